Context: an optimization exercise on an open-source flow, tuned for small area, a short achievable clock period and few clock cycles. The choices shown serve that exercise and are no tape-out recipe.
In this exercise RTL edits were held to simulation tests only and were not proved equivalent to the original.
The runs stand in the order in which they began. Some may have run side by side, so a run need not build on the results above it, and the first need not be the original design.
Not every run is shown, and edits may drop behaviour that the tests do not exercise.

==> flow/design.v <==
module aes_sbox (
    input  wire [7:0] a,
    output reg  [7:0] s
);
  always @(*) begin
    case (a)
      8'h00: s = 8'h63; 8'h01: s = 8'h7c; 8'h02: s = 8'h77; 8'h03: s = 8'h7b;
      8'h04: s = 8'hf2; 8'h05: s = 8'h6b; 8'h06: s = 8'h6f; 8'h07: s = 8'hc5;
      8'h08: s = 8'h30; 8'h09: s = 8'h01; 8'h0a: s = 8'h67; 8'h0b: s = 8'h2b;
      8'h0c: s = 8'hfe; 8'h0d: s = 8'hd7; 8'h0e: s = 8'hab; 8'h0f: s = 8'h76;
      8'h10: s = 8'hca; 8'h11: s = 8'h82; 8'h12: s = 8'hc9; 8'h13: s = 8'h7d;
      8'h14: s = 8'hfa; 8'h15: s = 8'h59; 8'h16: s = 8'h47; 8'h17: s = 8'hf0;
      8'h18: s = 8'had; 8'h19: s = 8'hd4; 8'h1a: s = 8'ha2; 8'h1b: s = 8'haf;
      8'h1c: s = 8'h9c; 8'h1d: s = 8'ha4; 8'h1e: s = 8'h72; 8'h1f: s = 8'hc0;
      8'h20: s = 8'hb7; 8'h21: s = 8'hfd; 8'h22: s = 8'h93; 8'h23: s = 8'h26;
      8'h24: s = 8'h36; 8'h25: s = 8'h3f; 8'h26: s = 8'hf7; 8'h27: s = 8'hcc;
      8'h28: s = 8'h34; 8'h29: s = 8'ha5; 8'h2a: s = 8'he5; 8'h2b: s = 8'hf1;
      8'h2c: s = 8'h71; 8'h2d: s = 8'hd8; 8'h2e: s = 8'h31; 8'h2f: s = 8'h15;
      8'h30: s = 8'h04; 8'h31: s = 8'hc7; 8'h32: s = 8'h23; 8'h33: s = 8'hc3;
      8'h34: s = 8'h18; 8'h35: s = 8'h96; 8'h36: s = 8'h05; 8'h37: s = 8'h9a;
      8'h38: s = 8'h07; 8'h39: s = 8'h12; 8'h3a: s = 8'h80; 8'h3b: s = 8'he2;
      8'h3c: s = 8'heb; 8'h3d: s = 8'h27; 8'h3e: s = 8'hb2; 8'h3f: s = 8'h75;
      8'h40: s = 8'h09; 8'h41: s = 8'h83; 8'h42: s = 8'h2c; 8'h43: s = 8'h1a;
      8'h44: s = 8'h1b; 8'h45: s = 8'h6e; 8'h46: s = 8'h5a; 8'h47: s = 8'ha0;
      8'h48: s = 8'h52; 8'h49: s = 8'h3b; 8'h4a: s = 8'hd6; 8'h4b: s = 8'hb3;
      8'h4c: s = 8'h29; 8'h4d: s = 8'he3; 8'h4e: s = 8'h2f; 8'h4f: s = 8'h84;
      8'h50: s = 8'h53; 8'h51: s = 8'hd1; 8'h52: s = 8'h00; 8'h53: s = 8'hed;
      8'h54: s = 8'h20; 8'h55: s = 8'hfc; 8'h56: s = 8'hb1; 8'h57: s = 8'h5b;
      8'h58: s = 8'h6a; 8'h59: s = 8'hcb; 8'h5a: s = 8'hbe; 8'h5b: s = 8'h39;
      8'h5c: s = 8'h4a; 8'h5d: s = 8'h4c; 8'h5e: s = 8'h58; 8'h5f: s = 8'hcf;
      8'h60: s = 8'hd0; 8'h61: s = 8'hef; 8'h62: s = 8'haa; 8'h63: s = 8'hfb;
      8'h64: s = 8'h43; 8'h65: s = 8'h4d; 8'h66: s = 8'h33; 8'h67: s = 8'h85;
      8'h68: s = 8'h45; 8'h69: s = 8'hf9; 8'h6a: s = 8'h02; 8'h6b: s = 8'h7f;
      8'h6c: s = 8'h50; 8'h6d: s = 8'h3c; 8'h6e: s = 8'h9f; 8'h6f: s = 8'ha8;
      8'h70: s = 8'h51; 8'h71: s = 8'ha3; 8'h72: s = 8'h40; 8'h73: s = 8'h8f;
      8'h74: s = 8'h92; 8'h75: s = 8'h9d; 8'h76: s = 8'h38; 8'h77: s = 8'hf5;
      8'h78: s = 8'hbc; 8'h79: s = 8'hb6; 8'h7a: s = 8'hda; 8'h7b: s = 8'h21;
      8'h7c: s = 8'h10; 8'h7d: s = 8'hff; 8'h7e: s = 8'hf3; 8'h7f: s = 8'hd2;
      8'h80: s = 8'hcd; 8'h81: s = 8'h0c; 8'h82: s = 8'h13; 8'h83: s = 8'hec;
      8'h84: s = 8'h5f; 8'h85: s = 8'h97; 8'h86: s = 8'h44; 8'h87: s = 8'h17;
      8'h88: s = 8'hc4; 8'h89: s = 8'ha7; 8'h8a: s = 8'h7e; 8'h8b: s = 8'h3d;
      8'h8c: s = 8'h64; 8'h8d: s = 8'h5d; 8'h8e: s = 8'h19; 8'h8f: s = 8'h73;
      8'h90: s = 8'h60; 8'h91: s = 8'h81; 8'h92: s = 8'h4f; 8'h93: s = 8'hdc;
      8'h94: s = 8'h22; 8'h95: s = 8'h2a; 8'h96: s = 8'h90; 8'h97: s = 8'h88;
      8'h98: s = 8'h46; 8'h99: s = 8'hee; 8'h9a: s = 8'hb8; 8'h9b: s = 8'h14;
      8'h9c: s = 8'hde; 8'h9d: s = 8'h5e; 8'h9e: s = 8'h0b; 8'h9f: s = 8'hdb;
      8'ha0: s = 8'he0; 8'ha1: s = 8'h32; 8'ha2: s = 8'h3a; 8'ha3: s = 8'h0a;
      8'ha4: s = 8'h49; 8'ha5: s = 8'h06; 8'ha6: s = 8'h24; 8'ha7: s = 8'h5c;
      8'ha8: s = 8'hc2; 8'ha9: s = 8'hd3; 8'haa: s = 8'hac; 8'hab: s = 8'h62;
      8'hac: s = 8'h91; 8'had: s = 8'h95; 8'hae: s = 8'he4; 8'haf: s = 8'h79;
      8'hb0: s = 8'he7; 8'hb1: s = 8'hc8; 8'hb2: s = 8'h37; 8'hb3: s = 8'h6d;
      8'hb4: s = 8'h8d; 8'hb5: s = 8'hd5; 8'hb6: s = 8'h4e; 8'hb7: s = 8'ha9;
      8'hb8: s = 8'h6c; 8'hb9: s = 8'h56; 8'hba: s = 8'hf4; 8'hbb: s = 8'hea;
      8'hbc: s = 8'h65; 8'hbd: s = 8'h7a; 8'hbe: s = 8'hae; 8'hbf: s = 8'h08;
      8'hc0: s = 8'hba; 8'hc1: s = 8'h78; 8'hc2: s = 8'h25; 8'hc3: s = 8'h2e;
      8'hc4: s = 8'h1c; 8'hc5: s = 8'ha6; 8'hc6: s = 8'hb4; 8'hc7: s = 8'hc6;
      8'hc8: s = 8'he8; 8'hc9: s = 8'hdd; 8'hca: s = 8'h74; 8'hcb: s = 8'h1f;
      8'hcc: s = 8'h4b; 8'hcd: s = 8'hbd; 8'hce: s = 8'h8b; 8'hcf: s = 8'h8a;
      8'hd0: s = 8'h70; 8'hd1: s = 8'h3e; 8'hd2: s = 8'hb5; 8'hd3: s = 8'h66;
      8'hd4: s = 8'h48; 8'hd5: s = 8'h03; 8'hd6: s = 8'hf6; 8'hd7: s = 8'h0e;
      8'hd8: s = 8'h61; 8'hd9: s = 8'h35; 8'hda: s = 8'h57; 8'hdb: s = 8'hb9;
      8'hdc: s = 8'h86; 8'hdd: s = 8'hc1; 8'hde: s = 8'h1d; 8'hdf: s = 8'h9e;
      8'he0: s = 8'he1; 8'he1: s = 8'hf8; 8'he2: s = 8'h98; 8'he3: s = 8'h11;
      8'he4: s = 8'h69; 8'he5: s = 8'hd9; 8'he6: s = 8'h8e; 8'he7: s = 8'h94;
      8'he8: s = 8'h9b; 8'he9: s = 8'h1e; 8'hea: s = 8'h87; 8'heb: s = 8'he9;
      8'hec: s = 8'hce; 8'hed: s = 8'h55; 8'hee: s = 8'h28; 8'hef: s = 8'hdf;
      8'hf0: s = 8'h8c; 8'hf1: s = 8'ha1; 8'hf2: s = 8'h89; 8'hf3: s = 8'h0d;
      8'hf4: s = 8'hbf; 8'hf5: s = 8'he6; 8'hf6: s = 8'h42; 8'hf7: s = 8'h68;
      8'hf8: s = 8'h41; 8'hf9: s = 8'h99; 8'hfa: s = 8'h2d; 8'hfb: s = 8'h0f;
      8'hfc: s = 8'hb0; 8'hfd: s = 8'h54; 8'hfe: s = 8'hbb; 8'hff: s = 8'h16;
      default: s = 8'h00;
    endcase
  end
endmodule
module aes256_core (
    input  wire         clk,
    input  wire         rst_n,      
    input  wire         start,      
    input  wire [255:0] key,
    input  wire [127:0] block_in,
    output wire         ready,
    output reg          done,       
    output wire [127:0] block_out
);
  reg [127:0] state;
  reg [255:0] kreg;       
  reg [3:0]   round;      
  reg [7:0]   rcon;
  reg         busy;
  assign ready     = !busy;
  assign block_out = state;
  wire [127:0] sb;        
  genvar i;
  generate
    for (i = 0; i < 16; i = i + 1) begin : g_sb
      aes_sbox u_sbox (.a(state[127-8*i -: 8]), .s(sb[127-8*i -: 8]));
    end
  endgenerate
  wire [127:0] sr;
  generate
    for (i = 0; i < 16; i = i + 1) begin : g_sr
      localparam integer R = i % 4;
      localparam integer C = i / 4;
      localparam integer SRC = 4 * ((C + R) % 4) + R;
      assign sr[127-8*i -: 8] = sb[127-8*SRC -: 8];
    end
  endgenerate
  function [7:0] xtime(input [7:0] b);
    xtime = {b[6:0], 1'b0} ^ (b[7] ? 8'h1b : 8'h00);
  endfunction
  function [31:0] mix_column(input [31:0] col);
    reg [7:0] a0, a1, a2, a3;
    begin
      a0 = col[31:24]; a1 = col[23:16]; a2 = col[15:8]; a3 = col[7:0];
      mix_column[31:24] = xtime(a0) ^ (xtime(a1) ^ a1) ^ a2 ^ a3;
      mix_column[23:16] = a0 ^ xtime(a1) ^ (xtime(a2) ^ a2) ^ a3;
      mix_column[15:8]  = a0 ^ a1 ^ xtime(a2) ^ (xtime(a3) ^ a3);
      mix_column[7:0]   = (xtime(a0) ^ a0) ^ a1 ^ a2 ^ xtime(a3);
    end
  endfunction
  wire [127:0] mc = {mix_column(sr[127:96]), mix_column(sr[95:64]),
                     mix_column(sr[63:32]),  mix_column(sr[31:0])};
  wire [127:0] rkey = kreg[127:0];            
  wire         last = (round == 4'd14);
  wire [127:0] next_state = (last ? sr : mc) ^ rkey;
  wire [31:0] w_prev3 = kreg[31:0];           
  wire [31:0] ksub;
  generate
    for (i = 0; i < 4; i = i + 1) begin : g_ks
      aes_sbox u_sbox (.a(w_prev3[31-8*i -: 8]), .s(ksub[31-8*i -: 8]));
    end
  endgenerate
  wire [31:0] kt = round[0] ? ({ksub[23:0], ksub[31:24]} ^ {rcon, 24'h0})
                            : ksub;
  wire [31:0] n0 = kreg[255:224] ^ kt;
  wire [31:0] n1 = kreg[223:192] ^ n0;
  wire [31:0] n2 = kreg[191:160] ^ n1;
  wire [31:0] n3 = kreg[159:128] ^ n2;
  always @(posedge clk) begin
    if (!rst_n) begin
      busy  <= 1'b0;
      done  <= 1'b0;
      round <= 4'd0;
      rcon  <= 8'h01;
    end else begin
      done <= 1'b0;
      if (busy) begin
        state <= next_state;
        kreg  <= {kreg[127:0], n0, n1, n2, n3};
        if (round[0])
          rcon <= xtime(rcon);
        if (last) begin
          busy <= 1'b0;
          done <= 1'b1;
        end else begin
          round <= round + 4'd1;
        end
      end else if (start) begin
        state <= block_in ^ key[255:128];    
        kreg  <= key;
        round <= 4'd1;
        rcon  <= 8'h01;
        busy  <= 1'b1;
      end
    end
  end
endmodule
==> flow/run.sh <==
#!/bin/bash
# synth_recipe.tcl (not shown) runs the flow's synth.tcl, then flattens the netlist and writes it again
# the make line also repeats each setting of config.mk as NAME=value (left out here)
make -C /OpenROAD-flow-scripts/flow DESIGN_CONFIG=/design/flow/config.mk WORK_HOME=/design/flow/orfs CLKGATE_MAP_FILE= SYNTH_SCRIPT=/design/flow/synth_recipe.tcl finish
==> flow/config.mk <==
export PLATFORM = sky130hd
export DESIGN_NAME = aes256_core
export DESIGN_NICKNAME = aes256_core
export VERILOG_FILES = /design/flow/design.v
export SDC_FILE = /design/flow/constraint.sdc
export NUM_CORES = 8
export LEC_CHECK = 0
export CAP_MARGIN = 20
export CORE_MARGIN = 2
export CORE_UTILIZATION = 25
export PLACE_DENSITY = 0.45
export SLEW_MARGIN = 20
==> flow/constraint.sdc <==
create_clock -name core_clock -period 8.0 [get_ports {clk}]
set_input_delay 1.6000 -clock core_clock [delete_from_list [all_inputs] [get_ports {clk}]]
set_output_delay 1.6000 -clock core_clock [all_outputs]
set_load 0.01 [all_outputs]
==> results.ini, run 1 <==
[timing]
max_freq_ghz=0.148
setup_tns_ns=0
skew_ns=0.102
tightest_slew_ns=1.29
relSlewSlack=0.117
grt_setup_unrepaired=no
hold_violations=0
post-route-min-period_ns=6.75
fin_ws_ns=1.25
slew_viol_final=0
min_period_over_period=0.844
setup_viol=0

[setup_path]
cp_num_buf_inv=2
cp_max_fo=30
crit_chain=inv_1 -> ha_1 -> nand3_4 -> mux2i_1 -> xor2_1 -> a21o_1 -> buf_4 -> ha_1 -> o21ai_1 -> o21ai_0 -> a2111oi_0 -> a32oi_1 -> a31oi_1 -> or3_1
cp_slowest_cell=mux2i_1
cp.required_ns=8.68
critical_path.top_delay_family=compound AO/OA/AOI/OAI gates
cpPeakStageDelay_ns=1.05
endpoint_kind=register
crit_path_start_kind=register
critPathArrivalTime_ns=7.43
criticalPathCategory=register to register
cpMostUsedCell=ha_1

[synthesis]
synthDistinctLibCells=121
netlist_area_sq_um=96600
synthFlopType=edfxtp_1
yosysSeqAreaShare=0.155
syn_nets=14691
syn_inst=14042
syn_area_per_cell_sq_um=6.88
synth-edff-count=384
synth_async_sr_flop_share=0
yosys_warnings=2
synth_top_area_frac=0.119
synth.area.top_cells=edfxtp_1, o21ai_0, a21oi_1
yosys.area.top_type=edfxtp_1
ys_ff_latch=558

[global_route]
antenna_found_initial=31
grt_max_degree=100
grt_pass1_wl_um=968000
grt_use_total=0.341
grt_remaining_overflow=0
grt_pass1_vias=117366

[clocking]
cts_max_level=3
cts_buffers=83
clock_path_buffers=3
cts_tree=built
cts_resized=0
clock-sinks=558
postCtsHoldBufs=0
clk_pin_slew_ns=0.06
cts_root_buffer=clkbuf_16
cts_setup_buffers=0
insertion_delay_ns=0.81

[layout]
final_common_cell=nand2_1
drive_gt1_frac=0.0939
mostFrequentLayoutCells=nand2_1, nor2_1, o21ai_0, a21oi_1, buf_4
area_growth_syn_to_layout_pct=14.7
nFillCells=42779
final_nets=14499

[status]
status=no timing/DRC/antenna violations

[routing]
detail-route-antenna-nets=0
drt_iter0_markers=23697
drc_errors=0
dr.pass1.iters=7
wire_per_inst_um=37.1
finalWirelength_um=704000
viasPerCell=6.70
vias=127250

[die]
row_count=228
io_pins=517
core_area_sq_um=385000
initial_core_util=0.251
dieArea_sq_um=392000
fp.dieH_um=626
die_w_um=626

[place]
io_buffers=516
place_worst_setup_slack_ns=1.34
dp_hpwl_um=529000
gp_congestion=1.07

[worst_hold_path]
hp-class=register to register

[job]
cap_violations=0

## layer usage
metal  track usage  up-vias  share of wire
li1              -    53152              -
met2         0.514    10437           0.42
met4         0.280       22           0.10
met3        0.0752     2315           0.11
met5             0        -        0.00020
met1         0.414    61324           0.37
## logic make-up (layout without fill, tap and decap cells)
| group | count (synthesis) | in the layout | share of synthesized area |
|---|---|---|---|
| xor+xnor | 842 | 842 | 0.0986 |
| fa+ha+maj | 263 | 263 | 0.0340 |
| flops | 558 | 558 | 0.155 |
| simple gates | 4673 | 4673 | 0.214 |
| mux | 318 | 318 | 0.0361 |
| buf+inv | 1634 | 1510 | 0.0724 |
| other cells | 0 | 13 | 0 |
| compound gates | 5754 | 5754 | 0.390 |
## synth_stat cells, types with 174 or more instances
library cell	number
o22ai_1	194
a31oi_1	353
nor3_1	484
o21ai_0	1412
mux2_2	184
buf_2	453
nand3_1	473
xnor2_1	427
a311oi_1	185
ha_1	262
a221oi_1	212
o211ai_1	321
nor2_1	1496
edfxtp_1	384
xor2_1	259
a211oi_1	343
a21oi_1	1369
dfxtp_1	174
nand2_1	1562
clkbuf_1	825
o311ai_0	183
## path summary, 6_finish.rpt
kind             from  cells past startpoint                   to  slack [ns]
max          round[0]                     14  g_sb[1].u_sbox.s[4]        1.25
min          kreg[79]                      1            kreg[207]        0.57
max reg2reg  round[0]                     14  g_sb[1].u_sbox.s[4]        1.25
min reg2reg  kreg[79]                      1            kreg[207]        0.57
## sequential cells by signal, indices dropped and copies added, names as in the netlist
name and count:
kreg 256, g_sb.u_sbox.s 128, state 128, g_ks.u_sbox.s 32, rcon 8, round 4, busy 1, done 1
## worst reg2reg max path: cells and delay by family, from the launching register on
kind	cells	cell delay [ns]
muxes	1	1.06
buffers and inverters	2	0.56
xor gates and xnor gates	1	0.25
AOI/OAI and AO/OA	6	2.43
and+or+nand+nor	2	0.70
DFF	1	0.68
adders and majority gates	2	0.95
## final cells by class
| type | instances | area, sq um | share of cell area |
|---|---|---|---|
| timing repair buffer | 1234 | 10800 | 0.0972 |
| clock inverter | 50 | 549 | 0.00496 |
| multi-input combinational | 11850 | 75400 | 0.681 |
| sequential | 558 | 15000 | 0.136 |
| clock buffer | 103 | 2180 | 0.0197 |
| tap | 5060 | 6330 | 0.0571 |
| antenna | 13 | 32.5 | 0.000294 |
| inverter | 123 | 478 | 0.00431 |
## stage by stage
step / std cells / utilization / cell area, sq um / hold WS, ns
after detailed placement: 18824 / 0.280 / 108000 / 0.551
after CTS: 18977 / 0.288 / 111000 / 0.561
final: 18991 / 0.288 / 111000 / 0.566
after global routing: 18985 / 0.288 / 111000 / 0.581
after global placement: 18823 / 0.280 / 108000 / 0.542
after floorplan: 14042 / - / 96600 / 0.508
Testbench counts, summed over its fixed seeds: cycles 19,200.
Power of run 1 is not shown: the default activity estimate is doubtful for this run.
==> run 2, diff against run 1 <==
==> flow/design.v (replaced) <==
module aes_sbox_f (
    input  wire [7:0] a,
    output wire [3:0] m
);
  wire U0 = a[7], U1 = a[6], U2 = a[5], U3 = a[4],
       U4 = a[3], U5 = a[2], U6 = a[1], U7 = a[0];
  wire T1 = U0 ^ U3;
  wire T2 = U0 ^ U5;
  wire T3 = U0 ^ U6;
  wire T4 = U3 ^ U5;
  wire T5 = U4 ^ U6;
  wire T6 = T1 ^ T5;
  wire T7 = U1 ^ U2;
  wire T8 = U7 ^ T6;
  wire T9 = U7 ^ T7;
  wire T10 = T6 ^ T7;
  wire T11 = U1 ^ U5;
  wire T12 = U2 ^ U5;
  wire T13 = T3 ^ T4;
  wire T14 = T6 ^ T11;
  wire T15 = T5 ^ T11;
  wire T16 = T5 ^ T12;
  wire T17 = T9 ^ T16;
  wire T18 = U3 ^ U7;
  wire T19 = T7 ^ T18;
  wire T20 = T1 ^ T19;
  wire T21 = U6 ^ U7;
  wire T22 = T7 ^ T21;
  wire T23 = T2 ^ T22;
  wire T24 = T2 ^ T10;
  wire T25 = T20 ^ T17;
  wire T26 = T3 ^ T16;
  wire T27 = T1 ^ T12;
  wire M1 = T13 & T6;
  wire M2 = T23 & T8;
  wire M3 = T14 ^ M1;
  wire M4 = T19 & U7;
  wire M5 = M4 ^ M1;
  wire M6 = T3 & T16;
  wire M7 = T22 & T9;
  wire M8 = T26 ^ M6;
  wire M9 = T20 & T17;
  wire M10 = M9 ^ M6;
  wire M11 = T1 & T15;
  wire M12 = T4 & T27;
  wire M13 = M12 ^ M11;
  wire M14 = T2 & T10;
  wire M15 = M14 ^ M11;
  wire M16 = M3 ^ M2;
  wire M17 = M5 ^ T24;
  wire M18 = M8 ^ M7;
  wire M19 = M10 ^ M15;
  assign m[3] = M16 ^ M13;
  assign m[2] = M17 ^ M15;
  assign m[1] = M18 ^ M13;
  assign m[0] = M19 ^ T25;
endmodule
module aes_sbox_b (
    input  wire [7:0] a,
    input  wire [3:0] m,
    output wire [7:0] s
);
  wire M20 = m[3], M21 = m[2], M22 = m[1], M23 = m[0];
  wire U0 = a[7], U1 = a[6], U2 = a[5], U3 = a[4],
       U4 = a[3], U5 = a[2], U6 = a[1], U7 = a[0];
  wire T1 = U0 ^ U3;
  wire T2 = U0 ^ U5;
  wire T3 = U0 ^ U6;
  wire T4 = U3 ^ U5;
  wire T5 = U4 ^ U6;
  wire T6 = T1 ^ T5;
  wire T7 = U1 ^ U2;
  wire T8 = U7 ^ T6;
  wire T9 = U7 ^ T7;
  wire T10 = T6 ^ T7;
  wire T11 = U1 ^ U5;
  wire T12 = U2 ^ U5;
  wire T13 = T3 ^ T4;
  wire T15 = T5 ^ T11;
  wire T16 = T5 ^ T12;
  wire T17 = T9 ^ T16;
  wire T18 = U3 ^ U7;
  wire T19 = T7 ^ T18;
  wire T20 = T1 ^ T19;
  wire T21 = U6 ^ U7;
  wire T22 = T7 ^ T21;
  wire T23 = T2 ^ T22;
  wire T27 = T1 ^ T12;
  wire M24 = M22 ^ M23;
  wire M25 = M22 & M20;
  wire M26 = M21 ^ M25;
  wire M27 = M20 ^ M21;
  wire M28 = M23 ^ M25;
  wire M29 = M28 & M27;
  wire M30 = M26 & M24;
  wire M31 = M20 & M23;
  wire M32 = M27 & M31;
  wire M33 = M27 ^ M25;
  wire M34 = M21 & M22;
  wire M35 = M24 & M34;
  wire M36 = M24 ^ M25;
  wire M37 = M21 ^ M29;
  wire M38 = M32 ^ M33;
  wire M39 = M23 ^ M30;
  wire M40 = M35 ^ M36;
  wire M41 = M38 ^ M40;
  wire M42 = M37 ^ M39;
  wire M43 = M37 ^ M38;
  wire M44 = M39 ^ M40;
  wire M45 = M42 ^ M41;
  wire M46 = M44 & T6;
  wire M47 = M40 & T8;
  wire M48 = M39 & U7;
  wire M49 = M43 & T16;
  wire M50 = M38 & T9;
  wire M51 = M37 & T17;
  wire M52 = M42 & T15;
  wire M53 = M45 & T27;
  wire M54 = M41 & T10;
  wire M55 = M44 & T13;
  wire M56 = M40 & T23;
  wire M57 = M39 & T19;
  wire M58 = M43 & T3;
  wire M59 = M38 & T22;
  wire M60 = M37 & T20;
  wire M61 = M42 & T1;
  wire M62 = M45 & T4;
  wire M63 = M41 & T2;
  wire L0 = M61 ^ M62;
  wire L1 = M50 ^ M56;
  wire L2 = M46 ^ M48;
  wire L3 = M47 ^ M55;
  wire L4 = M54 ^ M58;
  wire L5 = M49 ^ M61;
  wire L6 = M62 ^ L5;
  wire L7 = M46 ^ L3;
  wire L8 = M51 ^ M59;
  wire L9 = M52 ^ M53;
  wire L10 = M53 ^ L4;
  wire L11 = M60 ^ L2;
  wire L12 = M48 ^ M51;
  wire L13 = M50 ^ L0;
  wire L14 = M52 ^ M61;
  wire L15 = M55 ^ L1;
  wire L16 = M56 ^ L0;
  wire L17 = M57 ^ L1;
  wire L18 = M58 ^ L8;
  wire L19 = M63 ^ L4;
  wire L20 = L0 ^ L1;
  wire L21 = L1 ^ L7;
  wire L22 = L3 ^ L12;
  wire L23 = L18 ^ L2;
  wire L24 = L15 ^ L9;
  wire L25 = L6 ^ L10;
  wire L26 = L7 ^ L9;
  wire L27 = L8 ^ L10;
  wire L28 = L11 ^ L14;
  wire L29 = L11 ^ L17;
  assign s[7] = L6 ^ L24;
  assign s[6] = ~(L16 ^ L26);
  assign s[5] = ~(L19 ^ L28);
  assign s[4] = L6 ^ L21;
  assign s[3] = L20 ^ L22;
  assign s[2] = L25 ^ L29;
  assign s[1] = ~(L13 ^ L27);
  assign s[0] = ~(L6 ^ L23);
endmodule
module aes256_core (
    input  wire         clk,
    input  wire         rst_n,      
    input  wire         start,      
    input  wire [255:0] key,
    input  wire [127:0] block_in,
    output wire         ready,
    output wire         done,       
    output wire [127:0] block_out
);
  reg [127:0] sa;
  reg [255:0] ka;
  reg [3:0]   ra;         
  reg         va;         
  reg         fa;         
  reg [127:0] sb_in;
  reg [63:0]  sb_mid;
  reg [255:0] kb;
  reg [15:0]  kb_mid;
  reg [3:0]   rb;
  reg         vb;
  reg [127:0] out_q;
  reg         done_q;
  reg         ready_q;
  assign ready     = ready_q;
  assign done      = done_q;
  assign block_out = out_q;
  genvar i;
  function [7:0] xtime(input [7:0] b);
    xtime = {b[6:0], 1'b0} ^ (b[7] ? 8'h1b : 8'h00);
  endfunction
  function [31:0] mix_column(input [31:0] col);
    reg [7:0] a0, a1, a2, a3;
    begin
      a0 = col[31:24]; a1 = col[23:16]; a2 = col[15:8]; a3 = col[7:0];
      mix_column[31:24] = xtime(a0) ^ (xtime(a1) ^ a1) ^ a2 ^ a3;
      mix_column[23:16] = a0 ^ xtime(a1) ^ (xtime(a2) ^ a2) ^ a3;
      mix_column[15:8]  = a0 ^ a1 ^ xtime(a2) ^ (xtime(a3) ^ a3);
      mix_column[7:0]   = (xtime(a0) ^ a0) ^ a1 ^ a2 ^ xtime(a3);
    end
  endfunction
  wire [127:0] mc = {mix_column(sa[127:96]), mix_column(sa[95:64]),
                     mix_column(sa[63:32]),  mix_column(sa[31:0])};
  wire [127:0] x  = (fa ? sa : mc) ^ ka[255:128];    
  wire [63:0]  xm;
  generate
    for (i = 0; i < 16; i = i + 1) begin : g_f
      aes_sbox_f u_f (.a(x[127-8*i -: 8]), .m(xm[63-4*i -: 4]));
    end
  endgenerate
  wire [31:0] kw  = ka[31:0];
  wire [31:0] kwr = ra[0] ? {kw[23:0], kw[31:24]} : kw;
  wire [15:0] kwm;
  generate
    for (i = 0; i < 4; i = i + 1) begin : g_kf
      aes_sbox_f u_f (.a(kwr[31-8*i -: 8]), .m(kwm[15-4*i -: 4]));
    end
  endgenerate
  wire [127:0] sbo;
  generate
    for (i = 0; i < 16; i = i + 1) begin : g_b
      aes_sbox_b u_b (.a(sb_in[127-8*i -: 8]), .m(sb_mid[63-4*i -: 4]),
                      .s(sbo[127-8*i -: 8]));
    end
  endgenerate
  wire [127:0] sr;
  generate
    for (i = 0; i < 16; i = i + 1) begin : g_sr
      localparam integer R = i % 4;
      localparam integer C = i / 4;
      localparam integer SRC = 4 * ((C + R) % 4) + R;
      assign sr[127-8*i -: 8] = sbo[127-8*SRC -: 8];
    end
  endgenerate
  wire [31:0] kb_w = rb[0] ? {kb[23:0], kb[31:24]} : kb[31:0];
  wire [31:0] ksub;
  generate
    for (i = 0; i < 4; i = i + 1) begin : g_kb
      aes_sbox_b u_b (.a(kb_w[31-8*i -: 8]), .m(kb_mid[15-4*i -: 4]),
                      .s(ksub[31-8*i -: 8]));
    end
  endgenerate
  reg [7:0] rcon;
  always @(*) begin
    case (rb)
      4'd1:    rcon = 8'h01;
      4'd3:    rcon = 8'h02;
      4'd5:    rcon = 8'h04;
      4'd7:    rcon = 8'h08;
      4'd9:    rcon = 8'h10;
      4'd11:   rcon = 8'h20;
      4'd13:   rcon = 8'h40;
      default: rcon = 8'h00;
    endcase
  end
  wire [31:0] p0 = kb[255:224] ^ {rcon, 24'h0};
  wire [31:0] p1 = p0 ^ kb[223:192];
  wire [31:0] p2 = p1 ^ kb[191:160];
  wire [31:0] p3 = p2 ^ kb[159:128];
  wire [127:0] knew = {p0 ^ ksub, p1 ^ ksub, p2 ^ ksub, p3 ^ ksub};
  always @(posedge clk) begin
    sb_in  <= x;
    sb_mid <= xm;
    kb     <= ka;
    kb_mid <= kwm;
    rb     <= ra;
    out_q  <= sr ^ kb[127:0];                  
    if (ready_q) begin
      sa <= block_in;
      ka <= key;
      ra <= 4'd1;
      fa <= 1'b1;
    end else begin
      sa <= sr;
      ka <= {kb[127:0], knew};
      ra <= rb + 4'd1;
      fa <= 1'b0;
    end
    if (!rst_n) begin
      va      <= 1'b0;
      vb      <= 1'b0;
      done_q  <= 1'b0;
      ready_q <= 1'b1;
    end else begin
      vb      <= va;
      va      <= ready_q ? start : vb;
      done_q  <= vb && rb == 4'd14;
      ready_q <= !va || ra == 4'd14;
    end
  end
endmodule
--- a/flow/config.mk
+++ b/flow/config.mk
@@ -7,6 +7,7 @@
 export LEC_CHECK = 0
 export CAP_MARGIN = 20
 export CORE_MARGIN = 2
-export CORE_UTILIZATION = 25
-export PLACE_DENSITY = 0.45
+export CORE_UTILIZATION = 50
+export PLACE_DENSITY = 0.6
+export SETUP_SLACK_MARGIN = 4.8
 export SLEW_MARGIN = 20
==> results.ini, run 2 <==
[job]
cap_violations=0  ; unchanged

[setup_path]
crit_path_start_kind=register
cp_max_fo=6  ; -80%
cp_num_buf_inv=0  ; -2
cp_slowest_cell=xnor2_2
criticalPathCategory=register to register
rrSetupSlack_ns=4.62  ; +3.37 ns
cpPeakStageDelay_ns=0.50  ; -0.55 ns
cpMostUsedCell=xnor2_1
critPathArrivalTime_ns=4.07  ; -3.36 ns
critPathLaunch=sa[69]
cp.required_ns=8.69  ; about the same
crit_chain=xnor3_1 -> xor2_1 -> mux2i_1 -> xnor2_2 -> xor2_4 -> xnor2_2 -> xnor2_1 -> ha_1 -> xor2_1 -> xnor2_1 -> xnor2_1 -> xnor2_1
reg2regPathDepth=12  ; -2
r2r_start=sa[69]
endpoint_kind=register
crit_cells=12  ; -2
critical_path.top_delay_family=XOR/XNOR gates

[die]
dieArea_sq_um=134000  ; -66%
io_pins=517  ; unchanged
initial_core_util=0.502  ; +0.251
die_w_um=367  ; -41%
fp.dieH_um=367  ; -41%
row_count=133  ; -42%
core_area_sq_um=131000  ; -66%

[synthesis]
syn_nets=7441  ; -49%
yosysSeqAreaShare=0.301  ; +0.146
synth.most_common_cell=xnor2_1
syn_area_per_cell_sq_um=9.38  ; +36%
synthDistinctLibCells=109  ; -9.9%
yosys_warnings=1  ; -1
synth-edff-count=0  ; -100%
synth.area.top_cells=dfxtp_1, xnor2_1, xor2_1
synth.top_cells.by_count=xnor2_1, dfxtp_1, xor2_1
yosys.area.top_type=dfxtp_1
ys_ff_latch=989  ; +77%
syn_inst=7011  ; -50%
synth_async_sr_flop_share=0  ; unchanged
synth_top_area_frac=0.301  ; +0.182
synthFlopType=dfxtp_1
netlist_area_sq_um=65800  ; -32%

[routing]
finalWirelength_um=246000  ; -65%
drt_iter0_markers=4450  ; -81%
detail-route-antenna-nets=0  ; unchanged
viasPerCell=5.58  ; -17%
vias=53914  ; -58%
wire_per_inst_um=25.5  ; -31%
drc_errors=0  ; unchanged
dr.pass1.iters=5  ; -2

[timing]
tightest_slew_ns=1.13  ; -0.162 ns
setup_tns_ns=0  ; unchanged
skew_ns=0.0512  ; -0.0511 ns
grt_setup_unrepaired=yes
post-route-min-period_ns=3.38  ; -3.37 ns
relSlewSlack=0.249  ; +0.133
fin_ws_ns=4.62  ; +3.37 ns
min_period_over_period=0.423  ; -0.421
setup_viol=0  ; unchanged
max_freq_ghz=0.295  ; +100%
slew_viol_final=0  ; unchanged
hold_violations=0  ; unchanged

[clocking]
clock_path_buffers=3  ; unchanged
cts_tree=built
cts_root_buffer=clkbuf_16
cts_buffers=109  ; +31%
clk_pin_slew_ns=0.07  ; about the same
insertion_delay_ns=0.78  ; -0.03 ns
clock-sinks=989  ; +77%
cts_max_level=3  ; unchanged

[place]
dp_hpwl_um=185000  ; -65%
io_buffers=516  ; unchanged
dpl.cell_count=8947  ; -52%
place_worst_setup_slack_ns=3.28  ; +1.94 ns
gp_congestion=1.00  ; -6.1%

[layout]
final_nets=8230  ; -43%
drive_gt1_frac=0.273  ; +0.179
area_growth_syn_to_layout_pct=34.5
mostFrequentLayoutCells=xnor2_1, dfxtp_1, nand2_1, xor2_1, buf_4
layout.cells.non_filler=9664  ; -49%
final_common_cell=xnor2_1

[worst_hold_path]
hp-start=ka[77]
hold_depth=0  ; -1
hp-class=register to register

[global_route]
grt_pass1_vias=49996  ; -57%
antenna_found_initial=26  ; -16%
grt_pass1_wl_um=341000  ; -65%
grt_max_degree=135  ; +35%
grt_remaining_overflow=0  ; unchanged
grt_use_total=0.344  ; +0.00305

[status]
status=no timing/DRC/antenna violations

run 2: cell types whose count changed after synthesis, sizes merged, moves of 335 or more:
cell    change
xnor2    +1045
a21oi    -1136
xor2      +441
nand3     -363
nor3      -444
a31oi     -335
o21ai     -939
edfxtp    -384
buf       -584
clkbuf    -561
dfxtp     +815
nor2     -1112
nand2     -974
run 2: routing by layer:
layer / up-vias / wire, um / global-route usage
met1: 26216 / 102000 / 0.457
met5: - / 63 / 0
met2: 2205 / 111000 / 0.537
met4: 10 / 15200 / 0.178
met3: 453 / 17900 / 0.0583
li1: 25030 / - / -
run 2: cell families after synthesis:
kind of cell,Yosys count,synth area share
AO/OA/AOI/OAI,1208,0.115
flip-flops,989,0.301
buffers and inverters,492,0.0310
AND/OR/NAND/NOR,1481,0.102
XOR/XNOR,2378,0.373
adder cells (fa/ha/maj),48,0.00900
multiplexers,415,0.0691
run 2: final cells by class:
cell class                      instances  area, sq um
Tap cell                             1755         2200
Inverter                              126          509
Clock buffer                          145         3090
Sequential cell                       989        20300
Timing Repair Buffer                 1042         9770
Multi-Input combinational cell       5531        51700
Fill cell                           10221        42500
Clock inverter                         58          871
Antenna cell                           17         42.5
Timing Repair inverter                  1         16.3
run 2: final timing paths:
check                    end
setup / recovery  sb_mid[36]
hold / removal        kb[77]
setup reg to reg  sb_mid[36]
hold reg to reg       kb[77]
run 2: per-stage QoR:
stage	instance area [sq um]	hold WS, ns	util
floorplan	65900	0.310	-
global placement	72000	0.310	0.550
detailed placement	72000	0.312	0.550
CTS	82300	0.319	0.628
global route	88500	0.318	0.675
finish	88500	0.320	0.676
run 2: what timing repair did:
| action | 4_1_cts | 5_1_grt |
|---|---|---|
| gates resized for setup | 969 | 679 |
| cloned | 4 | 6 |
| setup buffers | 230 | 257 |
| endpoints found under the setup margin | 501 | 317 |
| hold buffers | 0 | 0 |
| pin swaps | 194 | 370 |
Testbench counts for the RTL of run 2, summed over its fixed seeds: cycles 17,936.
Power of run 2 is not shown: default switching activity piles up to over one toggle a cycle in this logic, so the estimate is an artifact.
==> run 3, diff against run 2 <==
==> flow/flow/run.sh (new file) <==
#!/bin/bash
# The standard layout, with one change in synthesis: Yosys's ABC maps the
# combinational logic with an area-oriented script (abc_area.script here:
# strash; dch; amap) instead of ORFS's. Registers and their names are those of
# the standard synthesis; timing is then repaired by the standard flow.
set -euo pipefail
W=$PWD
rm -rf "$W/scripts_abc"
cp -r "$FLOW_HOME/scripts" "$W/scripts_abc"
cp "$W/flow/abc_area.script" "$W/scripts_abc/abc_area.script"
bash standard.sh SCRIPTS_DIR="$W/scripts_abc" ABC_AREA=1 synth > "$W/synth.log" 2>&1
bash standard.sh > "$W/layout.log" 2>&1
==> flow/flow/abc_area.script (new file) <==
strash
dch
amap
==> flow/standard.sh (new file) <==
#!/bin/bash
# synth_recipe.tcl (not shown) runs the flow's synth.tcl, then flattens the netlist and writes it again
# the make line also repeats each setting of config.mk as NAME=value (left out here)
make -C /OpenROAD-flow-scripts/flow DESIGN_CONFIG=/design/flow/config.mk WORK_HOME=/design/flow/orfs CLKGATE_MAP_FILE= SYNTH_SCRIPT=/design/flow/synth_recipe.tcl "${@:-finish}"
removed: flow/run.sh
==> results.ini, run 3 <==
[status]
status=aborted with a tool error
lastStage=global routing
error=[ERROR GRT-0232] Routing congestion too high. Check the congestion heatmap in the GUI.

[synthesis]
synth_comb_area_leader=compound AO/OA/AOI/OAI gates
synth_top_area_frac=0.361  ; +0.0597
synth-edff-count=0  ; unchanged
yosys_warnings=1  ; unchanged
syn_area_per_cell_sq_um=6.78  ; -28%
ys_ff_latch=989  ; unchanged
synth_mux_area_frac=0  ; -0.0691
synth_fa_ha_area_frac=0.00980  ; +0.000804
synth.area.top_cells=dfxtp_1, o22ai_1, a21oi_1
synthDistinctLibCells=31  ; -72%
yosys.area_share.simple=0.147  ; +0.0452
netlist_area_sq_um=54900  ; -17%
yosysSeqAreaShare=0.361  ; +0.0597
synth_async_sr_flop_share=0  ; unchanged
yosys.area.top_type=dfxtp_1
synth.most_common_cell=clkinv_1
syn_nets=8526  ; +15%
synthFlopType=dfxtp_1
synthXorXnorAreaFrac=0.0223  ; -0.351
synth.top_cells.by_count=clkinv_1, nor2_1, o22ai_1
syn_inst=8096  ; +15%
synth_compound_area_frac=0.367  ; +0.252

[timing]
postGrtWorstEndpoint=ka[10]$_DFF_P_/D
worst-ep-kind=register data pin

[clocking]
cts_root_buffer=clkbuf_16
cts_buffers=105  ; -3.7%
cts_max_level=3  ; unchanged
clock_path_buffers=3  ; unchanged
clock-sinks=989  ; unchanged

[place]
dp_hpwl_um=186000  ; +0.15%
place_area_sq_um=63600  ; -12%
dpl.cell_count=10050  ; +12%
io_buffers=516  ; unchanged
gp_congestion=1.06  ; +5.5%

[global_route]
grt_use_total=0.775
grt_remaining_overflow=170
grt_max_degree=112

[die]
io_pins=517  ; unchanged
die_w_um=335  ; -8.6%
row_count=121  ; -9.0%
initial_core_util=0.504  ; +0.00206
fp.dieH_um=335  ; -8.6%

[run 3: cell types whose count changed after synthesis, moves of 161 or more]
cell | before | now
mux2_2 | 225 | 0
clkbuf_1 | 268 | 0
o22ai_1 | 71 | 1230
a21oi_1 | 239 | 1044
xor2_1 | 643 | 109
xnor2_1 | 1431 | 31
nor2_1 | 405 | 1293
nand2_1 | 597 | 758
mux2i_1 | 179 | 0
o21ai_0 | 459 | 792
clkinv_1 | 2 | 1361
[run 3: how the worst max path moves through the flow]
stage	endpoint	startpoint	cells past startpoint	slack (ns)
after CTS	ka[16]	rb[0]	23	4.05
after detailed placement	ka[4]	rb[0]	17	1.88
after floorplan	va	ready_q	2	-1.56
after global placement	ka[4]	rb[0]	17	1.93
[run 3: per-stage QoR]
step	utilization	hold slack (ns)	setup WS, ns	TNS, ns
after floorplan	-	0.310	-1.56	-234.02
after global placement	0.584	0.311	1.93	0
after detailed placement	0.584	0.312	1.88	0
after CTS	0.788	0.324	4.05	0
[run 3: routing by layer]
| metal | GRT overflow | track usage |
|---|---|---|
| met5 | 0 | 0.327 |
| met4 | 88 | 0.800 |
| met3 | 2 | 0.639 |
| met2 | 78 | 0.947 |
| met1 | 2 | 0.746 |
[run 3: logic make-up after synthesis]
group,Yosys count
AOI/OAI and AO/OA,3450
adders and majority gates,43
DFF,989
xor gates and xnor gates,140
and+or+nand+nor,2113
buffers and inverters,1361
[run 3: what timing repair did]
action                                  in CTS
endpoints found under the setup margin     512
setup buffers                              810
gates resized for setup                   2993
gates cloned                                12
pin swaps                                  543
hold buffers                                 0
==> run 4, diff against run 3 <==
--- a/flow/design.v
+++ b/flow/design.v
@@ -50,17 +50,34 @@
   wire M17 = M5 ^ T24;
   wire M18 = M8 ^ M7;
   wire M19 = M10 ^ M15;
-  assign m[3] = M16 ^ M13;
-  assign m[2] = M17 ^ M15;
-  assign m[1] = M18 ^ M13;
-  assign m[0] = M19 ^ T25;
+  wire M20 = M16 ^ M13;
+  wire M21 = M17 ^ M15;
+  wire M22 = M18 ^ M13;
+  wire M23 = M19 ^ T25;
+  wire M24 = M22 ^ M23;
+  wire M25 = M22 & M20;
+  wire M26 = M21 ^ M25;
+  wire M27 = M20 ^ M21;
+  wire M28 = M23 ^ M25;
+  wire M29 = M28 & M27;
+  wire M30 = M26 & M24;
+  wire M31 = M20 & M23;
+  wire M32 = M27 & M31;
+  wire M33 = M27 ^ M25;
+  wire M34 = M21 & M22;
+  wire M35 = M24 & M34;
+  wire M36 = M24 ^ M25;
+  assign m[3] = M21 ^ M29;
+  assign m[2] = M32 ^ M33;
+  assign m[1] = M23 ^ M30;
+  assign m[0] = M35 ^ M36;
 endmodule
 module aes_sbox_b (
     input  wire [7:0] a,
     input  wire [3:0] m,
     output wire [7:0] s
 );
-  wire M20 = m[3], M21 = m[2], M22 = m[1], M23 = m[0];
+  wire M37 = m[3], M38 = m[2], M39 = m[1], M40 = m[0];
   wire U0 = a[7], U1 = a[6], U2 = a[5], U3 = a[4],
        U4 = a[3], U5 = a[2], U6 = a[1], U7 = a[0];
   wire T1 = U0 ^ U3;
@@ -86,23 +103,6 @@
   wire T22 = T7 ^ T21;
   wire T23 = T2 ^ T22;
   wire T27 = T1 ^ T12;
-  wire M24 = M22 ^ M23;
-  wire M25 = M22 & M20;
-  wire M26 = M21 ^ M25;
-  wire M27 = M20 ^ M21;
-  wire M28 = M23 ^ M25;
-  wire M29 = M28 & M27;
-  wire M30 = M26 & M24;
-  wire M31 = M20 & M23;
-  wire M32 = M27 & M31;
-  wire M33 = M27 ^ M25;
-  wire M34 = M21 & M22;
-  wire M35 = M24 & M34;
-  wire M36 = M24 ^ M25;
-  wire M37 = M21 ^ M29;
-  wire M38 = M32 ^ M33;
-  wire M39 = M23 ^ M30;
-  wire M40 = M35 ^ M36;
   wire M41 = M38 ^ M40;
   wire M42 = M37 ^ M39;
   wire M43 = M37 ^ M38;
@@ -179,9 +179,8 @@
   reg [255:0] ka;
   reg [3:0]   ra;         
   reg         va;         
-  reg         fa;         
   reg [127:0] sb_in;
-  reg [63:0]  sb_mid;
+  reg [63:0]  sb_mid;      
   reg [255:0] kb;
   reg [15:0]  kb_mid;
   reg [3:0]   rb;
@@ -206,9 +205,7 @@
       mix_column[7:0]   = (xtime(a0) ^ a0) ^ a1 ^ a2 ^ xtime(a3);
     end
   endfunction
-  wire [127:0] mc = {mix_column(sa[127:96]), mix_column(sa[95:64]),
-                     mix_column(sa[63:32]),  mix_column(sa[31:0])};
-  wire [127:0] x  = (fa ? sa : mc) ^ ka[255:128];    
+  wire [127:0] x  = sa ^ ka[255:128];                
   wire [63:0]  xm;
   generate
     for (i = 0; i < 16; i = i + 1) begin : g_f
@@ -239,6 +236,8 @@
       assign sr[127-8*i -: 8] = sbo[127-8*SRC -: 8];
     end
   endgenerate
+  wire [127:0] mc = {mix_column(sr[127:96]), mix_column(sr[95:64]),
+                     mix_column(sr[63:32]),  mix_column(sr[31:0])};
   wire [31:0] kb_w = rb[0] ? {kb[23:0], kb[31:24]} : kb[31:0];
   wire [31:0] ksub;
   generate
@@ -276,12 +275,10 @@
       sa <= block_in;
       ka <= key;
       ra <= 4'd1;
-      fa <= 1'b1;
     end else begin
-      sa <= sr;
+      sa <= mc;
       ka <= {kb[127:0], knew};
       ra <= rb + 4'd1;
-      fa <= 1'b0;
     end
     if (!rst_n) begin
       va      <= 1'b0;
==> flow/run.sh (new file) <==
#!/bin/bash
# synth_recipe.tcl (not shown) runs the flow's synth.tcl, then flattens the netlist and writes it again
# the make line also repeats each setting of config.mk as NAME=value (left out here)
make -C /OpenROAD-flow-scripts/flow DESIGN_CONFIG=/design/flow/config.mk WORK_HOME=/design/flow/orfs CLKGATE_MAP_FILE= SYNTH_SCRIPT=/design/flow/synth_recipe.tcl finish
removed: flow/flow/run.sh
removed: flow/flow/abc_area.script
removed: flow/standard.sh
==> results.ini, run 4 <==
[routing]
detail-route-antenna-nets=0
finalWirelength_um=242000
drc_errors=0
dr.pass1.iters=6
drt_iter0_markers=4584
vias=52588
viasPerCell=5.48
wire_per_inst_um=25.2

[synthesis]
synth-edff-count=0  ; unchanged
yosys.area.top_type=dfxtp_1
synth.area.top_cells=dfxtp_1, xnor2_1, xor2_1
netlist_area_sq_um=62900  ; +15%
ys_ff_latch=988  ; -0.10%
syn_inst=6621  ; -18%
synthFlopType=dfxtp_1
syn_nets=7051  ; -17%
syn_area_per_cell_sq_um=9.49  ; +40%
synth.top_cells.by_count=xnor2_1, dfxtp_1, xor2_1
synth.most_common_cell=xnor2_1
yosys_warnings=1  ; unchanged
synthDistinctLibCells=99  ; +220%
yosysSeqAreaShare=0.315  ; -0.0461
synth_async_sr_flop_share=0  ; unchanged
synth_top_area_frac=0.315  ; -0.0461

[place]
io_buffers=516  ; unchanged
gp_congestion=0.989  ; -6.3%
dp_hpwl_um=174000  ; -6.3%

[timing]
post-route-min-period_ns=3.57
setup_tns_ns=0
min_period_over_period=0.446
setup_viol=0
relSlewSlack=0.341
slew_viol_final=0
hold_violations=0
max_freq_ghz=0.280
tightest_slew_ns=0.986
skew_ns=0.0492
grt_setup_unrepaired=yes

[layout]
area_growth_syn_to_layout_pct=49.4
final_common_cell=xnor2_1
mostFrequentLayoutCells=xnor2_1, dfxtp_1, buf_4, nand2_1, xnor2_2
drive_gt1_frac=0.367
final_nets=8274
nFillCells=8435

[setup_path]
r2r_start=kb[23]
cp_max_fo=7
critPathArrivalTime_ns=4.17
regToRegEndpoint=ka[30]
rrSetupSlack_ns=4.43
endpoint_kind=register
crit_path_start_kind=register
cp.required_ns=8.61
crit_end=ka[30]
reg2regPathDepth=15
critPathLaunch=kb[23]
criticalPathCategory=register to register

[clocking]
cts_max_level=3  ; unchanged
clock_path_buffers=3  ; unchanged
clk_pin_slew_ns=0.07
insertion_delay_ns=0.76
postCtsHoldBufs=0  ; unchanged
cts_tree=built
clock-sinks=988  ; -0.10%
cts_buffers=108  ; +2.9%
cts_root_buffer=clkbuf_16

[die]
initial_core_util=0.502  ; -0.00229
dieArea_sq_um=129000
fp.dieH_um=359  ; +6.9%
io_pins=517  ; unchanged
die_w_um=359  ; +6.9%
core_area_sq_um=125000
row_count=130  ; +7.4%

[global_route]
grt_max_degree=143
grt_remaining_overflow=0
grt_pass1_wl_um=327000
grt_pass1_vias=48887
antenna_found_initial=11
grt_use_total=0.348

[worst_hold_path]
hp-class=register to register

[status]
status=no timing/DRC/antenna violations

[job]
cap_violations=0

run 4: changes by cell type after synthesis, sizes merged, moves of 91 or more:
cell / previous run / this run
nor2: 1293 / 350
o22ai: 1230 / 64
mux2: 0 / 227
xor2: 109 / 739
clkbuf: 0 / 151
xnor3: 0 / 91
nand2: 758 / 543
buf: 0 / 136
inv: 0 / 144
a21oi: 1044 / 201
xnor2: 31 / 1710
mux2i: 0 / 168
o21ai: 792 / 422
clkinv: 1361 / 12
run 4: repair_timing:
action / 4_1_cts / 5_1_grt
gates resized for setup: 1500 / 874
setup endpoints to repair: 479 / 307
hold endpoints to repair: 0 / 0
gates cloned: 7 / 1
pin swaps: 318 / 469
setup buffers: 438 / 409
run 4: area by class of cell:
class / count / area, sq um / area share
Antenna cell: 6 / 15.0 / 0.000160
Clock buffer: 147 / 3080 / 0.0328
Clock inverter: 56 / 638 / 0.00680
Inverter: 156 / 613 / 0.00653
Multi-Input combinational cell: 5188 / 53800 / 0.573
Sequential cell: 988 / 20400 / 0.218
Tap cell: 1650 / 2060 / 0.0220
Timing Repair Buffer: 1401 / 13300 / 0.141
Timing Repair inverter: 1 / 16.3 / 0.000173
run 4: worst max-delay path, cell delays in order, from the launching register on:
cell	delay [ns]
dfxtp_4	0.41
xnor2_2	0.33
mux2i_4	0.14
xnor3_1	0.41
nand2_1	0.12
xnor2_2	0.32
buf_4	0.21
xnor3_2	0.30
xnor2_4	0.20
buf_12	0.16
xor2_4	0.17
buf_12	0.14
xor2_4	0.16
buf_12	0.15
xor2_1	0.14
o21ai_1	0.07
run 4: worst min path at each step:
stage / start / to / slack (ns) / depth (start not counted)
2_1_floorplan: ka[100] / kb[100] / 0.31 / 0
3_5_place_dp: ka[105] / kb[105] / 0.31 / 0
5_1_grt: ka[116] / kb[116] / 0.33 / 0
3_3_place_gp: ka[47] / kb[47] / 0.31 / 0
6_report: ka[79] / kb[79] / 0.32 / 0
4_1_cts: ka[79] / kb[79] / 0.32 / 0
run 4: per-stage QoR:
step | worst slack, ns | std cells | utilization | hold WS [ns] | instance area [sq um]
global placement | 2.78 | 8529 | 0.554 | 0.310 | 69300
CTS | 4.48 | 9177 | 0.679 | 0.325 | 85100
global route | 4.33 | 9589 | 0.750 | 0.328 | 93900
floorplan | 4.73 | 6621 | - | 0.310 | 63200
finish | 4.43 | 9593 | 0.750 | 0.322 | 93900
detailed placement | 2.80 | 8529 | 0.554 | 0.312 | 69300
run 4: cell families after synthesis:
family,count (synthesis),share of synthesized area
XOR/XNOR,2568,0.399
AND/OR/NAND/NOR,1182,0.0811
AO/OA/AOI/OAI,998,0.0972
flip-flops,988,0.315
buffers and inverters,445,0.0308
multiplexers,396,0.0686
adder cells (fa/ha/maj),44,0.00872
run 4: layer usage:
metal,vias up,wire (um),track usage
met2,2096,111000,0.549
met5,-,14,0
met4,2,16600,0.201
li1,24195,-,-
met3,599,15500,0.0428
met1,25696,98400,0.461
Testbench counts for the RTL of run 4, summed over its fixed seeds: cycles 17,936.
Power of run 4 is left out for the same reason.
==> run 5, diff against run 4 <==
--- a/flow/design.v
+++ b/flow/design.v
@@ -1,5 +1,172 @@
 module aes_sbox_f (
     input  wire [7:0] a,
+    output wire [4:0] m
+);
+  wire U0 = a[7], U1 = a[6], U2 = a[5], U3 = a[4],
+       U4 = a[3], U5 = a[2], U6 = a[1], U7 = a[0];
+  wire T1 = U0 ^ U3;
+  wire T2 = U0 ^ U5;
+  wire T3 = U0 ^ U6;
+  wire T4 = U3 ^ U5;
+  wire T5 = U4 ^ U6;
+  wire T6 = T1 ^ T5;
+  wire T7 = U1 ^ U2;
+  wire T8 = U7 ^ T6;
+  wire T9 = U7 ^ T7;
+  wire T10 = T6 ^ T7;
+  wire T11 = U1 ^ U5;
+  wire T12 = U2 ^ U5;
+  wire T13 = T3 ^ T4;
+  wire T14 = T6 ^ T11;
+  wire T15 = T5 ^ T11;
+  wire T16 = T5 ^ T12;
+  wire T17 = T9 ^ T16;
+  wire T18 = U3 ^ U7;
+  wire T19 = T7 ^ T18;
+  wire T20 = T1 ^ T19;
+  wire T21 = U6 ^ U7;
+  wire T22 = T7 ^ T21;
+  wire T23 = T2 ^ T22;
+  wire T24 = T2 ^ T10;
+  assign m[0] = T20 ^ T17;
+  wire T26 = T3 ^ T16;
+  wire T27 = T1 ^ T12;
+  wire M1 = T13 & T6;
+  wire M2 = T23 & T8;
+  wire M3 = T14 ^ M1;
+  wire M4 = T19 & U7;
+  wire M5 = M4 ^ M1;
+  wire M6 = T3 & T16;
+  wire M7 = T22 & T9;
+  wire M8 = T26 ^ M6;
+  wire M9 = T20 & T17;
+  wire M10 = M9 ^ M6;
+  wire M11 = T1 & T15;
+  wire M12 = T4 & T27;
+  wire M13 = M12 ^ M11;
+  wire M14 = T2 & T10;
+  wire M15 = M14 ^ M11;
+  wire M16 = M3 ^ M2;
+  wire M17 = M5 ^ T24;
+  wire M18 = M8 ^ M7;
+  assign m[4] = M10 ^ M15;
+  assign m[3] = M16 ^ M13;
+  assign m[2] = M17 ^ M15;
+  assign m[1] = M18 ^ M13;
+endmodule
+module aes_sbox_b (
+    input  wire [7:0] a,
+    input  wire [4:0] m,
+    output wire [7:0] s
+);
+  wire M19 = m[4], M20 = m[3], M21 = m[2], M22 = m[1], T25 = m[0];
+  wire U0 = a[7], U1 = a[6], U2 = a[5], U3 = a[4],
+       U4 = a[3], U5 = a[2], U6 = a[1], U7 = a[0];
+  wire T1 = U0 ^ U3;
+  wire T2 = U0 ^ U5;
+  wire T3 = U0 ^ U6;
+  wire T4 = U3 ^ U5;
+  wire T5 = U4 ^ U6;
+  wire T6 = T1 ^ T5;
+  wire T7 = U1 ^ U2;
+  wire T8 = U7 ^ T6;
+  wire T9 = U7 ^ T7;
+  wire T10 = T6 ^ T7;
+  wire T11 = U1 ^ U5;
+  wire T12 = U2 ^ U5;
+  wire T13 = T3 ^ T4;
+  wire T15 = T5 ^ T11;
+  wire T16 = T5 ^ T12;
+  wire T17 = T9 ^ T16;
+  wire T18 = U3 ^ U7;
+  wire T19 = T7 ^ T18;
+  wire T20 = T1 ^ T19;
+  wire T21 = U6 ^ U7;
+  wire T22 = T7 ^ T21;
+  wire T23 = T2 ^ T22;
+  wire T27 = T1 ^ T12;
+  wire M23 = M19 ^ T25;
+  wire M24 = M22 ^ M23;
+  wire M25 = M22 & M20;
+  wire M26 = M21 ^ M25;
+  wire M27 = M20 ^ M21;
+  wire M28 = M23 ^ M25;
+  wire M29 = M28 & M27;
+  wire M30 = M26 & M24;
+  wire M31 = M20 & M23;
+  wire M32 = M27 & M31;
+  wire M33 = M27 ^ M25;
+  wire M34 = M21 & M22;
+  wire M35 = M24 & M34;
+  wire M36 = M24 ^ M25;
+  wire M37 = M21 ^ M29;
+  wire M38 = M32 ^ M33;
+  wire M39 = M23 ^ M30;
+  wire M40 = M35 ^ M36;
+  wire M41 = M38 ^ M40;
+  wire M42 = M37 ^ M39;
+  wire M43 = M37 ^ M38;
+  wire M44 = M39 ^ M40;
+  wire M45 = M42 ^ M41;
+  wire M46 = M44 & T6;
+  wire M47 = M40 & T8;
+  wire M48 = M39 & U7;
+  wire M49 = M43 & T16;
+  wire M50 = M38 & T9;
+  wire M51 = M37 & T17;
+  wire M52 = M42 & T15;
+  wire M53 = M45 & T27;
+  wire M54 = M41 & T10;
+  wire M55 = M44 & T13;
+  wire M56 = M40 & T23;
+  wire M57 = M39 & T19;
+  wire M58 = M43 & T3;
+  wire M59 = M38 & T22;
+  wire M60 = M37 & T20;
+  wire M61 = M42 & T1;
+  wire M62 = M45 & T4;
+  wire M63 = M41 & T2;
+  wire L0 = M61 ^ M62;
+  wire L1 = M50 ^ M56;
+  wire L2 = M46 ^ M48;
+  wire L3 = M47 ^ M55;
+  wire L4 = M54 ^ M58;
+  wire L5 = M49 ^ M61;
+  wire L6 = M62 ^ L5;
+  wire L7 = M46 ^ L3;
+  wire L8 = M51 ^ M59;
+  wire L9 = M52 ^ M53;
+  wire L10 = M53 ^ L4;
+  wire L11 = M60 ^ L2;
+  wire L12 = M48 ^ M51;
+  wire L13 = M50 ^ L0;
+  wire L14 = M52 ^ M61;
+  wire L15 = M55 ^ L1;
+  wire L16 = M56 ^ L0;
+  wire L17 = M57 ^ L1;
+  wire L18 = M58 ^ L8;
+  wire L19 = M63 ^ L4;
+  wire L20 = L0 ^ L1;
+  wire L21 = L1 ^ L7;
+  wire L22 = L3 ^ L12;
+  wire L23 = L18 ^ L2;
+  wire L24 = L15 ^ L9;
+  wire L25 = L6 ^ L10;
+  wire L26 = L7 ^ L9;
+  wire L27 = L8 ^ L10;
+  wire L28 = L11 ^ L14;
+  wire L29 = L11 ^ L17;
+  assign s[7] = L6 ^ L24;
+  assign s[6] = ~(L16 ^ L26);
+  assign s[5] = ~(L19 ^ L28);
+  assign s[4] = L6 ^ L21;
+  assign s[3] = L20 ^ L22;
+  assign s[2] = L25 ^ L29;
+  assign s[1] = ~(L13 ^ L27);
+  assign s[0] = ~(L6 ^ L23);
+endmodule
+module aes_ksbox_f (
+    input  wire [7:0] a,
     output wire [3:0] m
 );
   wire U0 = a[7], U1 = a[6], U2 = a[5], U3 = a[4],
@@ -72,7 +239,7 @@
   assign m[1] = M23 ^ M30;
   assign m[0] = M35 ^ M36;
 endmodule
-module aes_sbox_b (
+module aes_ksbox_b (
     input  wire [7:0] a,
     input  wire [3:0] m,
     output wire [7:0] s
@@ -179,9 +346,10 @@
   reg [255:0] ka;
   reg [3:0]   ra;         
   reg         va;         
+  reg         fa;         
   reg [127:0] sb_in;
-  reg [63:0]  sb_mid;      
-  reg [255:0] kb;
+  reg [79:0]  sb_mid;      
+  reg [255:0] kb;         
   reg [15:0]  kb_mid;
   reg [3:0]   rb;
   reg         vb;
@@ -205,11 +373,13 @@
       mix_column[7:0]   = (xtime(a0) ^ a0) ^ a1 ^ a2 ^ xtime(a3);
     end
   endfunction
-  wire [127:0] x  = sa ^ ka[255:128];                
-  wire [63:0]  xm;
+  wire [127:0] mc = {mix_column(sa[127:96]), mix_column(sa[95:64]),
+                     mix_column(sa[63:32]),  mix_column(sa[31:0])};
+  wire [127:0] x  = (fa ? sa : mc) ^ ka[255:128];    
+  wire [79:0]  xm;
   generate
     for (i = 0; i < 16; i = i + 1) begin : g_f
-      aes_sbox_f u_f (.a(x[127-8*i -: 8]), .m(xm[63-4*i -: 4]));
+      aes_sbox_f u_f (.a(x[127-8*i -: 8]), .m(xm[79-5*i -: 5]));
     end
   endgenerate
   wire [31:0] kw  = ka[31:0];
@@ -217,13 +387,13 @@
   wire [15:0] kwm;
   generate
     for (i = 0; i < 4; i = i + 1) begin : g_kf
-      aes_sbox_f u_f (.a(kwr[31-8*i -: 8]), .m(kwm[15-4*i -: 4]));
+      aes_ksbox_f u_f (.a(kwr[31-8*i -: 8]), .m(kwm[15-4*i -: 4]));
     end
   endgenerate
   wire [127:0] sbo;
   generate
     for (i = 0; i < 16; i = i + 1) begin : g_b
-      aes_sbox_b u_b (.a(sb_in[127-8*i -: 8]), .m(sb_mid[63-4*i -: 4]),
+      aes_sbox_b u_b (.a(sb_in[127-8*i -: 8]), .m(sb_mid[79-5*i -: 5]),
                       .s(sbo[127-8*i -: 8]));
     end
   endgenerate
@@ -236,13 +406,12 @@
       assign sr[127-8*i -: 8] = sbo[127-8*SRC -: 8];
     end
   endgenerate
-  wire [127:0] mc = {mix_column(sr[127:96]), mix_column(sr[95:64]),
-                     mix_column(sr[63:32]),  mix_column(sr[31:0])};
-  wire [31:0] kb_w = rb[0] ? {kb[23:0], kb[31:24]} : kb[31:0];
+  wire [31:0] kb_w = kb[31:0];
+  wire [31:0] w3   = rb[0] ? {kb[7:0], kb[31:8]} : kb[31:0];    
   wire [31:0] ksub;
   generate
     for (i = 0; i < 4; i = i + 1) begin : g_kb
-      aes_sbox_b u_b (.a(kb_w[31-8*i -: 8]), .m(kb_mid[15-4*i -: 4]),
+      aes_ksbox_b u_b (.a(kb_w[31-8*i -: 8]), .m(kb_mid[15-4*i -: 4]),
                       .s(ksub[31-8*i -: 8]));
     end
   endgenerate
@@ -267,7 +436,7 @@
   always @(posedge clk) begin
     sb_in  <= x;
     sb_mid <= xm;
-    kb     <= ka;
+    kb     <= {ka[255:32], kwr};
     kb_mid <= kwm;
     rb     <= ra;
     out_q  <= sr ^ kb[127:0];                  
@@ -275,10 +444,12 @@
       sa <= block_in;
       ka <= key;
       ra <= 4'd1;
+      fa <= 1'b1;
     end else begin
-      sa <= mc;
-      ka <= {kb[127:0], knew};
+      sa <= sr;
+      ka <= {kb[127:32], w3, knew};
       ra <= rb + 4'd1;
+      fa <= 1'b0;
     end
     if (!rst_n) begin
       va      <= 1'b0;
==> results.ini, run 5 <==
[synthesis]
syn_inst=6916  ; +4.5%
yosys.area.top_type=dfxtp_1
synth.most_common_cell=xnor2_1
synth.area.top_cells=dfxtp_1, xnor2_1, xor2_1
syn_area_per_cell_sq_um=9.40  ; -1.0%
netlist_area_sq_um=65000  ; +3.4%
yosysSeqAreaShare=0.310  ; -0.00504
yosys_warnings=1  ; unchanged
synth_async_sr_flop_share=0  ; unchanged
synth-edff-count=0  ; unchanged
ys_ff_latch=1005  ; +1.7%
synthDistinctLibCells=92  ; -7.1%
synth.top_cells.by_count=xnor2_1, dfxtp_1, xor2_1
synth_top_area_frac=0.310  ; -0.00504
syn_nets=7346  ; +4.2%
synthFlopType=dfxtp_1

[clocking]
cts_max_level=3  ; unchanged
cts_buffers=111  ; +2.8%
insertion_delay_ns=0.78  ; +0.02 ns
clock_path_buffers=3  ; unchanged
cts_tree=built
clk_pin_slew_ns=0.06  ; about the same
clock-sinks=1005  ; +1.7%
cts_root_buffer=clkbuf_16

[layout]
nFillCells=10389  ; +23%
area_growth_syn_to_layout_pct=31.4
drive_gt1_frac=0.244  ; -0.124
layout.cells.non_filler=9416  ; -1.8%
final_nets=8007  ; -3.2%
final_common_cell=xnor2_1
design_area_sq_um=85400  ; -9.1%
register_area_sq_um=20600  ; +0.71%
mostFrequentLayoutCells=xnor2_1, dfxtp_1, nand2_1, xor2_1, o21ai_0
multiInputGateArea_sq_um=50000  ; -7.0%

[die]
core_area_sq_um=129000  ; +3.3%
dieArea_sq_um=133000  ; +3.3%
row_count=132  ; +1.5%
fp.dieH_um=365  ; +1.7%
initial_core_util=0.503  ; +0.000607
die_w_um=365  ; +1.7%
io_pins=517  ; unchanged

[global_route]
grt_max_degree=167  ; +17%
grt_use_total=0.334  ; -0.0140
antenna_found_initial=15  ; +4
grt_pass1_wl_um=324000  ; -0.84%
grt_pass1_vias=48237  ; -1.3%
grt_remaining_overflow=0  ; unchanged

[setup_path]
crit_end=sb_mid[22]
regToRegEndpoint=sb_mid[22]
criticalPathCategory=register to register
rrSetupSlack_ns=4.59  ; +0.15 ns
endpoint_kind=register
cp_slowest_cell=xor3_2
critPathArrivalTime_ns=4.10  ; -0.07 ns
cp_num_buf_inv=1  ; -3
crit_chain=xor3_2 -> buf_4 -> xnor3_2 -> mux2i_4 -> xnor2_4 -> xor2_4 -> xor2_2 -> xor2_1 -> ha_1 -> xor2_1 -> xnor2_1 -> xnor2_1
critPathLaunch=sa[32]
cp.required_ns=8.68  ; +0.07 ns
cp_max_fo=4  ; -3
reg2regPathDepth=12  ; -3
cpPeakStageDelay_ns=0.47  ; +0.06 ns
critical_path.top_delay_family=XOR/XNOR gates
crit_path_start_kind=register
r2r_start=sa[32]
crit_cells=12  ; -3

[routing]
vias=51262  ; -2.5%
finalWirelength_um=232000  ; -3.9%
wire_per_inst_um=24.6  ; -2.1%
detail-route-antenna-nets=0  ; unchanged
drc_errors=0  ; unchanged
viasPerCell=5.44  ; -0.69%
drt_iter0_markers=3915  ; -15%
dr.pass1.iters=6  ; unchanged

[timing]
grt_setup_unrepaired=yes
hold_violations=0  ; unchanged
fin_ws_ns=4.59  ; +0.154 ns
post-route-min-period_ns=3.41  ; -0.154 ns
relSlewSlack=0.332  ; -0.00858
tightest_slew_ns=1.00  ; +0.0162 ns
slew_viol_final=0  ; unchanged
setup_tns_ns=0  ; unchanged
setup_viol=0  ; unchanged
min_period_over_period=0.427  ; -0.0193
skew_ns=0.0494  ; +0.000244 ns
max_freq_ghz=0.293  ; +4.5%

[place]
io_buffers=516  ; unchanged
gp_congestion=0.959  ; -3.0%
place_worst_setup_slack_ns=3.41  ; +0.606 ns
place_area_sq_um=71100  ; +2.5%
dp_hpwl_um=179000  ; +2.7%
dpl.cell_count=8847  ; +3.7%

[status]
status=no timing/DRC/antenna violations

[worst_hold_path]
hp-class=register to register

[job]
cap_violations=0  ; unchanged

run 5: cell types whose count changed in the layout (fill, tap and decap cells not counted), moves of 84 or more:
cell | before | now
buf_4 | 676 | 339
xnor2_2 | 466 | 263
xnor2_4 | 227 | 89
o21ai_0 | 270 | 400
nand2_1 | 528 | 648
buf_6 | 119 | 8
xnor2_1 | 1017 | 1116
xnor3_1 | 38 | 122
run 5: area by class of cell:
class | instances | share of cell area
inverter | 106 | 0.00472
antenna | 5 | 0.000147
timing repair buffer | 896 | 0.0978
clock buffer | 149 | 0.0366
multi-input combinational | 5457 | 0.586
sequential | 1005 | 0.241
clock inverter | 56 | 0.00873
tap | 1742 | 0.0255
run 5: repair_timing:
action                                  in CTS  in global routing
hold buffers                                 0                  0
endpoints found under the setup margin     490                286
gates resized for setup                    849                548
setup buffers                              164                190
gates cloned                                 1                  4
pin swaps                                  139                192
run 5: worst reg2reg max path, stage by stage (launching register included):
cell     delay (ns)
dfxtp_4        0.43
xor3_2         0.48
buf_4          0.15
xnor3_2        0.47
mux2i_4        0.27
xnor2_4        0.18
xor2_4         0.24
xor2_2         0.21
xor2_1         0.17
ha_1           0.25
xor2_1         0.17
xnor2_1        0.19
xnor2_1        0.14
run 5: worst min path at each step:
stage / start / endpoint / cells past startpoint
finish: ka[66] / kb[66] / 0
global route: ka[66] / kb[66] / 0
CTS: ka[66] / kb[66] / 0
detailed placement: ka[107] / kb[107] / 0
global placement: ka[94] / kb[94] / 0
floorplan: ka[100] / kb[100] / 0
run 5: kinds of logic (layout without fill, tap and decap cells):
| family | count (synthesis) | in the layout | synth area share |
|---|---|---|---|
| muxes | 423 | 423 | 0.0695 |
| xor gates and xnor gates | 2416 | 2417 | 0.380 |
| adders and majority gates | 53 | 53 | 0.00992 |
| DFF | 1005 | 1005 | 0.310 |
| AOI/OAI and AO/OA | 1134 | 1134 | 0.105 |
| and+or+nand+nor | 1430 | 1430 | 0.0966 |
| other | 0 | 5 | 0 |
| buffers and inverters | 455 | 1207 | 0.0286 |
run 5: routing by layer:
metal  wire length (um)  global-route usage
met1             100000               0.458
met2             106000               0.527
met3              13900              0.0431
met4              11900               0.148
met5                 27                   0
run 5: through the flow:
stage                     utilization  hold WS, ns
after floorplan                     -        0.310
after global placement          0.550        0.310
after detailed placement        0.550        0.312
after CTS                       0.622        0.297
after global routing            0.660        0.296
final                           0.660        0.300
Testbench counts for the RTL of run 5, summed over its fixed seeds: cycles 17,936.
Power of run 5 is left out for the same reason.
==> run 6, diff against run 5 <==
==> flow/flow/run.sh (new file) <==
#!/bin/bash
# The standard layout with two changes: the buffers that placement puts on
# every input and output port are sky130_fd_sc_hd__buf_2 instead of the cell
# buffer_ports picks by itself (a delay cell on this platform), and the
# incremental repair after global routing is skipped (timing was already
# repaired after clock tree synthesis).
set -euo pipefail
bash standard.sh 'BUFFER_PORTS_ARGS=-buffer_cell sky130_fd_sc_hd__buf_2' SKIP_INCREMENTAL_REPAIR=1 finish > layout.log 2>&1
==> flow/standard.sh (new file) <==
#!/bin/bash
# synth_recipe.tcl (not shown) runs the flow's synth.tcl, then flattens the netlist and writes it again
# the make line also repeats each setting of config.mk as NAME=value (left out here)
make -C /OpenROAD-flow-scripts/flow DESIGN_CONFIG=/design/flow/config.mk WORK_HOME=/design/flow/orfs CLKGATE_MAP_FILE= SYNTH_SCRIPT=/design/flow/synth_recipe.tcl "${@:-finish}"
removed: flow/run.sh
==> results.ini, run 6 <==
[place]
io_buffers=516  ; unchanged
gp_congestion=0.970  ; +1.1%
dpl.cell_count=8847  ; unchanged
dp_hpwl_um=177000  ; -0.81%

[die]
core_area_sq_um=129000  ; unchanged
row_count=132  ; unchanged
fp.dieH_um=365  ; unchanged
die_w_um=365  ; unchanged
io_pins=517  ; unchanged
dieArea_sq_um=133000  ; unchanged
initial_core_util=0.503  ; unchanged

[clocking]
cts_root_buffer=clkbuf_16
postCtsHoldBufs=0  ; unchanged
cts_buffers=109  ; -1.8%
clock_path_buffers=3  ; unchanged
cts_max_level=3  ; unchanged
clock-sinks=1005  ; unchanged
cts_tree=built
clk_pin_slew_ns=0.06  ; about the same
cts_setup_buffers=184  ; +12%
cts_resized=698  ; -18%
insertion_delay_ns=0.76  ; -0.02 ns

[routing]
dr.pass1.iters=6  ; unchanged
drt_iter0_markers=4153  ; +6.1%
wire_per_inst_um=24.4  ; -1.0%
drc_errors=0  ; unchanged
finalWirelength_um=226000  ; -2.8%
viasPerCell=5.43  ; -0.32%
detail-route-antenna-nets=0  ; unchanged
vias=50180  ; -2.1%

[timing]
setup_tns_ns=0  ; unchanged
post-route-min-period_ns=3.35  ; -0.0594 ns
min_period_over_period=0.419  ; -0.00743
hold_violations=0  ; unchanged
tightest_slew_ns=1.04  ; +0.0390 ns
setup_viol=0  ; unchanged
max_freq_ghz=0.298  ; +1.8%
slew_viol_final=0  ; unchanged
skew_ns=0.0349  ; -0.0145 ns
relSlewSlack=0.301  ; -0.0310

[synthesis]
synth.most_common_cell=xnor2_1
yosysSeqAreaShare=0.310  ; unchanged
syn_inst=6916  ; unchanged
syn_area_per_cell_sq_um=9.40  ; unchanged
synthDistinctLibCells=92  ; unchanged
yosys_warnings=1  ; unchanged
synth.top_cells.by_count=xnor2_1, dfxtp_1, xor2_1
synth-edff-count=0  ; unchanged
synth_async_sr_flop_share=0  ; unchanged
synthFlopType=dfxtp_1
synth.area.top_cells=dfxtp_1, xnor2_1, xor2_1
syn_nets=7346  ; unchanged
netlist_area_sq_um=65000  ; unchanged
synth_top_area_frac=0.310  ; unchanged
yosys.area.top_type=dfxtp_1
ys_ff_latch=1005  ; unchanged

[setup_path]
crit_path_start_kind=register
criticalPathCategory=register to register
cp_max_fo=7  ; +3
reg2regPathDepth=11  ; -1
endpoint_kind=register
critPathLaunch=kb[17]
critPathArrivalTime_ns=3.96  ; -0.14 ns
cp.required_ns=8.60  ; -0.08 ns
r2r_start=kb[17]

[worst_hold_path]
hold_depth=0  ; unchanged
hp-start=ka[109]
hp-class=register to register

[layout]
final_common_cell=xnor2_1
utilization=0.603  ; -0.0571
mostFrequentLayoutCells=xnor2_1, dfxtp_1, nand2_1, xor2_1, buf_2
layout.cells.non_filler=9247  ; -1.8%
nFillCells=11086  ; +6.7%
drive_gt1_frac=0.251  ; +0.00692
area_growth_syn_to_layout_pct=20.0
final_nets=7833  ; -2.2%

[global_route]
grt_use_total=0.332  ; -0.00192
antenna_found_initial=30  ; +15
grt_pass1_vias=48192  ; -0.093%
grt_remaining_overflow=0  ; unchanged
grt_max_degree=159  ; -4.8%
grt_pass1_wl_um=322000  ; -0.65%

[status]
status=no timing/DRC/antenna violations

[job]
cap_violations=0  ; unchanged

-- run 6: cell counts after synthesis --
No cell type changed its count.
-- run 6: cells by family (layout without fill, tap and decap cells) --
group                      count (synthesis)  in the layout  synth area share
adders and majority gates                 53             53           0.00992
other                                      0              8                 0
buffers and inverters                    455           1036            0.0286
and+or+nand+nor                         1430           1430            0.0966
muxes                                    423            423            0.0695
AOI/OAI and AO/OA                       1134           1134             0.105
DFF                                     1005           1005             0.310
xor gates and xnor gates                2416           2416             0.380
-- run 6: through the flow --
step	worst slack, ns	instance area (sq um)	hold slack (ns)
detailed placement	3.42	68500	0.312
global route	4.34	78000	0.330
global placement	3.47	68500	0.310
finish	4.65	78000	0.318
CTS	4.69	78000	0.318
floorplan	4.81	65000	0.310
-- run 6: layer usage --
metal | global-route usage | routed length (um)
met1 | 0.442 | 96200
met2 | 0.528 | 102000
met3 | 0.0410 | 14100
met4 | 0.174 | 13000
met5 | 0 | 0
-- run 6: critical path, stage by stage (launching register included) --
cell     delay [ns]
dfxtp_2        0.57
xnor2_2        0.19
xnor2_1        0.36
a21oi_1        0.14
o32ai_2        0.24
xnor3_1        0.43
xnor2_2        0.41
xnor2_2        0.24
xnor2_2        0.20
buf_4          0.19
xor2_1         0.18
o21ai_1        0.07
-- run 6: cell type report --
type / count / area [sq um] / share of cell area
antenna: 8 / 20.0 / 0.000257
clock buffer: 130 / 2970 / 0.0380
clock inverter: 75 / 953 / 0.0122
inverter: 106 / 400 / 0.00513
multi-input combinational: 5456 / 46700 / 0.599
sequential: 1005 / 20400 / 0.261
tap: 1742 / 2180 / 0.0279
timing repair buffer: 725 / 4370 / 0.0561
-- run 6: path summary, 6_finish.rpt --
path	to	slack, ns
max	ka[22]	4.65
max reg2reg	ka[22]	4.65
min	kb[109]	0.32
min reg2reg	kb[109]	0.32
Power of run 6 is left out for the same reason.
==> run 7, diff against run 6 <==
==> flow/flow/run.sh (replaced) <==
#!/bin/bash
# The standard layout with one change: the buffers that placement puts on
# every input and output port are sky130_fd_sc_hd__buf_2 instead of the cell
# buffer_ports picks by itself (a delay cell on this platform).
set -euo pipefail
bash standard.sh 'BUFFER_PORTS_ARGS=-buffer_cell sky130_fd_sc_hd__buf_2' finish > layout.log 2>&1
==> results.ini, run 7 <==
[synthesis]
synthFlopType=dfxtp_1
yosys.area.top_type=dfxtp_1
syn_area_per_cell_sq_um=9.40  ; unchanged
synth_top_area_frac=0.310  ; unchanged
synthDistinctLibCells=92  ; unchanged
synth_async_sr_flop_share=0  ; unchanged
synth-edff-count=0  ; unchanged
syn_nets=7346  ; unchanged
syn_inst=6916  ; unchanged
yosysSeqAreaShare=0.310  ; unchanged
yosys_warnings=1  ; unchanged
synth.top_cells.by_count=xnor2_1, dfxtp_1, xor2_1
synth.area.top_cells=dfxtp_1, xnor2_1, xor2_1
synth.most_common_cell=xnor2_1
ys_ff_latch=1005  ; unchanged
netlist_area_sq_um=65000  ; unchanged

[clocking]
cts_max_level=3  ; unchanged
clk_pin_slew_ns=0.06  ; about the same
cts_tree=built
clock-sinks=1005  ; unchanged
cts_buffers=109  ; unchanged
cts_root_buffer=clkbuf_16
insertion_delay_ns=0.76  ; about the same
clock_path_buffers=3  ; unchanged

[layout]
nFillCells=10443  ; -5.8%
area_growth_syn_to_layout_pct=27.9
layout.cells.non_filler=9443  ; +2.1%
drive_gt1_frac=0.315  ; +0.0649
final_common_cell=xnor2_1
multiInputGateArea_sq_um=50100  ; +7.1%
final_nets=8028  ; +2.5%
utilization=0.643  ; +0.0396
register_area_sq_um=20600  ; +0.91%
mostFrequentLayoutCells=xnor2_1, dfxtp_1, nand2_1, buf_2, xor2_1

[die]
dieArea_sq_um=133000  ; unchanged
row_count=132  ; unchanged
initial_core_util=0.503  ; unchanged
fp.dieH_um=365  ; unchanged
core_area_sq_um=129000  ; unchanged
die_w_um=365  ; unchanged
io_pins=517  ; unchanged

[routing]
drc_errors=0  ; unchanged
met3WireLength_um=14900  ; +6.2%
finalWirelength_um=232000  ; +3.0%
drt_iter0_markers=4305  ; +3.7%
vias=51467  ; +2.6%
wl_met1_um=96900  ; +0.74%
viasPerCell=5.45  ; +0.44%
topRoutingLayerUsed=met5
dr.pass1.iters=6  ; unchanged
wire_per_inst_um=24.6  ; +0.85%
wl_met2_um=107000  ; +4.1%
detail-route-antenna-nets=0  ; unchanged

[timing]
hold_violations=0  ; unchanged
setup_tns_ns=0  ; unchanged
skew_ns=0.0340  ; -0.000926 ns
grt_setup_unrepaired=yes
min_period_over_period=0.404  ; -0.0149
max_freq_ghz=0.309  ; +3.7%
tightest_slew_ns=1.00  ; -0.0410 ns
post-route-min-period_ns=3.24  ; -0.119 ns
slew_viol_final=0  ; unchanged
setup_viol=0  ; unchanged
relSlewSlack=0.329  ; +0.0275

[status]
status=no timing/DRC/antenna violations

[global_route]
grt_max_degree=159  ; unchanged
antenna_found_initial=30  ; unchanged
grt_pass1_vias=48192  ; unchanged
grt_pass1_wl_um=322000  ; unchanged
grt_remaining_overflow=0  ; unchanged
grt_use_total=0.332  ; unchanged

[setup_path]
cp.required_ns=8.64  ; +0.04 ns
r2r_start=sa[127]
endpoint_kind=register
regToRegEndpoint=sb_mid[62]
cp_max_fo=4  ; -3
crit_path_start_kind=register
reg2regPathDepth=11  ; unchanged
critPathArrivalTime_ns=3.88  ; -0.08 ns
rrSetupSlack_ns=4.76  ; +0.12 ns
critPathLaunch=sa[127]
criticalPathCategory=register to register

[place]
gp_congestion=0.970  ; unchanged
io_buffers=516  ; unchanged
dp_hpwl_um=177000  ; unchanged
dpl.cell_count=8847  ; unchanged

[job]
cap_violations=0  ; unchanged

[worst_hold_path]
hold_depth=0  ; unchanged
hp-class=register to register
hp-start=ka[52]
holdPathEnd=kb[52]

==> run 7: worst max-delay path by stage <==
| stage | end | slack (ns) | cells past startpoint |
|---|---|---|---|
| after floorplan | kb_mid[5] | 4.81 | 12 |
| after global placement | ka[22] | 3.47 | 9 |
| after detailed placement | ka[22] | 3.42 | 9 |
| after CTS | ka[22] | 4.69 | 11 |
| after global routing | sb_mid[62] | 4.63 | 11 |
| final | sb_mid[62] | 4.76 | 11 |
==> run 7: metal layers <==
metal / up-vias / GRT usage
li1: 24248 / -
met1: 24903 / 0.442
met4: 4 / 0.174
met2: 1878 / 0.528
met5: - / 0
met3: 434 / 0.0410
==> run 7: final cells by class <==
type	instances	share of cell area
Multi-Input combinational cell	5457	0.602
Sequential cell	1005	0.247
Timing Repair Buffer	919	0.0718
Clock inverter	75	0.0115
Tap cell	1742	0.0262
Antenna cell	9	0.000271
Clock buffer	130	0.0357
Inverter	106	0.00485
==> run 7: critical path: stages, from the launching register on <==
cell and delay [ns]:
dfxtp_4 0.39, xnor3_1 0.41, xnor3_1 0.42, mux2i_4 0.31
xnor2_4 0.20, xor2_2 0.23, xor2_1 0.25, xor2_1 0.20
ha_1 0.28, xnor2_2 0.16, xnor2_2 0.14, xnor2_1 0.14
==> run 7: timing repair <==
| item | 4_1_cts | 5_1_grt |
|---|---|---|
| cloned | 3 | 5 |
| resized for setup | 698 | 565 |
| hold buffers | 0 | 0 |
| pin swaps | 152 | 249 |
| setup endpoints to repair | 336 | 289 |
| setup buffers | 184 | 190 |
==> run 7: stage by stage <==
stage          instance area (sq um)  hold slack [ns]  setup WS [ns]
6_report                       83100            0.320           4.76
5_1_grt                        83100            0.329           4.63
4_1_cts                        78000            0.318           4.69
3_5_place_dp                   68500            0.312           3.42
3_3_place_gp                   68500            0.310           3.47
2_1_floorplan                  65000            0.310           4.81
==> run 7: kinds of logic (layout without fill, tap and decap cells) <==
logic type / count (synthesis) / in the layout / share of synthesized area
xor gates and xnor gates: 2416 / 2417 / 0.380
and+or+nand+nor: 1430 / 1430 / 0.0966
AOI/OAI and AO/OA: 1134 / 1134 / 0.105
DFF: 1005 / 1005 / 0.310
buffers and inverters: 455 / 1230 / 0.0286
muxes: 423 / 423 / 0.0695
adders and majority gates: 53 / 53 / 0.00992
other: 0 / 9 / 0
Power of run 7 is left out for the same reason.
==> run 8, diff against run 7 <==
==> flow/flow/run.sh (replaced) <==
#!/bin/bash
# The standard layout with three changes:
#  - synthesis maps the combinational logic with ABC's &nf mapper alone
#    (flow/abc_area.script, run as ORFS's "area" script) instead of ORFS's
#    speed script, whose SOP balancing enlarges the XOR-heavy AES logic;
#    the registers and their names are those of the standard synthesis;
#  - the buffers that placement puts on every input and output port are
#    sky130_fd_sc_hd__buf_2 instead of the cell buffer_ports picks by itself
#    (a delay cell on this platform);
#  - the incremental repair after global routing is skipped (timing was
#    already repaired after clock tree synthesis).
set -euo pipefail
W=$PWD
rm -rf "$W/scripts_abc"
cp -r "$FLOW_HOME/scripts" "$W/scripts_abc"
cp "$W/flow/abc_area.script" "$W/scripts_abc/abc_area.script"
bash standard.sh SCRIPTS_DIR="$W/scripts_abc" ABC_AREA=1 synth > synth.log 2>&1
bash standard.sh 'BUFFER_PORTS_ARGS=-buffer_cell sky130_fd_sc_hd__buf_2' SKIP_INCREMENTAL_REPAIR=1 finish > layout.log 2>&1
==> flow/flow/abc_area.script (new file) <==
&get -n
&st
&nf
&put
==> results.ini, run 8 <==
[status]
status=no timing/DRC/antenna violations

[global_route]
grt_use_total=0.301  ; -0.0308
grt_max_degree=210  ; +32%
grt_remaining_overflow=0  ; unchanged
grt_pass1_wl_um=280000  ; -13%
antenna_found_initial=11  ; -63%
grt_pass1_vias=42316  ; -12%

[timing]
max_freq_ghz=0.297  ; -3.9%
hold_violations=0  ; unchanged
hold_ws_ns=0.319  ; -0.00126 ns
setup_tns_ns=0  ; unchanged
post-route-min-period_ns=3.37  ; +0.131 ns
tightest_slew_ns=1.01  ; +0.00739 ns
setup_viol=0  ; unchanged
relSlewSlack=0.326  ; -0.00241
min_period_over_period=0.421  ; +0.0164
slew_viol_final=0  ; unchanged
skew_ns=0.0245  ; -0.00956 ns

[layout]
nFillCells=10308  ; -1.3%
mostFrequentLayoutCells=xnor2_1, dfxtp_1, xor2_1, nand2_1, buf_2
area_growth_syn_to_layout_pct=22.7
final_common_cell=xnor2_1
design_area_sq_um=76700  ; -7.7%
final_nets=6946  ; -13%
utilization=0.619  ; -0.0238
drive_gt1_frac=0.234  ; -0.0815

[synthesis]
syn_area_per_cell_sq_um=11.1  ; +18%
synthDistinctLibCells=24  ; -74%
netlist_area_sq_um=62500  ; -3.8%
syn_nets=6079  ; -17%
synthXorXnorAreaFrac=0.522  ; +0.142
synth-edff-count=0  ; unchanged
yosys_warnings=1  ; unchanged
synth_top_area_frac=0.322  ; +0.0121
synth_fa_ha_area_frac=0.00860  ; -0.00131
synth_comb_area_leader=XOR/XNOR gates
synthFlopType=dfxtp_1
synth_async_sr_flop_share=0  ; unchanged
yosysSeqAreaShare=0.322  ; +0.0121
synth.top_cells.by_count=xnor2_1, dfxtp_1, xor2_1
synth_mux_area_frac=0.0509  ; -0.0186
synth.most_common_cell=xnor2_1
synth_compound_area_frac=0.0250  ; -0.0804
yosys.area.top_type=dfxtp_1
synth.area.top_cells=dfxtp_1, xnor2_1, xnor3_1
ys_ff_latch=1005  ; unchanged
yosys.area_share.simple=0.0632  ; -0.0334
syn_inst=5649  ; -18%

[clocking]
clock_path_buffers=3  ; unchanged
cts_root_buffer=clkbuf_16
cts_resized=611  ; -12%
cts_setup_buffers=227  ; +23%
cts_max_level=3  ; unchanged
cts_buffers=110  ; +0.92%
cts_tree=built
postCtsHoldBufs=0  ; unchanged
clock-sinks=1005  ; unchanged
insertion_delay_ns=0.73  ; -0.03 ns
clk_pin_slew_ns=0.07  ; about the same

[die]
row_count=129  ; -2.3%
initial_core_util=0.505  ; +0.00207
core_area_sq_um=124000  ; -4.1%
io_pins=517  ; unchanged
fp.dieH_um=358  ; -1.9%
dieArea_sq_um=128000  ; -3.7%
die_w_um=358  ; -1.9%

[setup_path]
critPathArrivalTime_ns=4.02  ; +0.14 ns
endpoint_kind=register
criticalPathCategory=register to register
crit_path_start_kind=register
cp.required_ns=8.65  ; about the same
cp_max_fo=9  ; +5

[routing]
finalWirelength_um=194000  ; -17%
detail-route-antenna-nets=0  ; unchanged
drc_errors=0  ; unchanged
vias=41367  ; -20%
dr.pass1.iters=6  ; unchanged
wire_per_inst_um=23.5  ; -4.5%
viasPerCell=5.01  ; -8.0%
drt_iter0_markers=2530  ; -41%

[place]
place_area_sq_um=68100  ; -0.51%
io_buffers=516  ; unchanged
gp_congestion=0.913  ; -5.9%
dp_hpwl_um=152000  ; -14%

[job]
cap_violations=0  ; unchanged

[worst_hold_path]
hp-class=register to register

==> run 8: cell types whose count changed after synthesis, sizes merged, moves of 118 or more <==
cell,previous run,this run
a21oi,231,16
clkbuf,251,0
clkinv,2,139
nor2,363,245
o21ai,532,297
xnor3,158,456
xor2,765,893
==> run 8: through the flow <==
stage / setup slack, ns / std cells
floorplan: 3.07 / 5649
global placement: 3.95 / 7813
detailed placement: 3.97 / 7813
CTS: 4.64 / 8248
global route: 4.45 / 8250
finish: 4.63 / 8250
==> run 8: layout make-up <==
type	count	area, sq um	share of cell area
Sequential cell	1005	20400	0.266
Timing Repair inverter	1	30.0	0.000391
Multi-Input combinational cell	4505	45300	0.590
Clock inverter	53	667	0.00869
Clock buffer	154	3170	0.0413
Timing Repair Buffer	754	4550	0.0593
Inverter	139	548	0.00714
Tap cell	1637	2050	0.0267
Antenna cell	2	5.00	0.0000652
==> run 8: path summary, 6_finish.rpt <==
kind | startpoint | end | slack [ns] | depth (start not counted)
setup / recovery | ra[0] | kb_mid[3] | 4.63 | 10
hold / removal | ka[53] | kb[53] | 0.32 | 0
setup reg to reg | ra[0] | kb_mid[3] | 4.63 | 10
hold reg to reg | ka[53] | kb[53] | 0.32 | 0
==> run 8: kinds of logic (layout without fill, tap and decap cells) <==
| family | Yosys count | after routing |
|---|---|---|
| buffers and inverters | 139 | 1101 |
| AND/OR/NAND/NOR | 952 | 952 |
| other | 0 | 2 |
| flip-flops | 1005 | 1005 |
| adder cells (fa/ha/maj) | 43 | 43 |
| AO/OA/AOI/OAI | 313 | 313 |
| multiplexers | 304 | 304 |
| XOR/XNOR | 2893 | 2893 |
==> run 8: worst max-delay path, stage by stage (launching register included) <==
cell and delay, ns:
dfxtp_4 0.41, buf_12 0.19, mux2i_2 0.58, xnor2_1 0.25
or2_0 0.25, nand3_1 0.19, xor2_1 0.33, xnor3_1 0.34
nand2b_1 0.27, xnor2_1 0.25, mux2i_1 0.21
==> run 8: per-layer routing <==
metal | part of all wire | track usage | vias up
met4 | 0.024 | 0.0701 | 2
li1 | - | - | 19943
met1 | 0.45 | 0.411 | 20239
met5 | 0.000057 | 0 | -
met3 | 0.051 | 0.0438 | 190
met2 | 0.48 | 0.506 | 993
Power of run 8 is left out for the same reason.
==> run 9, diff against run 8 <==
==> flow/flow/run.sh (replaced) <==
#!/bin/bash
# The standard layout with three changes:
#  - synthesis maps the combinational logic with ABC's &nf mapper alone
#    (flow/abc_area.script, run as ORFS's "area" script) instead of ORFS's
#    speed script, whose SOP balancing enlarges the XOR-heavy AES logic;
#    the registers and their names are those of the standard synthesis;
#  - the buffers that placement puts on every input and output port are
#    sky130_fd_sc_hd__buf_1 instead of the cell buffer_ports picks by itself
#    (a delay cell on this platform);
#  - the incremental repair after global routing is skipped (timing was
#    already repaired after clock tree synthesis).
set -euo pipefail
W=$PWD
rm -rf "$W/scripts_abc"
cp -r "$FLOW_HOME/scripts" "$W/scripts_abc"
cp "$W/flow/abc_area.script" "$W/scripts_abc/abc_area.script"
bash standard.sh SCRIPTS_DIR="$W/scripts_abc" ABC_AREA=1 synth > synth.log 2>&1
bash standard.sh 'BUFFER_PORTS_ARGS=-buffer_cell sky130_fd_sc_hd__buf_1' SKIP_INCREMENTAL_REPAIR=1 finish > layout.log 2>&1
==> results.ini, run 9 <==
[status]
status=no timing/DRC/antenna violations

[clocking]
cts_resized=655  ; +7.2%
clock-sinks=1005  ; unchanged
cts_setup_buffers=244  ; +7.5%
cts_buffers=108  ; -1.8%
clock_path_buffers=3  ; unchanged
clk_pin_slew_ns=0.06  ; about the same
insertion_delay_ns=0.74  ; about the same
cts_root_buffer=clkbuf_16
postCtsHoldBufs=0  ; unchanged
cts_tree=built
cts_max_level=3  ; unchanged

[global_route]
grt_pass1_wl_um=279000  ; -0.19%
grt_pass1_vias=42184  ; -0.31%
grt_max_degree=175  ; -17%
grt_remaining_overflow=0  ; unchanged
grt_use_total=0.301  ; about the same
antenna_found_initial=5  ; -6

[die]
fp.dieH_um=358  ; unchanged
initial_core_util=0.505  ; unchanged
core_area_sq_um=124000  ; unchanged
die_w_um=358  ; unchanged
row_count=129  ; unchanged
dieArea_sq_um=128000  ; unchanged
io_pins=517  ; unchanged

[synthesis]
yosys_warnings=1  ; unchanged
synth_async_sr_flop_share=0  ; unchanged
syn_inst=5649  ; unchanged
syn_area_per_cell_sq_um=11.1  ; unchanged
syn_nets=6079  ; unchanged
synth.top_cells.by_count=xnor2_1, dfxtp_1, xor2_1
synth.most_common_cell=xnor2_1
netlist_area_sq_um=62500  ; unchanged
synthFlopType=dfxtp_1
synthDistinctLibCells=24  ; unchanged
synth.area.top_cells=dfxtp_1, xnor2_1, xnor3_1
yosysSeqAreaShare=0.322  ; unchanged
yosys.area.top_type=dfxtp_1
ys_ff_latch=1005  ; unchanged
synth_top_area_frac=0.322  ; unchanged
synth-edff-count=0  ; unchanged

[timing]
relSlewSlack=0.310  ; -0.0159
min_period_over_period=0.421  ; about the same
setup_tns_ns=0  ; unchanged
setup_viol=0  ; unchanged
max_freq_ghz=0.297  ; about the same
fin_ws_ns=4.63  ; -0.00229 ns
tightest_slew_ns=1.03  ; +0.0237 ns
hold_ws_ns=0.317  ; -0.00165 ns
hold_violations=0  ; unchanged
post-route-min-period_ns=3.37  ; +0.00229 ns
slew_viol_final=0  ; unchanged
skew_ns=0.0207  ; -0.00379 ns

[job]
cap_violations=0  ; unchanged

[setup_path]
endpoint_kind=register
criticalPathCategory=register to register
crit_path_start_kind=register
critical_path.top_delay_family=XOR/XNOR gates
rrSetupSlack_ns=4.63  ; about the same
regToRegEndpoint=sa[50]
cpMostUsedCell=xnor2_2
critPathArrivalTime_ns=3.97  ; -0.05 ns
r2r_start=sb_mid[10]
crit_chain=xnor2_2 -> xnor3_1 -> xnor2_2 -> xor2_1 -> xnor2_1 -> and2_0 -> xnor2_2 -> xnor3_1 -> o21ai_2
cp_num_buf_inv=0  ; -1
cp_slowest_cell=xnor3_1
cp_max_fo=5  ; -4
cp.required_ns=8.61  ; -0.04 ns
cpPeakStageDelay_ns=0.59  ; about the same
reg2regPathDepth=9  ; -1

[layout]
final_nets=6968  ; +0.32%
area_growth_syn_to_layout_pct=22.0
mostFrequentLayoutCells=xnor2_1, dfxtp_1, xor2_1, nand2_1, buf_1
design_area_sq_um=76300  ; -0.53%
final_common_cell=xnor2_1
drive_gt1_frac=0.160  ; -0.0736
nFillCells=10388  ; +0.78%

[routing]
dr.pass1.iters=5  ; -1
drt_iter0_markers=2788  ; +10%
vias=41125  ; -0.59%
drc_errors=0  ; unchanged
finalWirelength_um=194000  ; about the same
viasPerCell=4.98  ; -0.77%
wire_per_inst_um=23.4  ; -0.27%
detail-route-antenna-nets=0  ; unchanged

[worst_hold_path]
hp-start=ka[118]
hp-class=register to register
holdPathEnd=kb[118]
hold_depth=0  ; unchanged

[place]
dp_hpwl_um=151000  ; -0.18%
gp_congestion=0.933  ; +2.2%
place_worst_setup_slack_ns=3.82  ; -0.153 ns
io_buffers=516  ; unchanged
place_area_sq_um=67500  ; -0.89%

run 9: cell counts after synthesis:
No cell type changed its count.
run 9: worst max-delay path by stage:
stage,from,end,slack (ns),cells past startpoint
2_1_floorplan,ready_q,ready,3.07,0
3_3_place_gp,kb[31],ka[121],3.77,9
3_5_place_dp,sb_mid[10],sa[50],3.82,9
4_1_cts,sb_mid[10],sa[50],4.64,9
5_1_grt,sb_mid[10],sa[50],4.46,9
6_report,sb_mid[10],sa[50],4.63,9
run 9: cells by family after synthesis:
logic type	Yosys count	share of synthesized area
AOI/OAI and AO/OA	313	0.0250
xor gates and xnor gates	2893	0.522
adders and majority gates	43	0.00860
buffers and inverters	139	0.00834
DFF	1005	0.322
muxes	304	0.0509
and+or+nand+nor	952	0.0632
run 9: metal layers:
| metal | up-vias | part of all wire | GRT usage |
|---|---|---|---|
| li1 | 19988 | - | - |
| met1 | 19873 | 0.45 | 0.409 |
| met2 | 1016 | 0.46 | 0.490 |
| met3 | 248 | 0.051 | 0.0424 |
| met4 | 0 | 0.041 | 0.113 |
| met5 | - | 0 | 0 |
run 9: final cells by class:
class | count | area (sq um) | share of cell area
Multi-Input combinational cell | 4505 | 45500 | 0.596
Sequential cell | 1005 | 20400 | 0.268
Timing Repair Buffer | 777 | 4090 | 0.0535
Clock buffer | 140 | 3040 | 0.0398
Tap cell | 1637 | 2050 | 0.0268
Clock inverter | 58 | 663 | 0.00869
Inverter | 139 | 548 | 0.00718
Timing Repair inverter | 2 | 46.3 | 0.000607
Antenna cell | 2 | 5.00 | 0.0000656
run 9: through the flow:
| stage | util | cells |
|---|---|---|
| 2_1_floorplan | - | 5649 |
| 3_3_place_gp | 0.545 | 7818 |
| 3_5_place_dp | 0.545 | 7819 |
| 4_1_cts | 0.616 | 8263 |
| 5_1_grt | 0.616 | 8264 |
| 6_report | 0.616 | 8265 |
Power of run 9 is left out for the same reason.
==> run 10, diff against run 9 <==
--- a/flow/flow/run.sh
+++ b/flow/flow/run.sh
@@ -1,6 +1,6 @@
 #!/bin/bash
 # The standard layout with three changes:
-#  - synthesis maps the combinational logic with ABC's &nf mapper alone
+#  - synthesis maps the combinational logic with ABC's &dch + &nf mapping
 #    (flow/abc_area.script, run as ORFS's "area" script) instead of ORFS's
 #    speed script, whose SOP balancing enlarges the XOR-heavy AES logic;
 #    the registers and their names are those of the standard synthesis;
==> flow/flow/abc_area.script (replaced) <==
&get -n
&st
&dch
&nf
&put
==> results.ini, run 10 <==
[setup_path]
cp_max_fo=11  ; +6
rrSetupSlack_ns=4.56  ; -0.08 ns
endpoint_kind=register
cp.required_ns=8.58  ; -0.03 ns
regToRegEndpoint=sb_mid[48]
crit_path_start_kind=register
reg2regPathDepth=10  ; +1
r2r_start=sa[71]
criticalPathCategory=register to register
critPathArrivalTime_ns=4.02  ; +0.05 ns

[routing]
finalWirelength_um=190000  ; -1.9%
detail-route-antenna-nets=0  ; unchanged
drc_errors=0  ; unchanged
drt_iter0_markers=2870  ; +2.9%
viasPerCell=5.17  ; +3.8%
dr.pass1.iters=5  ; unchanged
vias=41425  ; +0.73%
wire_per_inst_um=23.7  ; +1.2%

[clocking]
insertion_delay_ns=0.72  ; -0.02 ns
cts_setup_buffers=74  ; -70%
cts_root_buffer=clkbuf_16
clk_pin_slew_ns=0.07  ; about the same
cts_max_level=3  ; unchanged
cts_buffers=109  ; +0.93%
clock_path_buffers=3  ; unchanged
postCtsHoldBufs=0  ; unchanged
cts_tree=built
clock-sinks=1005  ; unchanged
cts_resized=430  ; -34%

[synthesis]
synth_async_sr_flop_share=0  ; unchanged
netlist_area_sq_um=59700  ; -4.5%
synth_fa_ha_area_frac=0.00901  ; +0.000409
synth_top_area_frac=0.337  ; +0.0153
yosys_warnings=1  ; unchanged
yosysSeqAreaShare=0.337  ; +0.0153
synth.area.top_cells=dfxtp_1, xnor2_1, xnor3_1
syn_area_per_cell_sq_um=10.5  ; -5.0%
syn_inst=5678  ; +0.51%
syn_nets=6108  ; +0.48%
synthXorXnorAreaFrac=0.454  ; -0.0685
synth_compound_area_frac=0.0577  ; +0.0327
synth.most_common_cell=xnor2_1
yosys.area.top_type=dfxtp_1
ys_ff_latch=1005  ; unchanged
synthDistinctLibCells=63  ; +160%
synth_mux_area_frac=0.0550  ; +0.00412
synth_comb_area_leader=XOR/XNOR gates
synth.top_cells.by_count=xnor2_1, dfxtp_1, xor2_1
yosys.area_share.simple=0.0795  ; +0.0163
synthFlopType=dfxtp_1
synth-edff-count=0  ; unchanged

[timing]
skew_ns=0.0231  ; +0.00243 ns
setup_viol=0  ; unchanged
setup_tns_ns=0  ; unchanged
max_freq_ghz=0.290  ; -2.2%
relSlewSlack=0.394  ; +0.0841
fin_ws_ns=4.56  ; -0.0758 ns
post-route-min-period_ns=3.44  ; +0.0758 ns
slew_viol_final=0  ; unchanged
min_period_over_period=0.431  ; +0.00947
tightest_slew_ns=0.908  ; -0.123 ns
hold_violations=0  ; unchanged

[place]
dp_hpwl_um=153000  ; +0.91%
io_buffers=516  ; unchanged
gp_congestion=0.942  ; +1.0%
place_area_sq_um=64800  ; -4.1%
place_worst_setup_slack_ns=3.67  ; -0.150 ns

[die]
core_area_sq_um=118000  ; -4.6%
initial_core_util=0.505  ; about the same
row_count=126  ; -2.3%
dieArea_sq_um=122000  ; -4.5%
die_w_um=350  ; -2.3%
fp.dieH_um=350  ; -2.3%
io_pins=517  ; unchanged

[layout]
drive_gt1_frac=0.120  ; -0.0408
utilization=0.606  ; -0.0100
nFillCells=10185  ; -2.0%
area_growth_syn_to_layout_pct=19.9
design_area_sq_um=71600  ; -6.2%
mostFrequentLayoutCells=xnor2_1, dfxtp_1, xor2_1, buf_1, nand2_1
final_common_cell=xnor2_1
final_nets=6820  ; -2.1%

[global_route]
grt_pass1_wl_um=274000  ; -2.0%
grt_remaining_overflow=0  ; unchanged
grt_max_degree=207  ; +18%
grt_use_total=0.307  ; +0.00570
antenna_found_initial=11  ; +6
grt_pass1_vias=41628  ; -1.3%

[worst_hold_path]
hold_depth=0  ; unchanged
hp-class=register to register
hp-start=ka[52]
holdPathEnd=kb[52]

[job]
cap_violations=0  ; unchanged

[status]
status=no timing/DRC/antenna violations

run 10: kinds of logic after synthesis:
group	after synthesis
muxes	312
buffers and inverters	127
xor gates and xnor gates	2532
adders and majority gates	43
and+or+nand+nor	1086
DFF	1005
AOI/OAI and AO/OA	573
run 10: metrics by stage:
stage / std cells / hold WS (ns)
floorplan: 5678 / 0.310
detailed placement: 7739 / 0.312
global placement: 7739 / 0.310
global route: 8012 / 0.325
finish: 8017 / 0.320
CTS: 8012 / 0.317
run 10: worst max path at each step:
stage / from / depth (start not counted) / endpoint
2_1_floorplan: ready_q / 2 / ka[115]
3_3_place_gp: kb[25] / 9 / ka[25]
3_5_place_dp: kb[25] / 9 / ka[31]
4_1_cts: sa[78] / 9 / sb_mid[43]
5_1_grt: sa[70] / 9 / sb_mid[48]
6_report: sa[71] / 10 / sb_mid[48]
run 10: routing by layer:
layer / vias to the layer above / routed length (um) / track usage
li1: 20089 / - / -
met3: 224 / 8670 / 0.0336
met2: 1050 / 88700 / 0.507
met1: 20062 / 86600 / 0.424
met4: 0 / 6030 / 0.0906
met5: - / 0 / 0
run 10: area by class of cell:
class	count	area (sq um)	share of cell area
Inverter	127	478	0.00667
Sequential cell	1005	20300	0.283
Clock inverter	43	644	0.00900
Antenna cell	5	12.5	0.000175
Clock buffer	154	3160	0.0441
Multi-Input combinational cell	4546	42400	0.592
Tap cell	1536	1920	0.0268
Timing Repair Buffer	601	2750	0.0384
run 10: worst max-delay path, stage by stage, from the launching register on:
cell and delay [ns]:
dfxtp_2 0.52, xnor3_1 0.49, xor2_2 0.39, mux2i_1 0.26, xor2_2 0.19, buf_4 0.17, xnor2_1 0.34, xor2_1 0.23
nand2b_1 0.14, xor2_1 0.15, xnor3_1 0.40
Power of run 10 is left out for the same reason.
==> run 11, diff against run 10 <==
--- a/flow/flow/run.sh
+++ b/flow/flow/run.sh
@@ -1,6 +1,6 @@
 #!/bin/bash
 # The standard layout with three changes:
-#  - synthesis maps the combinational logic with ABC's &dch + &nf mapping
+#  - synthesis maps the combinational logic with ABC's &dch + &nf mapping with extra area recovery
 #    (flow/abc_area.script, run as ORFS's "area" script) instead of ORFS's
 #    speed script, whose SOP balancing enlarges the XOR-heavy AES logic;
 #    the registers and their names are those of the standard synthesis;
==> flow/flow/abc_area.script (replaced) <==
&get -n
&st
&dch
&nf -R 1000
&put
==> results.ini, run 11 <==
[worst_hold_path]
hp-class=register to register

[timing]
hold_violations=0  ; unchanged
setup_tns_ns=0  ; unchanged
post-route-min-period_ns=3.36  ; -0.0817 ns
tightest_slew_ns=0.935  ; +0.0262 ns
relSlewSlack=0.377  ; -0.0174
skew_ns=0.0255  ; +0.00243 ns
min_period_over_period=0.420  ; -0.0102
max_freq_ghz=0.297  ; +2.4%
slew_viol_final=0  ; unchanged
setup_viol=0  ; unchanged

[setup_path]
crit_path_start_kind=register
cpMostUsedCell=xnor2_1
cp.required_ns=8.56  ; -0.02 ns
critPathArrivalTime_ns=3.93  ; -0.09 ns
criticalPathCategory=register to register
endpoint_kind=register
cp_max_fo=5  ; -6
crit_chain=xor2_1 -> xnor2_1 -> xnor2_1 -> xnor2_1 -> and2_0 -> xnor2_1 -> xnor2_1 -> xnor2_1 -> xnor2_2 -> buf_4 -> o21ai_0
cpPeakStageDelay_ns=0.49  ; -0.03 ns
cp_slowest_cell=xnor2_1

[die]
fp.dieH_um=336  ; -3.8%
dieArea_sq_um=113000  ; -7.5%
die_w_um=336  ; -3.8%
core_area_sq_um=109000  ; -7.7%
io_pins=517  ; unchanged
initial_core_util=0.505  ; about the same
row_count=121  ; -4.0%

[clocking]
clock-sinks=1005  ; unchanged
cts_max_level=3  ; unchanged
cts_buffers=106  ; -2.8%
clock_path_buffers=3  ; unchanged
cts_setup_buffers=104  ; +41%
insertion_delay_ns=0.71  ; about the same
cts_resized=564  ; +31%
cts_tree=built
cts_root_buffer=clkbuf_16
postCtsHoldBufs=0  ; unchanged
clk_pin_slew_ns=0.06  ; about the same

[status]
status=no timing/DRC/antenna violations

[routing]
vias=39844  ; -3.8%
finalWirelength_um=173000  ; -8.9%
viasPerCell=4.93  ; -4.5%
wire_per_inst_um=21.4  ; -9.6%
detail-route-antenna-nets=0  ; unchanged
dr.pass1.iters=6  ; +1
drc_errors=0  ; unchanged
drt_iter0_markers=2379  ; -17%

[synthesis]
synth_mux_area_frac=0.0508  ; -0.00421
yosysSeqAreaShare=0.365  ; +0.0278
netlist_area_sq_um=55200  ; -7.6%
yosys.area.top_type=dfxtp_1
synth-edff-count=0  ; unchanged
synth.area.top_cells=dfxtp_1, xnor2_1, xor2_1
synth_top_area_frac=0.365  ; +0.0278
yosys.area_share.simple=0.0735  ; -0.00605
synth_async_sr_flop_share=0  ; unchanged
synth.top_cells.by_count=xnor2_1, dfxtp_1, xor2_1
syn_nets=6192  ; +1.4%
synth.most_common_cell=xnor2_1
synthDistinctLibCells=34  ; -46%
yosys_warnings=1  ; unchanged
synth_fa_ha_area_frac=0.00975  ; +0.000744
synth_compound_area_frac=0.0526  ; -0.00515
synth_comb_area_leader=XOR/XNOR gates
synthXorXnorAreaFrac=0.438  ; -0.0154
synthFlopType=dfxtp_1
ys_ff_latch=1005  ; unchanged
syn_area_per_cell_sq_um=9.57  ; -9.0%
syn_inst=5762  ; +1.5%

[job]
cap_violations=0  ; unchanged

[layout]
register_area_sq_um=20300  ; about the same
area_growth_syn_to_layout_pct=22.6
multiInputGateArea_sq_um=38200  ; -10%
nFillCells=9469  ; -7.0%
mostFrequentLayoutCells=xnor2_1, dfxtp_1, xor2_1, nand2_1, buf_1
final_common_cell=xnor2_1
utilization=0.619  ; +0.0137
drive_gt1_frac=0.120  ; +0.000573
final_nets=6935  ; +1.7%

[global_route]
antenna_found_initial=6  ; -5
grt_remaining_overflow=0  ; unchanged
grt_use_total=0.301  ; -0.00578
grt_pass1_vias=39874  ; -4.2%
grt_max_degree=175  ; -15%
grt_pass1_wl_um=251000  ; -8.2%

[place]
io_buffers=516  ; unchanged
dp_hpwl_um=139000  ; -8.7%
gp_congestion=0.956  ; +1.5%

## run 11: layer usage
| metal | share of wire | wire length (um) | global-route usage |
|---|---|---|---|
| met5 | 0 | 0 | 0 |
| met4 | 0.035 | 6070 | 0.0993 |
| met3 | 0.048 | 8260 | 0.0324 |
| met2 | 0.47 | 80700 | 0.502 |
| met1 | 0.45 | 78000 | 0.407 |
## run 11: final timing paths
check	slack (ns)	depth (start not counted)	to	startpoint
hold / removal	0.32	0	kb[40]	ka[40]
hold reg to reg	0.32	0	kb[40]	ka[40]
setup / recovery	4.64	11	sa[47]	sb_in[109]
setup reg to reg	4.64	11	sa[47]	sb_in[109]
## run 11: logic make-up after synthesis
family	after synthesis
multiplexers	264
buffers and inverters	150
AO/OA/AOI/OAI	541
XOR/XNOR	2757
flip-flops	1005
AND/OR/NAND/NOR	1002
adder cells (fa/ha/maj)	43
## run 11: area by class of cell
class                      instances  share of cell area
multi-input combinational       4607               0.564
sequential                      1005               0.300
clock buffer                     143              0.0459
timing repair buffer             635              0.0434
tap                             1476              0.0273
clock inverter                    55              0.0103
inverter                         150             0.00872
antenna                            6            0.000222
## run 11: critical path: cells and delay by family, from the launching register on
family                    cells  cell delay (ns)
AOI/OAI and AO/OA             1             0.07
and+or+nand+nor               1             0.22
buffers and inverters         1             0.22
DFF                           1             0.33
xor gates and xnor gates      8             2.37
## run 11: through the flow
stage                     setup WS, ns  instance area (sq um)  instances  hold WS (ns)
after global routing              4.39                  67600       8072         0.328
after detailed placement          3.52                  59400       7769         0.312
after floorplan                   3.09                  55500       5762         0.310
after CTS                         4.68                  67600       8071         0.323
after global placement            3.46                  59400       7769         0.310
final                             4.64                  67600       8077         0.320
Power of run 11 is left out for the same reason.
==> run 12, diff against run 11 <==
--- a/flow/design.v
+++ b/flow/design.v
@@ -28,7 +28,8 @@
   wire T22 = T7 ^ T21;
   wire T23 = T2 ^ T22;
   wire T24 = T2 ^ T10;
-  assign m[0] = T20 ^ T17;
+  wire T25 = T20 ^ T17;
+  assign m[0] = T25;
   wire T26 = T3 ^ T16;
   wire T27 = T1 ^ T12;
   wire M1 = T13 & T6;
@@ -49,10 +50,14 @@
   wire M16 = M3 ^ M2;
   wire M17 = M5 ^ T24;
   wire M18 = M8 ^ M7;
-  assign m[4] = M10 ^ M15;
-  assign m[3] = M16 ^ M13;
-  assign m[2] = M17 ^ M15;
-  assign m[1] = M18 ^ M13;
+  wire M19 = M10 ^ M15;
+  assign m[4] = M19;
+  wire M20 = M16 ^ M13;
+  assign m[3] = M20;
+  wire M21 = M17 ^ M15;
+  assign m[2] = M21;
+  wire M22 = M18 ^ M13;
+  assign m[1] = M22;
 endmodule
 module aes_sbox_b (
     input  wire [7:0] a,
@@ -167,7 +172,7 @@
 endmodule
 module aes_ksbox_f (
     input  wire [7:0] a,
-    output wire [3:0] m
+    output wire [6:0] m
 );
   wire U0 = a[7], U1 = a[6], U2 = a[5], U3 = a[4],
        U4 = a[3], U5 = a[2], U6 = a[1], U7 = a[0];
@@ -177,6 +182,7 @@
   wire T4 = U3 ^ U5;
   wire T5 = U4 ^ U6;
   wire T6 = T1 ^ T5;
+  assign m[2] = T6;
   wire T7 = U1 ^ U2;
   wire T8 = U7 ^ T6;
   wire T9 = U7 ^ T7;
@@ -188,11 +194,13 @@
   wire T15 = T5 ^ T11;
   wire T16 = T5 ^ T12;
   wire T17 = T9 ^ T16;
+  assign m[1] = T17;
   wire T18 = U3 ^ U7;
   wire T19 = T7 ^ T18;
   wire T20 = T1 ^ T19;
   wire T21 = U6 ^ U7;
   wire T22 = T7 ^ T21;
+  assign m[0] = T22;
   wire T23 = T2 ^ T22;
   wire T24 = T2 ^ T10;
   wire T25 = T20 ^ T17;
@@ -234,17 +242,21 @@
   wire M34 = M21 & M22;
   wire M35 = M24 & M34;
   wire M36 = M24 ^ M25;
-  assign m[3] = M21 ^ M29;
-  assign m[2] = M32 ^ M33;
-  assign m[1] = M23 ^ M30;
-  assign m[0] = M35 ^ M36;
+  wire M37 = M21 ^ M29;
+  assign m[6] = M37;
+  wire M38 = M32 ^ M33;
+  assign m[5] = M38;
+  wire M39 = M23 ^ M30;
+  assign m[4] = M39;
+  wire M40 = M35 ^ M36;
+  assign m[3] = M40;
 endmodule
 module aes_ksbox_b (
     input  wire [7:0] a,
-    input  wire [3:0] m,
+    input  wire [6:0] m,
     output wire [7:0] s
 );
-  wire M37 = m[3], M38 = m[2], M39 = m[1], M40 = m[0];
+  wire M37 = m[6], M38 = m[5], M39 = m[4], M40 = m[3], T6 = m[2], T17 = m[1], T22 = m[0];
   wire U0 = a[7], U1 = a[6], U2 = a[5], U3 = a[4],
        U4 = a[3], U5 = a[2], U6 = a[1], U7 = a[0];
   wire T1 = U0 ^ U3;
@@ -252,7 +264,6 @@
   wire T3 = U0 ^ U6;
   wire T4 = U3 ^ U5;
   wire T5 = U4 ^ U6;
-  wire T6 = T1 ^ T5;
   wire T7 = U1 ^ U2;
   wire T8 = U7 ^ T6;
   wire T9 = U7 ^ T7;
@@ -262,12 +273,9 @@
   wire T13 = T3 ^ T4;
   wire T15 = T5 ^ T11;
   wire T16 = T5 ^ T12;
-  wire T17 = T9 ^ T16;
   wire T18 = U3 ^ U7;
   wire T19 = T7 ^ T18;
   wire T20 = T1 ^ T19;
-  wire T21 = U6 ^ U7;
-  wire T22 = T7 ^ T21;
   wire T23 = T2 ^ T22;
   wire T27 = T1 ^ T12;
   wire M41 = M38 ^ M40;
@@ -350,7 +358,7 @@
   reg [127:0] sb_in;
   reg [79:0]  sb_mid;      
   reg [255:0] kb;         
-  reg [15:0]  kb_mid;
+  reg [27:0]  kb_mid;
   reg [3:0]   rb;
   reg         vb;
   reg [127:0] out_q;
@@ -384,10 +392,10 @@
   endgenerate
   wire [31:0] kw  = ka[31:0];
   wire [31:0] kwr = ra[0] ? {kw[23:0], kw[31:24]} : kw;
-  wire [15:0] kwm;
+  wire [27:0] kwm;
   generate
     for (i = 0; i < 4; i = i + 1) begin : g_kf
-      aes_ksbox_f u_f (.a(kwr[31-8*i -: 8]), .m(kwm[15-4*i -: 4]));
+      aes_ksbox_f u_f (.a(kwr[31-8*i -: 8]), .m(kwm[27-7*i -: 7]));
     end
   endgenerate
   wire [127:0] sbo;
@@ -411,7 +419,7 @@
   wire [31:0] ksub;
   generate
     for (i = 0; i < 4; i = i + 1) begin : g_kb
-      aes_ksbox_b u_b (.a(kb_w[31-8*i -: 8]), .m(kb_mid[15-4*i -: 4]),
+      aes_ksbox_b u_b (.a(kb_w[31-8*i -: 8]), .m(kb_mid[27-7*i -: 7]),
                       .s(ksub[31-8*i -: 8]));
     end
   endgenerate
==> results.ini, run 12 <==
[status]
status=no timing/DRC/antenna violations

[synthesis]
synth_compound_area_frac=0.0516  ; -0.00102
syn_nets=6183  ; -0.15%
synth-edff-count=0  ; unchanged
synth_async_sr_flop_share=0  ; unchanged
syn_area_per_cell_sq_um=9.61  ; +0.41%
synth_fa_ha_area_frac=0.00973  ; -0.0000249
yosysSeqAreaShare=0.368  ; +0.00341
synth.most_common_cell=xnor2_1
yosys.area_share.simple=0.0728  ; -0.000663
syn_inst=5753  ; -0.16%
synth.top_cells.by_count=xnor2_1, dfxtp_1, xor2_1
yosys.area.top_type=dfxtp_1
synthXorXnorAreaFrac=0.437  ; -0.00157
yosys_warnings=1  ; unchanged
synth.area.top_cells=dfxtp_1, xnor2_1, xor2_1
netlist_area_sq_um=55300  ; +0.26%
synth_top_area_frac=0.368  ; +0.00341
synthFlopType=dfxtp_1
synthDistinctLibCells=32  ; -5.9%
ys_ff_latch=1017  ; +1.2%
synth_comb_area_leader=XOR/XNOR gates
synth_mux_area_frac=0.0509  ; about the same

[global_route]
antenna_found_initial=5  ; -1
grt_pass1_wl_um=254000  ; +0.98%
grt_max_degree=174  ; -0.57%
grt_remaining_overflow=0  ; unchanged
grt_use_total=0.304  ; +0.00249
grt_pass1_vias=40296  ; +1.1%

[clocking]
cts_max_level=3  ; unchanged
cts_root_buffer=clkbuf_16
cts_setup_buffers=81  ; -22%
cts_tree=built
cts_resized=466  ; -17%
clock-sinks=1017  ; +1.2%
clk_pin_slew_ns=0.06  ; about the same
clock_path_buffers=3  ; unchanged
cts_buffers=110  ; +3.8%
insertion_delay_ns=0.70  ; about the same
postCtsHoldBufs=0  ; unchanged

[place]
io_buffers=516  ; unchanged
dp_hpwl_um=140000  ; +0.69%
gp_congestion=0.968  ; +1.2%

[job]
cap_violations=0  ; unchanged

[die]
row_count=121  ; unchanged
initial_core_util=0.506  ; +0.000594
die_w_um=337  ; +0.13%
core_area_sq_um=109000  ; +0.14%
dieArea_sq_um=113000  ; +0.25%
io_pins=517  ; unchanged
fp.dieH_um=337  ; +0.13%

[setup_path]
cpMostUsedCell=xnor2_1
criticalPathCategory=register to register
cp_max_fo=17  ; +12
r2r_start=ra[0]
cpPeakStageDelay_ns=0.42  ; -0.07 ns
critPathArrivalTime_ns=3.84  ; -0.09 ns
cp.required_ns=8.56  ; about the same
cp_slowest_cell=dfxtp_4
crit_chain=buf_12 -> mux2_1 -> xor2_2 -> xor2_2 -> nand2_1 -> xnor2_1 -> xnor2_1 -> xor2_1 -> clkinv_1 -> nor2_1 -> xnor2_1 -> o21ai_0
endpoint_kind=register
critPathLaunch=ra[0]
crit_path_start_kind=register

[timing]
relSlewSlack=0.320  ; -0.0572
post-route-min-period_ns=3.28  ; -0.0825 ns
setup_tns_ns=0  ; unchanged
skew_ns=0.0240  ; -0.00157 ns
hold_violations=0  ; unchanged
max_freq_ghz=0.305  ; +2.5%
tightest_slew_ns=1.01  ; +0.0785 ns
hold_ws_ns=0.317  ; -0.00274 ns
slew_viol_final=0  ; unchanged
min_period_over_period=0.410  ; -0.0103
setup_viol=0  ; unchanged

[routing]
wire_per_inst_um=21.7  ; +1.1%
dr.pass1.iters=5  ; -1
finalWirelength_um=174000  ; +0.72%
detail-route-antenna-nets=0  ; unchanged
vias=39857  ; +0.033%
drc_errors=0  ; unchanged
drt_iter0_markers=2639  ; +11%
viasPerCell=4.95  ; +0.41%

[layout]
mostFrequentLayoutCells=xnor2_1, dfxtp_1, xor2_1, nand2_1, buf_1
drive_gt1_frac=0.109  ; -0.0112
final_nets=6910  ; -0.36%
area_growth_syn_to_layout_pct=21.3
nFillCells=9626  ; +1.7%
multiInputGateArea_sq_um=37500  ; -1.6%
final_common_cell=xnor2_1
register_area_sq_um=20500  ; +1.0%

[worst_hold_path]
hp-class=register to register
hp-start=ka[99]

==> run 12: cell types whose count changed after synthesis, sizes merged, moves of 5 or more <==
cell / delta
nor2: -34
nand2b: +7
o21ai: -6
dfxtp: +12
xor2: -5
a21oi: +5
nor2b: +7
and2: -12
nand2: +23
==> run 12: path summary, 6_finish.rpt <==
path	slack (ns)	endpoint	cells past startpoint
max	4.72	kb_mid[27]	12
min	0.32	kb[99]	0
max reg2reg	4.72	kb_mid[27]	12
min reg2reg	0.32	kb[99]	0
==> run 12: area by class of cell <==
class                           count  area share
Antenna cell                        3    0.000112
Clock buffer                      156      0.0473
Clock inverter                     44     0.00890
Inverter                          148     0.00869
Multi-Input combinational cell   4588       0.560
Sequential cell                  1017       0.305
Tap cell                         1476      0.0275
Timing Repair Buffer              614      0.0421
Timing Repair inverter              1    0.000243
==> run 12: logic make-up after synthesis <==
group | count (synthesis)
compound gates | 535
xor+xnor | 2751
fa+ha+maj | 43
buf+inv | 148
flops | 1017
mux | 265
simple gates | 994
==> run 12: worst max-delay path: cells and delay by family, from the launching register on <==
kind / cells / cell delay [ns]
buffers and inverters: 2 / 0.35
AO/OA/AOI/OAI: 1 / 0.11
multiplexers: 1 / 0.41
flip-flops: 1 / 0.42
XOR/XNOR: 6 / 1.50
AND/OR/NAND/NOR: 2 / 0.33
==> run 12: through the flow <==
stage          utilization  setup slack (ns)  area (sq um)  cells
4_1_cts              0.614              4.73         67100   8044
3_5_place_dp         0.547              3.53         59700   7762
3_3_place_gp         0.546              3.54         59700   7762
5_1_grt              0.614              4.45         67100   8044
2_1_floorplan            -              3.10         55800   5753
6_report             0.614              4.72         67100   8047
==> run 12: metal layers <==
metal	up-vias	share of wire	global-route usage
met5	-	0	0
met4	0	0.037	0.113
met3	248	0.051	0.0354
met2	1014	0.47	0.512
met1	18969	0.44	0.400
li1	19626	-	-
Testbench counts for the RTL of run 12, summed over its fixed seeds: cycles 17,936.
Power of run 12 is left out for the same reason.
==> run 13, diff against run 12 <==
--- a/flow/config.mk
+++ b/flow/config.mk
@@ -7,7 +7,8 @@
 export LEC_CHECK = 0
 export CAP_MARGIN = 20
 export CORE_MARGIN = 2
-export CORE_UTILIZATION = 50
-export PLACE_DENSITY = 0.6
+export CORE_UTILIZATION = 60
+export CTS_BUF_LIST = sky130_fd_sc_hd__clkbuf_8
+export PLACE_DENSITY = 0.7
 export SETUP_SLACK_MARGIN = 4.8
 export SLEW_MARGIN = 20
==> results.ini, run 13 <==
[setup_path]
cpPeakStageDelay_ns=0.55  ; +0.13 ns
critPathArrivalTime_ns=4.37  ; +0.53 ns
crit_path_start_kind=register
cp_slowest_cell=mux2i_2
rrSetupSlack_ns=4.43  ; -0.29 ns
cp.required_ns=8.80  ; +0.24 ns
cpMostUsedCell=xnor2_1
criticalPathCategory=register to register
r2r_start=ra[0]
crit_chain=buf_12 -> mux2i_2 -> xor2_1 -> xor2_1 -> xnor2_1 -> ha_1 -> xnor2_1 -> xnor2_1 -> xnor2_1 -> a21boi_0 -> xor2_1
cp_max_fo=14  ; -3
endpoint_kind=register
reg2regPathDepth=11  ; -1
regToRegEndpoint=kb_mid[12]

[synthesis]
synth.area.top_cells=dfxtp_1, xnor2_1, xor2_1
synth-edff-count=0  ; unchanged
ys_ff_latch=1017  ; unchanged
synth.top_cells.by_count=xnor2_1, dfxtp_1, xor2_1
netlist_area_sq_um=55300  ; unchanged
yosys_warnings=1  ; unchanged
synth_top_area_frac=0.368  ; unchanged
synthFlopType=dfxtp_1
synthDistinctLibCells=32  ; unchanged
yosys.area.top_type=dfxtp_1
synth_async_sr_flop_share=0  ; unchanged
yosysSeqAreaShare=0.368  ; unchanged
syn_nets=6183  ; unchanged
syn_area_per_cell_sq_um=9.61  ; unchanged
syn_inst=5753  ; unchanged
synth.most_common_cell=xnor2_1

[global_route]
grt_use_total=0.349  ; +0.0450
antenna_found_initial=5  ; unchanged
grt_pass1_wl_um=244000  ; -3.8%
grt_max_degree=235  ; +35%
grt_remaining_overflow=0  ; unchanged
grt_pass1_vias=40425  ; +0.32%

[worst_hold_path]
holdPathEnd=kb[47]
hold_depth=0  ; unchanged
hp-start=ka[47]
hp-class=register to register

[routing]
detail-route-antenna-nets=0  ; unchanged
wire_per_inst_um=21.3  ; -1.8%
finalWirelength_um=167000  ; -4.2%
viasPerCell=5.17  ; +4.3%
vias=40557  ; +1.8%
drt_iter0_markers=2852  ; +8.1%
drc_errors=0  ; unchanged
dr.pass1.iters=6  ; +1

[job]
cap_violations=0  ; unchanged

[clocking]
cts_resized=432  ; -7.3%
clock_path_buffers=3  ; unchanged
cts_setup_buffers=81  ; unchanged
clock-sinks=1017  ; unchanged
cts_buffers=167  ; +52%
cts_root_buffer=clkbuf_8
insertion_delay_ns=0.87  ; +0.17 ns
cts_tree=built
clk_pin_slew_ns=0.06  ; about the same
postCtsHoldBufs=0  ; unchanged
cts_max_level=4  ; +1

[place]
io_buffers=516  ; unchanged
gp_congestion=0.964  ; -0.34%
place_area_sq_um=59300  ; -0.74%
dpl.cell_count=7466  ; -3.8%
dp_hpwl_um=132000  ; -6.0%

[timing]
skew_ns=0.0300  ; +0.00602 ns
slew_viol_final=0  ; unchanged
tightest_slew_ns=1.04  ; +0.0240 ns
max_freq_ghz=0.280  ; -8.1%
relSlewSlack=0.304  ; -0.0161
min_period_over_period=0.446  ; +0.0363
hold_violations=0  ; unchanged
post-route-min-period_ns=3.57  ; +0.291 ns
setup_tns_ns=0  ; unchanged
setup_viol=0  ; unchanged

[die]
row_count=111  ; -8.3%
die_w_um=308  ; -8.6%
dieArea_sq_um=94600  ; -16%
fp.dieH_um=308  ; -8.6%
initial_core_util=0.604  ; +0.0983
io_pins=517  ; unchanged
core_area_sq_um=91500  ; -16%

[layout]
layout.cells.non_filler=7851  ; -2.4%
drive_gt1_frac=0.115  ; +0.00662
design_area_sq_um=66300  ; -1.1%
final_nets=6961  ; +0.74%
final_common_cell=xnor2_1
area_growth_syn_to_layout_pct=19.9
utilization=0.724  ; +0.111
mostFrequentLayoutCells=xnor2_1, dfxtp_1, xor2_1, nand2_1, buf_1

[status]
status=no timing/DRC/antenna violations

[run 13: cell counts after synthesis]
Identical to the previous run, type by type.
[run 13: cell type report]
type | count | area [sq um]
repair inverters | 1 | 16.3
inverters | 148 | 582
diodes | 6 | 15.0
repair buffers | 608 | 2770
multi-input cells | 4588 | 37300
well taps | 1186 | 1480
clock inverters | 72 | 551
fillers | 7145 | 25200
flip-flops and latches | 1017 | 20500
clock buffers | 225 | 3100
[run 13: worst max-delay path, delay by kind of cell, from the launching register on]
kind                       cells  cell delay [ns]
muxes                          1             0.55
AOI/OAI and AO/OA              1             0.28
buffers and inverters          1             0.17
DFF                            1             0.36
adders and majority gates      1             0.22
xor gates and xnor gates       7             1.91
[run 13: worst max path at each step]
stage | startpoint | to | slack (ns) | depth (start not counted)
after floorplan | ready_q | ready | 3.10 | 0
after global placement | kb[7] | ka[2] | 3.56 | 11
after detailed placement | kb[7] | ka[2] | 3.54 | 11
after CTS | ra[0] | kb_mid[12] | 4.54 | 11
after global routing | ra[0] | kb_mid[10] | 4.15 | 13
final | ra[0] | kb_mid[12] | 4.43 | 11
[run 13: routing by layer]
| metal | part of all wire | global-route usage |
|---|---|---|
| met5 | 0 | 0 |
| met4 | 0.050 | 0.174 |
| met3 | 0.058 | 0.0491 |
| met2 | 0.46 | 0.566 |
| met1 | 0.43 | 0.456 |
[run 13: cell families (layout without fill, tap and decap cells)]
group,after synthesis,after routing,synth area share
XOR/XNOR,2751,2751,0.437
flip-flops,1017,1017,0.368
AND/OR/NAND/NOR,994,994,0.0728
AO/OA/AOI/OAI,535,535,0.0516
multiplexers,265,265,0.0509
buffers and inverters,148,1054,0.0100
adder cells (fa/ha/maj),43,43,0.00973
other,0,6,0
[run 13: metrics by stage]
stage          worst slack, ns  hold WS, ns
5_1_grt                   4.15        0.319
2_1_floorplan             3.10        0.310
3_3_place_gp              3.56        0.310
4_1_cts                   4.54        0.323
3_5_place_dp              3.54        0.312
6_report                  4.43        0.320
Power of run 13 is left out for the same reason.

-- static timing again, ports no longer ideal --
Ports are ideal in the flow. The routed layouts listed here were re-timed in OpenROAD.
Step 1: set_driving_cell puts a clkbuf_16 on clk and a buf_2 on each other input, an assumption about the parent block.
Step 2 also shifts input and output timing later by t, the mid clock arrival at the registers, as if the neighbouring blocks saw the same clock.
a / b / c = ideal / step 1 / step 2; a / b = the first two.
| run | t, ns | slack for setup (ns) | pins driven straight from the clock port |
|---|---|---|---|
| run 1 | 0.871 | 1.246 / 1.246 / 1.073 | 1 |
| run 2 | 0.841 | 4.615 / 4.615 / 4.615 | 1 |
| run 4 | 0.812 | 4.431 / 4.431 / 4.431 | 1 |
| run 5 | 0.831 | 4.586 / 4.586 / 4.586 | 1 |
| run 6 | 0.820 | 4.645 / 4.645 / 4.645 | 1 |
| run 7 | 0.829 | 4.764 / 4.764 / 4.764 | 1 |
| run 8 | 0.802 | 4.633 / 4.633 / 4.633 | 1 |
| run 9 | 0.802 | 4.631 / 4.631 / 4.631 | 1 |
| run 10 | 0.782 | 4.555 / 4.555 / 4.555 | 1 |
| run 11 | 0.776 | 4.637 / 4.637 / 4.637 | 1 |
| run 12 | 0.764 | 4.719 / 4.719 / 4.719 | 1 |
| run 13 | 0.917 | 4.429 / 4.429 / 4.429 | 1 |
After both steps setup and hold are still met in every run listed. The setup slack of run 1, which loses most, moves by 0.000 ns with the drivers and by -0.173 ns with both steps.
